What follows belongs to an exercise in optimizing a design on an open flow for small area, a short achievable clock period and few clock cycles per item; a production flow would make more cautious choices. At most, simulation tests tie the RTL to the original design; equivalence was not proved. Runs are listed by start time; runs that overlapped did not see each other's results, and the first one shown may already differ from the original design. The series may have gaps, and a smaller design here may also do less where the tests do not look. For run 2, only the layout was checked, not whether the RTL still works.

### flow/constraint.sdc
create_clock -name core_clock -period 33.0 [get_ports {clk}]
set_input_delay 6.6000 -clock core_clock [delete_from_list [all_inputs] [get_ports {clk}]]
set_output_delay 6.6000 -clock core_clock [all_outputs]
set_load 0.01 [all_outputs]
### flow/run.sh
#!/bin/bash
# synth_recipe.tcl (not shown) runs the flow's synth.tcl, then flattens the netlist and writes it again
# the make line also repeats each setting of config.mk as NAME=value (left out here)
make -C /OpenROAD-flow-scripts/flow DESIGN_CONFIG=/design/flow/config.mk WORK_HOME=/design/flow/orfs CLKGATE_MAP_FILE= SYNTH_SCRIPT=/design/flow/synth_recipe.tcl finish
### flow/config.mk
export PLATFORM = sky130hd
export DESIGN_NAME = grn_convert
export DESIGN_NICKNAME = grn_convert
export VERILOG_FILES = /design/flow/design.v
export SDC_FILE = /design/flow/constraint.sdc
export NUM_CORES = 4
export LEC_CHECK = 0
export CAP_MARGIN = 20
export CORE_MARGIN = 2
export CORE_UTILIZATION = 40
export SLEW_MARGIN = 20
### flow/design.v
module grn_curve (
    input  wire [19:0] e0,
    input  wire [19:0] e1,
    input  wire [3:0]  f,
    output wire [23:0] x
);
    reg [23:0] d0;
    reg [23:0] d1;
    always @(*) begin
        case (e0[19:18])
            2'd0:    d0 = {e0[17:0], 6'b0};
            2'd1:    d0 = {2'b0, e0[17:0], 4'b0};
            2'd2:    d0 = {4'b0, e0[17:0], 2'b0};
            default: d0 = {6'b0, e0[17:0]};
        endcase
        case (e1[19:18])
            2'd0:    d1 = {e1[17:0], 6'b0};
            2'd1:    d1 = {2'b0, e1[17:0], 4'b0};
            2'd2:    d1 = {4'b0, e1[17:0], 2'b0};
            default: d1 = {6'b0, e1[17:0]};
        endcase
    end
    wire signed [24:0] diff = $signed({1'b0, d1}) - $signed({1'b0, d0});
    wire signed [29:0] prod = diff * $signed({1'b0, f});
    wire signed [29:0] sum  = prod + 30'sd8;
    wire signed [25:0] step = sum >>> 4;
    wire signed [25:0] xs   = $signed({2'b0, d0}) + step;
    assign x = xs[23:0];
endmodule
module grn_lamp (
    input  wire [23:0] x0,
    input  wire [23:0] x1,
    input  wire [23:0] x2,
    input  wire [15:0] m0,        
    input  wire [15:0] m1,
    input  wire [15:0] m2,
    input  wire [15:0] tf,        
    input  wire [15:0] d,         
    input  wire        thermen,
    input  wire        derateen,
    output reg  [23:0] l,
    output reg         clip
);
    localparam [23:0] M24 = 24'hFFFFFF;
    wire signed [40:0] p0 = $signed(m0) * $signed({1'b0, x0});
    wire signed [40:0] p1 = $signed(m1) * $signed({1'b0, x1});
    wire signed [40:0] p2 = $signed(m2) * $signed({1'b0, x2});
    wire signed [42:0] y  = p0 + p1 + p2;
    wire        neg = y[42];
    wire [42:0] ay  = neg ? -y : y;
    wire [42:0] r   = (ay + 43'd8192) >> 14;
    reg  [23:0] yc;
    reg  [23:0] yt;
    wire [40:0] tp = yc * tf + 41'd16384;
    wire [40:0] dp = yt * d + 41'd16384;
    wire [25:0] ts = tp[40:15];
    wire [25:0] ds = dp[40:15];
    always @(*) begin
        clip = 1'b0;
        if (neg) begin
            yc = 24'd0;
            if (r != 43'd0) clip = 1'b1;
        end else if (r > {19'd0, M24}) begin
            yc = M24;
            clip = 1'b1;
        end else begin
            yc = r[23:0];
        end
        yt = yc;
        if (thermen) begin
            if (ts > {2'b0, M24}) begin
                yt = M24;
                clip = 1'b1;
            end else begin
                yt = ts[23:0];
            end
        end
        l = yt;
        if (derateen) begin
            if (ds > {2'b0, M24}) begin
                l = M24;
                clip = 1'b1;
            end else begin
                l = ds[23:0];
            end
        end
    end
endmodule
module grn_convert (
    input  wire         clk,
    input  wire         rst_n,
    input  wire         in_valid,
    output wire         in_ready,
    input  wire [59:0]  in_e0,        
    input  wire [59:0]  in_e1,        
    input  wire [11:0]  in_f,         
    input  wire [143:0] in_m,         
    input  wire [47:0]  in_tf,        
    input  wire [47:0]  in_d,         
    input  wire         in_thermen,
    input  wire         in_derateen,
    output reg          out_valid,
    output wire [71:0]  out_l,        
    output wire [2:0]   out_clip      
);
    wire [23:0] cx0, cx1, cx2;
    grn_curve u_curve0 (.e0(in_e0[19:0]),  .e1(in_e1[19:0]),  .f(in_f[3:0]),  .x(cx0));
    grn_curve u_curve1 (.e0(in_e0[39:20]), .e1(in_e1[39:20]), .f(in_f[7:4]),  .x(cx1));
    grn_curve u_curve2 (.e0(in_e0[59:40]), .e1(in_e1[59:40]), .f(in_f[11:8]), .x(cx2));
    reg [23:0]  x0_r, x1_r, x2_r;
    reg [143:0] m_r;
    reg [47:0]  tf_r;
    reg [47:0]  d_r;
    reg         thermen_r;
    reg         derateen_r;
    reg         busy;
    reg [1:0]   q;
    reg  [15:0] lm0, lm1, lm2, ltf, ld;
    wire [23:0] lamp_l;
    wire        lamp_clip;
    always @(*) begin
        case (q)
            2'd0: begin
                lm0 = m_r[15:0];    lm1 = m_r[31:16];   lm2 = m_r[47:32];
                ltf = tf_r[15:0];   ld  = d_r[15:0];
            end
            2'd1: begin
                lm0 = m_r[63:48];   lm1 = m_r[79:64];   lm2 = m_r[95:80];
                ltf = tf_r[31:16];  ld  = d_r[31:16];
            end
            default: begin
                lm0 = m_r[111:96];  lm1 = m_r[127:112]; lm2 = m_r[143:128];
                ltf = tf_r[47:32];  ld  = d_r[47:32];
            end
        endcase
    end
    grn_lamp u_lamp (
        .x0(x0_r), .x1(x1_r), .x2(x2_r),
        .m0(lm0), .m1(lm1), .m2(lm2),
        .tf(ltf), .d(ld),
        .thermen(thermen_r), .derateen(derateen_r),
        .l(lamp_l), .clip(lamp_clip)
    );
    reg [23:0] l0_r, l1_r, l2_r;
    reg [2:0]  clip_r;
    assign out_l    = {l2_r, l1_r, l0_r};
    assign out_clip = clip_r;
    wire last = busy && (q == 2'd2);
    assign in_ready = !busy || last;
    always @(posedge clk) begin
        if (busy) begin
            case (q)
                2'd0:    begin l0_r <= lamp_l; clip_r[0] <= lamp_clip; end
                2'd1:    begin l1_r <= lamp_l; clip_r[1] <= lamp_clip; end
                default: begin l2_r <= lamp_l; clip_r[2] <= lamp_clip; end
            endcase
        end
        if (in_valid && in_ready) begin
            x0_r       <= cx0;
            x1_r       <= cx1;
            x2_r       <= cx2;
            m_r        <= in_m;
            tf_r       <= in_tf;
            d_r        <= in_d;
            thermen_r  <= in_thermen;
            derateen_r <= in_derateen;
        end
    end
    always @(posedge clk) begin
        if (!rst_n) begin
            busy      <= 1'b0;
            q         <= 2'd0;
            out_valid <= 1'b0;
        end else begin
            out_valid <= last;
            if (in_valid && in_ready) begin
                busy <= 1'b1;
                q    <= 2'd0;
            end else if (last) begin
                busy <= 1'b0;
                q    <= 2'd0;
            end else if (busy) begin
                q    <= q + 2'd1;
            end
        end
    end
endmodule
==> flow_summary.ini, run 1 <==
[run_status]
status = timing/DRC/antenna clean

[clock_tree]
cts.path.max_buffers = 3
cts.htree.levels = 2
clk_pin_slew_worst_paths_ns = 0.06
cts_num_sinks = 393
clk_latency_ns = 0.71
holdBufCountCts = 0
root_buffer = clkbuf_16
cts_buffers = 49
cts_tree = done

[detailed_routing]
via_count = 77260
drt_iter0_drc = 4716
routed_wl_mm = 309.0
drtPass1Iterations = 6
ant_nets = 0
vias_per_cell = 5.241
wire_per_inst_um = 20.96
drcViolationCount = 0

[global_route]
grtUsageTotal_pct = 24.53
grt_overflow_total = 0
grt_pass1_vias = 83070
grt_pass1_wl_mm = 480.8
antenna_found_initial = 12
grt_max_degree = 74

[layout]
final_cells = 14740
n_fill_cell = 24200
final_nets = 14510
drive_gt1_share_pct = 5.701
syn_to_final_growth_pct = 11.83

[yosys]
synth_sequential_area_ratio_pct = 11.81
ys_types = 108
synthFlopType = edfxtp_1
syn_area_sq_mm = 0.09963
synth_cells = 10980
synth_top_cell_by_area = fa_1
synth_fp_nets = 14130
synth_edf_count = 389
syn_avg_cell_area_sq_um = 9.074
synth_area_leaders = fa_1 36%, ha_1 12%, edfxtp_1 12%
synth-seq-cells = 393
yosysTopAreaCellShare_pct = 36.17
yosys_warnings = 3
yosys-top-cells-count = 2127 x inv_1, 1800 x fa_1, 1428 x nand2_1, 975 x ha_1, 767 x and2_1
async_reset_ff_share_pct = 0
yosysMostFrequentCell = inv_1

[timing]
hold-worst-slack_ns = 0.6472
period_share_pct = 95.68
slew_headroom_pct = 19.41
maxSlewViolCount = 0
min_period_ns = 31.57
setup_viol = 0
hold_viol = 0
max_clock_freq_ghz = 0.03167
tightest_slew_ns = 1.209
finalClockSkew_ns = 0.06671

[setup_path]
worstSetupPathType = flop to flop
cp.required_ns = 33.47
cp_max_fo = 23
cpPeakStageDelay_ns = 0.68
crit_arrival_ns = 32.04
cpMostUsedCell = fa_1
slowest_stage = a31oi_2
r2r-start = q[1]$_SDFFE_PP0P_
critPathLaunch = q[1]$_SDFFE_PP0P_
r2r_slack_ns = 1.43
crit_path_end_kind = flop
cp-start-kind = flop

[min_path]
min_from = q[0]$_SDFFE_PP0P_
hold_class = flop to flop

[placement]
dpl.cell_count = 14600
place_hpwl_mm = 257.7
gp_congestion = 0.9286
io_buffers = 453

[floorplan]
die_area_sq_mm = 0.2531
die_x_um = 503.1
coreArea_sq_mm = 0.2482
ios = 454
fp.dieH_um = 503.1
start_util_pct = 40.14
num_rows = 183

[run]
cap_violations = 0
-- cells by family after synthesis --
kind of cell | after synthesis | share of synthesized area (%)
xor+xnor | 375 | 3.348
buf+inv | 2539 | 9.625
mux | 141 | 1.476
compound gates | 1292 | 8.494
fa+ha+maj | 2776 | 48.42
flops | 393 | 11.81
simple gates | 3463 | 16.83
-- worst paths after layout --
| kind | to | cells past startpoint |
|---|---|---|
| min reg2reg | q[0]$_SDFFE_PP0P_ | 3 |
| max reg2reg | l2_r[19]$_DFFE_PP_ | 112 |
| min | q[0]$_SDFFE_PP0P_ | 3 |
| max | l2_r[19]$_DFFE_PP_ | 112 |
-- cell type report --
cell class	instances	area, sq um	share of cell area, %
multi-input cells	8050	78970	70.88
well taps	3330	4167	3.740
flip-flops and latches	393	11760	10.56
repair buffers	738	6794	6.098
clock inverters	31	414.1	0.3717
clock buffers	61	1291	1.159
diodes	10	25.02	0.02246
inverters	2128	7988	7.170
-- layout by cell type (no fill, tap or decap), drive strengths merged, types with 20 or more instances in the layout --
| cell | synthesis | final |
|---|---|---|
| nor4 | 20 | 20 |
| o211ai | 27 | 27 |
| nand3 | 83 | 83 |
| and3 | 32 | 32 |
| xor2 | 88 | 88 |
| a31oi | 56 | 56 |
| a22oi | 47 | 47 |
| fa | 1800 | 1800 |
| a21boi | 28 | 28 |
| clkbuf | 375 | 61 |
| o21a | 92 | 92 |
| or3 | 25 | 25 |
| mux2 | 44 | 46 |
| ha | 975 | 975 |
| a22o | 48 | 48 |
| clkdlybuf4s50 | 0 | 453 |
| a21o | 116 | 116 |
| a21oi | 408 | 408 |
| nor3 | 105 | 105 |
| or2 | 81 | 81 |
| a211oi | 28 | 28 |
| o21bai | 117 | 117 |
| mux2i | 97 | 97 |
| inv | 2127 | 2135 |
| nor2b | 191 | 191 |
| edfxtp | 389 | 389 |
| xnor2 | 284 | 284 |
| nand2b | 74 | 74 |
| o21ai | 194 | 194 |
| nand2 | 1428 | 1428 |
| and2 | 767 | 767 |
| nor2 | 543 | 544 |
| nand4 | 41 | 41 |
| buf | 33 | 285 |
-- repair_timing --
item / 4_1_cts / 5_1_grt
pin swaps: 0 / 21
endpoints found under the setup margin: 75 / 75
gates cloned: 0 / 3
setup buffers: 0 / 37
resized for setup: 5 / 110
hold endpoints to repair: 0 / 0
-- per-stage QoR --
stage | setup slack (ns) | cell area (sq um) | setup TNS, ns | utilization, %
finish | 1.425 | 111400 | 0 | 44.89
global route | -0.07126 | 111400 | -1.400 | 44.88
detailed placement | -0.2097 | 108800 | -10.53 | 43.84
CTS | 0.003279 | 110600 | 0 | 44.54
floorplan | 0.4653 | 99630 | 0 | -
global placement | -0.1458 | 108800 | -9.248 | 43.84
-- state kept, by name (all words and copies together), names as in the netlist, 3 cells and up --
| name | cells |
|---|---|
| tf_r | 48 |
| m_r | 144 |
| d_r | 48 |
| l2_r | 24 |
| x0_r | 24 |
| l1_r | 24 |
| x2_r | 24 |
| l0_r | 24 |
| x1_r | 24 |
| clip_r | 3 |
-- worst max-delay path: cells and delay by family, from the launching register on --
kind,cells,cell delay (ns)
xor+xnor,6,1.30
buf+inv,23,2.83
flops,1,0.32
simple gates,30,7.02
mux,2,0.64
compound gates,20,4.90
fa+ha+maj,31,14.31
-- routing by layer --
layer  global-route usage, %  vias to the layer above  wire length, um
li1                        -                    35060                -
met3                   2.553                      527            15390
met5                       0                        -                0
met1                   30.11                    39510           121900
met2                   44.12                     2155           158100
met4                   9.445                        0            13610
Testbench counts, summed over its fixed seeds: cycles 9,616, items 9,600.
Power of run 1 is not shown: default switching activity piles up to over one toggle a cycle in this logic, so the estimate is an artifact.
==> run 2, diff against run 1 <==
==> flow/design.v (replaced) <==
module grn_curve (
    input  wire [19:0] e0,
    input  wire [19:0] e1,
    input  wire [3:0]  f,
    output wire [23:0] x
);
    reg [23:0] d0;
    reg [23:0] d1;
    always @(*) begin
        case (e0[19:18])
            2'd0:    d0 = {e0[17:0], 6'b0};
            2'd1:    d0 = {2'b0, e0[17:0], 4'b0};
            2'd2:    d0 = {4'b0, e0[17:0], 2'b0};
            default: d0 = {6'b0, e0[17:0]};
        endcase
        case (e1[19:18])
            2'd0:    d1 = {e1[17:0], 6'b0};
            2'd1:    d1 = {2'b0, e1[17:0], 4'b0};
            2'd2:    d1 = {4'b0, e1[17:0], 2'b0};
            default: d1 = {6'b0, e1[17:0]};
        endcase
    end
    wire signed [24:0] diff = $signed({1'b0, d1}) - $signed({1'b0, d0});
    wire signed [29:0] prod = diff * $signed({1'b0, f});
    wire signed [29:0] sum  = prod + 30'sd8;
    wire signed [25:0] step = sum >>> 4;
    wire signed [25:0] xs   = $signed({2'b0, d0}) + step;
    assign x = xs[23:0];
endmodule
module grn_mrow (
    input  wire [23:0] x0,
    input  wire [23:0] x1,
    input  wire [23:0] x2,
    input  wire [15:0] m0,        
    input  wire [15:0] m1,
    input  wire [15:0] m2,
    output wire [23:0] yc,
    output wire        clip
);
    wire signed [42:0] ys = $signed(m0) * $signed({1'b0, x0})
                          + $signed(m1) * $signed({1'b0, x1})
                          + $signed(m2) * $signed({1'b0, x2})
                          + 43'sd8192;
    wire lo = ys[42] || (ys == 43'sd0);
    wire hi = !ys[42] && (ys[41:38] != 4'd0);
    assign yc   = lo ? 24'd0 : hi ? 24'hFFFFFF : ys[37:14];
    assign clip = lo | hi;
endmodule
module grn_fac (
    input  wire [23:0] y,
    input  wire [15:0] k,
    output wire [23:0] l,
    output wire        clip
);
    wire [40:0] p = y * k + 41'd16384;
    assign clip = p[39];
    assign l    = p[39] ? 24'hFFFFFF : p[38:15];
endmodule
module grn_convert (
    input  wire         clk,
    input  wire         rst_n,
    input  wire         in_valid,
    output wire         in_ready,
    input  wire [59:0]  in_e0,        
    input  wire [59:0]  in_e1,        
    input  wire [11:0]  in_f,         
    input  wire [143:0] in_m,         
    input  wire [47:0]  in_tf,        
    input  wire [47:0]  in_d,         
    input  wire         in_thermen,
    input  wire         in_derateen,
    output wire         out_valid,
    output wire [71:0]  out_l,        
    output wire [2:0]   out_clip      
);
    reg ready_r;
    reg [4:0] v;
    assign in_ready  = ready_r;
    assign out_valid = v[4];
    always @(posedge clk) begin
        if (!rst_n) begin
            ready_r <= 1'b0;
            v       <= 5'd0;
        end else begin
            ready_r <= 1'b1;
            v       <= {v[3:0], in_valid & ready_r};
        end
    end
    reg [59:0]  e0_0, e1_0;
    reg [11:0]  f_0;
    reg [143:0] m_0;
    reg [47:0]  tf_0, d_0;
    always @(posedge clk) begin
        e0_0 <= in_e0;
        e1_0 <= in_e1;
        f_0  <= in_f;
        m_0  <= in_m;
        tf_0 <= in_thermen  ? in_tf : {3{16'h8000}};
        d_0  <= in_derateen ? in_d  : {3{16'h8000}};
    end
    wire [23:0] cx0, cx1, cx2;
    grn_curve u_curve0 (.e0(e0_0[19:0]),  .e1(e1_0[19:0]),  .f(f_0[3:0]),  .x(cx0));
    grn_curve u_curve1 (.e0(e0_0[39:20]), .e1(e1_0[39:20]), .f(f_0[7:4]),  .x(cx1));
    grn_curve u_curve2 (.e0(e0_0[59:40]), .e1(e1_0[59:40]), .f(f_0[11:8]), .x(cx2));
    reg [71:0]  x_1;
    reg [143:0] m_1;
    reg [47:0]  tf_1, d_1;
    always @(posedge clk) begin
        x_1  <= {cx2, cx1, cx0};
        m_1  <= m_0;
        tf_1 <= tf_0;
        d_1  <= d_0;
    end
    wire [71:0] yc;
    wire [2:0]  cm;
    genvar q;
    generate for (q = 0; q < 3; q = q + 1) begin : g_row
        grn_mrow u_row (
            .x0(x_1[23:0]), .x1(x_1[47:24]), .x2(x_1[71:48]),
            .m0(m_1[48*q +: 16]), .m1(m_1[48*q + 16 +: 16]), .m2(m_1[48*q + 32 +: 16]),
            .yc(yc[24*q +: 24]), .clip(cm[q])
        );
    end endgenerate
    reg [71:0] y_2;
    reg [2:0]  c_2;
    reg [47:0] tf_2, d_2;
    always @(posedge clk) begin
        y_2  <= yc;
        c_2  <= cm;
        tf_2 <= tf_1;
        d_2  <= d_1;
    end
    wire [71:0] yt;
    wire [2:0]  ct;
    generate for (q = 0; q < 3; q = q + 1) begin : g_th
        grn_fac u_fac (.y(y_2[24*q +: 24]), .k(tf_2[16*q +: 16]), .l(yt[24*q +: 24]), .clip(ct[q]));
    end endgenerate
    reg [71:0] y_3;
    reg [2:0]  c_3;
    reg [47:0] d_3;
    always @(posedge clk) begin
        y_3 <= yt;
        c_3 <= c_2 | ct;
        d_3 <= d_2;
    end
    wire [71:0] yd;
    wire [2:0]  cd;
    generate for (q = 0; q < 3; q = q + 1) begin : g_de
        grn_fac u_fac (.y(y_3[24*q +: 24]), .k(d_3[16*q +: 16]), .l(yd[24*q +: 24]), .clip(cd[q]));
    end endgenerate
    reg [71:0] l_4;
    reg [2:0]  c_4;
    always @(posedge clk) begin
        l_4 <= yd;
        c_4 <= c_3 | cd;
    end
    assign out_l    = l_4;
    assign out_clip = c_4;
endmodule
--- a/flow/config.mk
+++ b/flow/config.mk
@@ -5,6 +5,7 @@
 export SDC_FILE = /design/flow/constraint.sdc
 export NUM_CORES = 4
 export LEC_CHECK = 0
+export ABC_CLOCK_PERIOD_IN_PS = 7000
 export CAP_MARGIN = 20
 export CORE_MARGIN = 2
 export CORE_UTILIZATION = 40
==> flow_summary.ini, run 2 <==
[run_status]
status = timing/DRC/antenna clean

[clock_tree]
cts_buffers = 143
clk_pin_slew_worst_paths_ns = 0.06
holdBufCountCts = 0
cts_tree = done
cts.htree.levels = 4
cts.path.max_buffers = 4
cts_num_sinks = 1059
postCtsSetupBuffers = 0
clk_latency_ns = 0.97
root_buffer = clkbuf_16
cts.repair.resized = 0

[yosys]
synth_area_leaders = fa_1 41%, ha_1 14%, inv_1 9.3%
synth_sequential_area_ratio_pct = 8.989
async_reset_ff_share_pct = 0
synth-seq-cells = 1059
syn_avg_cell_area_sq_um = 9.048
synth_cells = 26060
yosys-top-cells-count = 5812 x inv_1, 4869 x fa_1, 3748 x nand2_1, 2601 x ha_1, 2570 x and2_1
synth_fp_nets = 33910
synth_edf_count = 0
ys_types = 99
yosys_warnings = 2
synthFlopType = dfxtp_1
yosysTopAreaCellShare_pct = 41.33
yosysMostFrequentCell = inv_1
synth_top_cell_by_area = fa_1
syn_area_sq_mm = 0.2358

[placement]
io_buffers = 453
place_hpwl_mm = 519.4
dpl.cell_count = 33560
gp_congestion = 0.9223

[setup_path]
cp-start-kind = flop
cp.required_ns = 33.78
crit_arrival_ns = 12.70
slowest_stage = nor2_1
cpPeakStageDelay_ns = 0.94
cp_max_fo = 27
cpMostUsedCell = fa_1
r2r_end = c_2[2]$_DFF_P_
r2r_slack_ns = 21.08
ff2ff_path_depth = 34
crit_path_end_kind = flop
r2r-start = x_1[37]$_DFF_P_
worstSetupPathType = flop to flop

[timing]
hold-worst-slack_ns = 0.2858
maxSlewViolCount = 0
slew_headroom_pct = 15.83
period_share_pct = 36.14
fin_tns_setup_ns = 0
min_period_ns = 11.92
finalClockSkew_ns = 0.1081
rsz0062_at_grt = no
hold_viol = 0
setup_viol = 0
tightest_slew_ns = 1.263
max_clock_freq_ghz = 0.08386

[detailed_routing]
wire_per_inst_um = 19.42
drcViolationCount = 0
ant_nets = 0
routed_wl_mm = 658.0
vias_per_cell = 5.011
via_count = 169700
drtPass1Iterations = 6
drt_iter0_drc = 9752

[global_route]
grt_pass1_wl_mm = 1045
antenna_found_initial = 47
grt_pass1_vias = 182900
grt_max_degree = 49
grtUsageTotal_pct = 22.41
grt_overflow_total = 0

[min_path]
min_from = m_0[31]$_DFF_P_
hold_class = flop to flop
hold_path_depth = 0
whs_endpoint = m_1[31]$_DFF_P_

[layout]
n_fill_cell = 58030
layout_commonest_cell = inv_1
seq_area_sq_mm = 0.02132
multi_input_area_sq_mm = 0.1888
syn_to_final_growth_pct = 7.570
drive_gt1_share_pct = 3.311
layout_common_cells = 5812 x inv_1, 4869 x fa_1, 3748 x nand2_1, 2601 x ha_1, 2570 x and2_1
final_cells = 33880
reg_top3 = m_0: 144 flops, m_1: 144 flops
final_nets = 33740

[floorplan]
start_util_pct = 40.07
num_rows = 282
ios = 454
die_x_um = 771.8
coreArea_sq_mm = 0.5885
fp.dieH_um = 771.8
die_area_sq_mm = 0.5957

[run]
cap_violations = 0
[run 2: cell types whose count changed in the layout (fill, tap and decap cells not counted), sizes merged, moves of 133 or more]
cell / delta
dfxtp: +1055
a21oi: +197
inv: +3708
and2: +1803
nand2b: +133
ha: +1626
edfxtp: -389
xor2: +156
nand2: +2320
fa: +3069
o21ai: +158
xnor2: +196
a21o: +177
[run 2: routing by layer]
| metal | track usage [%] | part of all wire (%) |
|---|---|---|
| met1 | 29.65 | 43 |
| met2 | 36.45 | 46 |
| met3 | 3.811 | 6.5 |
| met4 | 9.271 | 4.8 |
| met5 | 0 | 0.012 |
[run 2: metrics by stage]
step | worst slack (ns) | utilization (%) | area (sq um)
floorplan | 23.22 | - | 235800
global placement | 21.52 | 42.23 | 248500
detailed placement | 21.31 | 42.24 | 248600
CTS | 21.25 | 43.06 | 253400
global route | 20.65 | 43.10 | 253700
finish | 21.08 | 43.11 | 253700
[run 2: critical path: cells and delay by family (launching register included)]
kind,cells,cell delay [ns]
compound gates,14,4.01
fa+ha+maj,10,4.45
buf+inv,6,0.92
flops,1,0.72
simple gates,4,1.70
[run 2: worst max-delay path by stage]
stage	slack, ns	end	startpoint	cells after the start
3_5_place_dp	21.31	c_2[2]$_DFF_P_	x_1[37]$_DFF_P_	34
2_1_floorplan	23.22	y_2[12]$_SDFF_PP0_	x_1[55]$_DFF_P_	41
5_1_grt	20.65	c_2[2]$_DFF_P_	x_1[37]$_DFF_P_	34
4_1_cts	21.25	c_2[2]$_DFF_P_	x_1[37]$_DFF_P_	34
3_3_place_gp	21.52	c_2[2]$_DFF_P_	x_1[32]$_DFF_P_	31
6_report	21.08	c_2[2]$_DFF_P_	x_1[37]$_DFF_P_	34
[run 2: final cells by class]
type / instances / area share, %
Antenna cell: 60 / 0.05918
Clock buffer: 175 / 1.542
Clock inverter: 82 / 0.3714
Inverter: 5813 / 8.601
Multi-Input combinational cell: 18110 / 74.43
Sequential cell: 1059 / 8.403
Tap cell: 7810 / 3.852
Timing Repair Buffer: 771 / 2.737
[run 2: cell families (layout without fill, tap and decap cells)]
kind of cell,Yosys count,after routing,share of synthesized area (%)
AOI/OAI and AO/OA,1967,1967,5.500
xor gates and xnor gates,724,724,2.692
adders and majority gates,7470,7470,55.13
buffers and inverters,6898,6841,10.99
DFF,1059,1059,8.989
muxes,130,130,0.5751
other,0,60,0
and+or+nand+nor,7816,7816,16.12
Power of run 2 is left out for the same reason.
## Run 3: large edit since run 2, in outline
flow/design.v: 159 -> 6038 lines; modules unchanged: 0
  grn_curve: edited, 29 -> 170 lines
  grn_benc16s: new, 15 lines
  grn_benc16sp: new, 15 lines
  grn_benc16u: new, 17 lines
  grn_mrow: edited, 19 -> 2403 lines, shown in part
  grn_mrowp: new, 2403 lines, not shown
  grn_fac: edited, 10 -> 823 lines, not shown
  grn_fa: new, 10 lines
  grn_ha: new, 9 lines
  grn_bsel: new, 10 lines
  grn_bsel1: new, 8 lines
  grn_bselp: new, 10 lines
  grn_bselp1: new, 8 lines
  grn_convert: edited, 101 -> 137 lines
==> module grn_curve as of run 3 <==
module grn_curve (
    input  wire [19:0] e0,
    input  wire [19:0] e1,
    input  wire [3:0]  f,
    output wire [23:0] x
);
    reg [23:0] d0;
    reg [23:0] d1;
    always @(*) begin
        case (e0[19:18])
            2'd0:    d0 = {e0[17:0], 6'b0};
            2'd1:    d0 = {2'b0, e0[17:0], 4'b0};
            2'd2:    d0 = {4'b0, e0[17:0], 2'b0};
            default: d0 = {6'b0, e0[17:0]};
        endcase
        case (e1[19:18])
            2'd0:    d1 = {e1[17:0], 6'b0};
            2'd1:    d1 = {2'b0, e1[17:0], 4'b0};
            2'd2:    d1 = {4'b0, e1[17:0], 2'b0};
            default: d1 = {6'b0, e1[17:0]};
        endcase
    end
    wire [23:0] r0 = f[0] ? d1 : d0;
    wire [23:0] r1 = f[1] ? d1 : d0;
    wire [23:0] r2 = f[2] ? d1 : d0;
    wire [23:0] r3 = f[3] ? d1 : d0;
    wire cv_s0, cv_c0;
    grn_ha u_cv_s0 (.a(d0[1]), .b(r0[1]), .s(cv_s0), .co(cv_c0));
    wire cv_s1, cv_c1;
    grn_fa u_cv_s1 (.a(d0[2]), .b(r0[2]), .c(r1[1]), .s(cv_s1), .co(cv_c1));
    wire cv_s2, cv_c2;
    grn_ha u_cv_s2 (.a(r2[0]), .b(cv_c0), .s(cv_s2), .co(cv_c2));
    wire cv_s3, cv_c3;
    assign cv_s3 = ~(d0[3] ^ r0[3]);
    assign cv_c3 = d0[3] | r0[3];
    wire cv_s4, cv_c4;
    grn_fa u_cv_s4 (.a(r1[2]), .b(r2[1]), .c(r3[0]), .s(cv_s4), .co(cv_c4));
    wire cv_s5, cv_c5;
    grn_fa u_cv_s5 (.a(cv_c1), .b(cv_s3), .c(cv_s4), .s(cv_s5), .co(cv_c5));
    wire cv_s6, cv_c6;
    grn_fa u_cv_s6 (.a(d0[4]), .b(r0[4]), .c(r1[3]), .s(cv_s6), .co(cv_c6));
    wire cv_s7, cv_c7;
    grn_fa u_cv_s7 (.a(r2[2]), .b(r3[1]), .c(cv_c3), .s(cv_s7), .co(cv_c7));
    wire cv_s8, cv_c8;
    grn_fa u_cv_s8 (.a(cv_c4), .b(cv_s6), .c(cv_c5), .s(cv_s8), .co(cv_c8));
    wire cv_s9, cv_c9;
    grn_fa u_cv_s9 (.a(d0[5]), .b(r0[5]), .c(r1[4]), .s(cv_s9), .co(cv_c9));
    wire cv_s10, cv_c10;
    grn_fa u_cv_s10 (.a(r2[3]), .b(r3[2]), .c(cv_c6), .s(cv_s10), .co(cv_c10));
    wire cv_s11, cv_c11;
    grn_fa u_cv_s11 (.a(cv_s9), .b(cv_c7), .c(cv_s10), .s(cv_s11), .co(cv_c11));
    wire cv_s12, cv_c12;
    grn_fa u_cv_s12 (.a(d0[6]), .b(r0[6]), .c(r1[5]), .s(cv_s12), .co(cv_c12));
    wire cv_s13, cv_c13;
    grn_fa u_cv_s13 (.a(r2[4]), .b(r3[3]), .c(cv_c9), .s(cv_s13), .co(cv_c13));
    wire cv_s14, cv_c14;
    grn_fa u_cv_s14 (.a(cv_s12), .b(cv_c10), .c(cv_s13), .s(cv_s14), .co(cv_c14));
    wire cv_s15, cv_c15;
    grn_fa u_cv_s15 (.a(d0[7]), .b(r0[7]), .c(r1[6]), .s(cv_s15), .co(cv_c15));
    wire cv_s16, cv_c16;
    grn_fa u_cv_s16 (.a(r2[5]), .b(r3[4]), .c(cv_c12), .s(cv_s16), .co(cv_c16));
    wire cv_s17, cv_c17;
    grn_fa u_cv_s17 (.a(cv_s15), .b(cv_c13), .c(cv_s16), .s(cv_s17), .co(cv_c17));
    wire cv_s18, cv_c18;
    grn_fa u_cv_s18 (.a(d0[8]), .b(r0[8]), .c(r1[7]), .s(cv_s18), .co(cv_c18));
    wire cv_s19, cv_c19;
    grn_fa u_cv_s19 (.a(r2[6]), .b(r3[5]), .c(cv_c15), .s(cv_s19), .co(cv_c19));
    wire cv_s20, cv_c20;
    grn_fa u_cv_s20 (.a(cv_s18), .b(cv_c16), .c(cv_s19), .s(cv_s20), .co(cv_c20));
    wire cv_s21, cv_c21;
    grn_fa u_cv_s21 (.a(d0[9]), .b(r0[9]), .c(r1[8]), .s(cv_s21), .co(cv_c21));
    wire cv_s22, cv_c22;
    grn_fa u_cv_s22 (.a(r2[7]), .b(r3[6]), .c(cv_c18), .s(cv_s22), .co(cv_c22));
    wire cv_s23, cv_c23;
    grn_fa u_cv_s23 (.a(cv_s21), .b(cv_c19), .c(cv_s22), .s(cv_s23), .co(cv_c23));
    wire cv_s24, cv_c24;
    grn_fa u_cv_s24 (.a(d0[10]), .b(r0[10]), .c(r1[9]), .s(cv_s24), .co(cv_c24));
    wire cv_s25, cv_c25;
    grn_fa u_cv_s25 (.a(r2[8]), .b(r3[7]), .c(cv_c21), .s(cv_s25), .co(cv_c25));
    wire cv_s26, cv_c26;
    grn_fa u_cv_s26 (.a(cv_s24), .b(cv_c22), .c(cv_s25), .s(cv_s26), .co(cv_c26));
    wire cv_s27, cv_c27;
    grn_fa u_cv_s27 (.a(d0[11]), .b(r0[11]), .c(r1[10]), .s(cv_s27), .co(cv_c27));
    wire cv_s28, cv_c28;
    grn_fa u_cv_s28 (.a(r2[9]), .b(r3[8]), .c(cv_c24), .s(cv_s28), .co(cv_c28));
    wire cv_s29, cv_c29;
    grn_fa u_cv_s29 (.a(cv_s27), .b(cv_c25), .c(cv_s28), .s(cv_s29), .co(cv_c29));
    wire cv_s30, cv_c30;
    grn_fa u_cv_s30 (.a(d0[12]), .b(r0[12]), .c(r1[11]), .s(cv_s30), .co(cv_c30));
    wire cv_s31, cv_c31;
    grn_fa u_cv_s31 (.a(r2[10]), .b(r3[9]), .c(cv_c27), .s(cv_s31), .co(cv_c31));
    wire cv_s32, cv_c32;
    grn_fa u_cv_s32 (.a(cv_s30), .b(cv_c28), .c(cv_s31), .s(cv_s32), .co(cv_c32));
    wire cv_s33, cv_c33;
    grn_fa u_cv_s33 (.a(d0[13]), .b(r0[13]), .c(r1[12]), .s(cv_s33), .co(cv_c33));
    wire cv_s34, cv_c34;
    grn_fa u_cv_s34 (.a(r2[11]), .b(r3[10]), .c(cv_c30), .s(cv_s34), .co(cv_c34));
    wire cv_s35, cv_c35;
    grn_fa u_cv_s35 (.a(cv_s33), .b(cv_c31), .c(cv_s34), .s(cv_s35), .co(cv_c35));
    wire cv_s36, cv_c36;
    grn_fa u_cv_s36 (.a(d0[14]), .b(r0[14]), .c(r1[13]), .s(cv_s36), .co(cv_c36));
    wire cv_s37, cv_c37;
    grn_fa u_cv_s37 (.a(r2[12]), .b(r3[11]), .c(cv_c33), .s(cv_s37), .co(cv_c37));
    wire cv_s38, cv_c38;
    grn_fa u_cv_s38 (.a(cv_s36), .b(cv_c34), .c(cv_s37), .s(cv_s38), .co(cv_c38));
    wire cv_s39, cv_c39;
    grn_fa u_cv_s39 (.a(d0[15]), .b(r0[15]), .c(r1[14]), .s(cv_s39), .co(cv_c39));
    wire cv_s40, cv_c40;
    grn_fa u_cv_s40 (.a(r2[13]), .b(r3[12]), .c(cv_c36), .s(cv_s40), .co(cv_c40));
    wire cv_s41, cv_c41;
    grn_fa u_cv_s41 (.a(cv_s39), .b(cv_c37), .c(cv_s40), .s(cv_s41), .co(cv_c41));
    wire cv_s42, cv_c42;
    grn_fa u_cv_s42 (.a(d0[16]), .b(r0[16]), .c(r1[15]), .s(cv_s42), .co(cv_c42));
    wire cv_s43, cv_c43;
    grn_fa u_cv_s43 (.a(r2[14]), .b(r3[13]), .c(cv_c39), .s(cv_s43), .co(cv_c43));
    wire cv_s44, cv_c44;
    grn_fa u_cv_s44 (.a(cv_s42), .b(cv_c40), .c(cv_s43), .s(cv_s44), .co(cv_c44));
    wire cv_s45, cv_c45;
    grn_fa u_cv_s45 (.a(d0[17]), .b(r0[17]), .c(r1[16]), .s(cv_s45), .co(cv_c45));
    wire cv_s46, cv_c46;
    grn_fa u_cv_s46 (.a(r2[15]), .b(r3[14]), .c(cv_c42), .s(cv_s46), .co(cv_c46));
    wire cv_s47, cv_c47;
    grn_fa u_cv_s47 (.a(cv_s45), .b(cv_c43), .c(cv_s46), .s(cv_s47), .co(cv_c47));
    wire cv_s48, cv_c48;
    grn_fa u_cv_s48 (.a(d0[18]), .b(r0[18]), .c(r1[17]), .s(cv_s48), .co(cv_c48));
    wire cv_s49, cv_c49;
    grn_fa u_cv_s49 (.a(r2[16]), .b(r3[15]), .c(cv_c45), .s(cv_s49), .co(cv_c49));
    wire cv_s50, cv_c50;
    grn_fa u_cv_s50 (.a(cv_s48), .b(cv_c46), .c(cv_s49), .s(cv_s50), .co(cv_c50));
    wire cv_s51, cv_c51;
    grn_fa u_cv_s51 (.a(d0[19]), .b(r0[19]), .c(r1[18]), .s(cv_s51), .co(cv_c51));
    wire cv_s52, cv_c52;
    grn_fa u_cv_s52 (.a(r2[17]), .b(r3[16]), .c(cv_c48), .s(cv_s52), .co(cv_c52));
    wire cv_s53, cv_c53;
    grn_fa u_cv_s53 (.a(cv_s51), .b(cv_c49), .c(cv_s52), .s(cv_s53), .co(cv_c53));
    wire cv_s54, cv_c54;
    grn_fa u_cv_s54 (.a(d0[20]), .b(r0[20]), .c(r1[19]), .s(cv_s54), .co(cv_c54));
    wire cv_s55, cv_c55;
    grn_fa u_cv_s55 (.a(r2[18]), .b(r3[17]), .c(cv_c51), .s(cv_s55), .co(cv_c55));
    wire cv_s56, cv_c56;
    grn_fa u_cv_s56 (.a(cv_s54), .b(cv_c52), .c(cv_s55), .s(cv_s56), .co(cv_c56));
    wire cv_s57, cv_c57;
    grn_fa u_cv_s57 (.a(d0[21]), .b(r0[21]), .c(r1[20]), .s(cv_s57), .co(cv_c57));
    wire cv_s58, cv_c58;
    grn_fa u_cv_s58 (.a(r2[19]), .b(r3[18]), .c(cv_c54), .s(cv_s58), .co(cv_c58));
    wire cv_s59, cv_c59;
    grn_fa u_cv_s59 (.a(cv_s57), .b(cv_c55), .c(cv_s58), .s(cv_s59), .co(cv_c59));
    wire cv_s60, cv_c60;
    grn_fa u_cv_s60 (.a(d0[22]), .b(r0[22]), .c(r1[21]), .s(cv_s60), .co(cv_c60));
    wire cv_s61, cv_c61;
    grn_fa u_cv_s61 (.a(r2[20]), .b(r3[19]), .c(cv_c57), .s(cv_s61), .co(cv_c61));
    wire cv_s62, cv_c62;
    grn_fa u_cv_s62 (.a(cv_s60), .b(cv_c58), .c(cv_s61), .s(cv_s62), .co(cv_c62));
    wire cv_s63, cv_c63;
    grn_fa u_cv_s63 (.a(d0[23]), .b(r0[23]), .c(r1[22]), .s(cv_s63), .co(cv_c63));
    wire cv_s64, cv_c64;
    grn_fa u_cv_s64 (.a(r2[21]), .b(r3[20]), .c(cv_c60), .s(cv_s64), .co(cv_c64));
    wire cv_s65, cv_c65;
    grn_fa u_cv_s65 (.a(cv_s63), .b(cv_c61), .c(cv_s64), .s(cv_s65), .co(cv_c65));
    wire cv_s66, cv_c66;
    grn_fa u_cv_s66 (.a(r1[23]), .b(r2[22]), .c(r3[21]), .s(cv_s66), .co(cv_c66));
    wire cv_s67, cv_c67;
    grn_fa u_cv_s67 (.a(cv_c63), .b(cv_s66), .c(cv_c64), .s(cv_s67), .co(cv_c67));
    wire cv_s68, cv_c68;
    grn_fa u_cv_s68 (.a(r2[23]), .b(r3[22]), .c(cv_c66), .s(cv_s68), .co(cv_c68));
    wire [27:0] cv_ra = {1'b0, r3[23], cv_c67, cv_c65, cv_c62, cv_c59, cv_c56, cv_c53, cv_c50, cv_c47, cv_c44, cv_c41, cv_c38, cv_c35, cv_c32, cv_c29, cv_c26, cv_c23, cv_c20, cv_c17, cv_c14, cv_c11, cv_c8, cv_s7, cv_c2, cv_s1, r1[0], d0[0]};
    wire [27:0] cv_rb = {1'b0, cv_c68, cv_s68, cv_s67, cv_s65, cv_s62, cv_s59, cv_s56, cv_s53, cv_s50, cv_s47, cv_s44, cv_s41, cv_s38, cv_s35, cv_s32, cv_s29, cv_s26, cv_s23, cv_s20, cv_s17, cv_s14, cv_s11, cv_s8, cv_s5, cv_s2, cv_s0, r0[0]};
    wire [27:0] s = cv_ra + cv_rb;
    assign x = s[27:4];
endmodule
==> module grn_benc16s as of run 3 <==
module grn_benc16s (
    input  wire [15:0] m,
    output wire [23:0] e
);
    wire [16:0] mm = {m, 1'b0};
    genvar i;
    generate for (i = 0; i < 8; i = i + 1) begin : g_d
        wire b2 = mm[2 * i + 2];
        wire b1 = mm[2 * i + 1];
        wire b0 = mm[2 * i];
        assign e[3 * i]     = ~(b1 ^ b0);
        assign e[3 * i + 1] = ~((b2 & ~b1 & ~b0) | (~b2 & b1 & b0));
        assign e[3 * i + 2] = b2;
    end endgenerate
endmodule
==> module grn_benc16sp as of run 3 <==
module grn_benc16sp (
    input  wire [15:0] m,
    output wire [23:0] e
);
    wire [16:0] mm = {m, 1'b0};
    genvar i;
    generate for (i = 0; i < 8; i = i + 1) begin : g_d
        wire b2 = mm[2 * i + 2];
        wire b1 = mm[2 * i + 1];
        wire b0 = mm[2 * i];
        assign e[3 * i]     = b1 ^ b0;
        assign e[3 * i + 1] = (b2 & ~b1 & ~b0) | (~b2 & b1 & b0);
        assign e[3 * i + 2] = b2;
    end endgenerate
endmodule
==> module grn_benc16u as of run 3 <==
module grn_benc16u (
    input  wire [15:0] k,
    output wire [25:0] e
);
    wire [16:0] kk = {k, 1'b0};
    genvar i;
    generate for (i = 0; i < 8; i = i + 1) begin : g_d
        wire b2 = kk[2 * i + 2];
        wire b1 = kk[2 * i + 1];
        wire b0 = kk[2 * i];
        assign e[3 * i]     = ~(b1 ^ b0);
        assign e[3 * i + 1] = ~((b2 & ~b1 & ~b0) | (~b2 & b1 & b0));
        assign e[3 * i + 2] = b2;
    end endgenerate
    assign e[24] = ~k[15];
    assign e[25] = 1'b0;
endmodule
==> module grn_mrow, changes in run 3, first 42 of 2420 lines <==
@@ -1,19 +1,2403 @@
 module grn_mrow (
-    input  wire [23:0] x0,
-    input  wire [23:0] x1,
-    input  wire [23:0] x2,
-    input  wire [15:0] m0,        
-    input  wire [15:0] m1,
-    input  wire [15:0] m2,
-    output wire [23:0] yc,
-    output wire        clip
+    input  wire [23:0] xn0,
+    input  wire [23:0] xn1,
+    input  wire [23:0] xn2,
+    input  wire [23:0] e0,
+    input  wire [23:0] e1,
+    input  wire [23:0] e2,
+    output wire [27:0] ys,        
+    output wire        zero       
 );
-    wire signed [42:0] ys = $signed(m0) * $signed({1'b0, x0})
-                          + $signed(m1) * $signed({1'b0, x1})
-                          + $signed(m2) * $signed({1'b0, x2})
-                          + 43'sd8192;
-    wire lo = ys[42] || (ys == 43'sd0);
-    wire hi = !ys[42] && (ys[41:38] != 4'd0);
-    assign yc   = lo ? 24'd0 : hi ? 24'hFFFFFF : ys[37:14];
-    assign clip = lo | hi;
+    wire b0_p0_0;
+    grn_bsel1 u_b0_p0_0 (.sn(e0[0]), .an(xn0[0]), .neg(e0[2]), .p(b0_p0_0));
+    wire b0_p0_1;
+    grn_bsel u_b0_p0_1 (.onen(e0[0]), .twon(e0[1]), .an(xn0[1]), .bn(xn0[0]), .neg(e0[2]), .p(b0_p0_1));
+    wire b0_p0_2;
+    grn_bsel u_b0_p0_2 (.onen(e0[0]), .twon(e0[1]), .an(xn0[2]), .bn(xn0[1]), .neg(e0[2]), .p(b0_p0_2));
+    wire b0_p0_3;
+    grn_bsel u_b0_p0_3 (.onen(e0[0]), .twon(e0[1]), .an(xn0[3]), .bn(xn0[2]), .neg(e0[2]), .p(b0_p0_3));
+    wire b0_p0_4;
+    grn_bsel u_b0_p0_4 (.onen(e0[0]), .twon(e0[1]), .an(xn0[4]), .bn(xn0[3]), .neg(e0[2]), .p(b0_p0_4));
+    wire b0_p0_5;
+    grn_bsel u_b0_p0_5 (.onen(e0[0]), .twon(e0[1]), .an(xn0[5]), .bn(xn0[4]), .neg(e0[2]), .p(b0_p0_5));
+    wire b0_p0_6;
+    grn_bsel u_b0_p0_6 (.onen(e0[0]), .twon(e0[1]), .an(xn0[6]), .bn(xn0[5]), .neg(e0[2]), .p(b0_p0_6));
+    wire b0_p0_7;
==> module grn_fa as of run 3 <==
module grn_fa (
    input  wire a,
    input  wire b,
    input  wire c,
    output wire s,
    output wire co
);
    assign s  = a ^ b ^ c;
    assign co = (a & b) | (a & c) | (b & c);
endmodule
==> module grn_ha as of run 3 <==
module grn_ha (
    input  wire a,
    input  wire b,
    output wire s,
    output wire co
);
    assign s  = a ^ b;
    assign co = a & b;
endmodule
==> module grn_bsel as of run 3 <==
module grn_bsel (
    input  wire onen,
    input  wire twon,
    input  wire an,
    input  wire bn,
    input  wire neg,
    output wire p
);
    assign p = ~((onen | an) & (twon | bn)) ^ neg;
endmodule
==> module grn_bsel1 as of run 3 <==
module grn_bsel1 (
    input  wire sn,
    input  wire an,
    input  wire neg,
    output wire p
);
    assign p = ~(sn | an) ^ neg;
endmodule
==> module grn_bselp as of run 3 <==
module grn_bselp (
    input  wire one,
    input  wire two,
    input  wire a,
    input  wire b,
    input  wire neg,
    output wire p
);
    assign p = ((one & a) | (two & b)) ^ neg;
endmodule
==> module grn_bselp1 as of run 3 <==
module grn_bselp1 (
    input  wire s,
    input  wire a,
    input  wire neg,
    output wire p
);
    assign p = (s & a) ^ neg;
endmodule
==> module grn_convert as of run 3 <==
module grn_convert (
    input  wire         clk,
    input  wire         rst_n,
    input  wire         in_valid,
    output wire         in_ready,
    input  wire [59:0]  in_e0,        
    input  wire [59:0]  in_e1,        
    input  wire [11:0]  in_f,         
    input  wire [143:0] in_m,         
    input  wire [47:0]  in_tf,        
    input  wire [47:0]  in_d,         
    input  wire         in_thermen,
    input  wire         in_derateen,
    output wire         out_valid,
    output wire [71:0]  out_l,        
    output wire [2:0]   out_clip      
);
    reg       ready_r;
    reg [4:0] v;
    assign in_ready  = ready_r;
    assign out_valid = v[4];
    always @(posedge clk) begin
        if (!rst_n) begin
            ready_r <= 1'b0;
            v       <= 5'd0;
        end else begin
            ready_r <= 1'b1;
            v       <= {v[3:0], in_valid & ready_r};
        end
    end
    reg [59:0]  e0_0, e1_0;
    reg [11:0]  f_0;
    reg [143:0] m_0;
    reg [47:0]  tf_0, d_0;
    always @(posedge clk) begin
        e0_0 <= in_e0;
        e1_0 <= in_e1;
        f_0  <= in_f;
        m_0  <= in_m;
        tf_0 <= in_thermen  ? in_tf : {3{16'h8000}};
        d_0  <= in_derateen ? in_d  : {3{16'h8000}};
    end
    wire [71:0] cx;
    genvar j, q;
    generate for (j = 0; j < 3; j = j + 1) begin : g_curve
        grn_curve u_curve (
            .e0(e0_0[20*j +: 20]), .e1(e1_0[20*j +: 20]), .f(f_0[4*j +: 4]),
            .x(cx[24*j +: 24])
        );
    end endgenerate
    wire [215:0] me;
    generate for (j = 0; j < 9; j = j + 1) begin : g_enc
        if (j < 3) begin : g_p
            grn_benc16sp u_enc (.m(m_0[16*j +: 16]), .e(me[24*j +: 24]));
        end else begin : g_n
            grn_benc16s u_enc (.m(m_0[16*j +: 16]), .e(me[24*j +: 24]));
        end
    end endgenerate
    reg [71:0]  x_1, xn_1;
    reg [215:0] me_1;
    reg [47:0]  tf_1, d_1;
    always @(posedge clk) begin
        x_1  <= cx;
        xn_1 <= ~cx;
        me_1 <= me;
        tf_1 <= tf_0;
        d_1  <= d_0;
    end
    wire [83:0] ys;
    wire [2:0]  yz;
    grn_mrowp u_row0 (
        .x0(x_1[23:0]), .x1(x_1[47:24]), .x2(x_1[71:48]),
        .e0(me_1[23:0]), .e1(me_1[47:24]), .e2(me_1[71:48]),
        .ys(ys[27:0]), .zero(yz[0])
    );
    generate for (q = 1; q < 3; q = q + 1) begin : g_row
        grn_mrow u_row (
            .xn0(xn_1[23:0]), .xn1(xn_1[47:24]), .xn2(xn_1[71:48]),
            .e0(me_1[72*q +: 24]), .e1(me_1[72*q + 24 +: 24]), .e2(me_1[72*q + 48 +: 24]),
            .ys(ys[28*q +: 28]), .zero(yz[q])
        );
    end endgenerate
    wire [77:0] tfe;
    generate for (q = 0; q < 3; q = q + 1) begin : g_tfe
        grn_benc16u u_enc (.k(tf_1[16*q +: 16]), .e(tfe[26*q +: 26]));
    end endgenerate
    reg [83:0] ys_2;
    reg [2:0]  yz_2;
    reg [77:0] tfe_2;
    reg [47:0] d_2;
    always @(posedge clk) begin
        ys_2  <= ys;
        yz_2  <= yz;
        tfe_2 <= tfe;
        d_2   <= d_1;
    end
    wire [71:0] ytn;
    wire [2:0]  ct;
    generate for (q = 0; q < 3; q = q + 1) begin : g_th
        wire [27:0] s  = ys_2[28*q +: 28];
        wire        lo = s[27];
        wire        hi = !s[27] && (s[26:24] != 3'd0);
        wire [23:0] yc = lo ? 24'd0 : hi ? 24'hFFFFFF : s[23:0];
        wire [24:0] p;
        grn_fac u_fac (.yn(~yc), .e(tfe_2[26*q +: 26]), .p(p));
        assign ytn[24*q +: 24] = p[24] ? 24'd0 : ~p[23:0];
        assign ct[q] = lo | hi | yz_2[q] | p[24];
    end endgenerate
    wire [77:0] de;
    generate for (q = 0; q < 3; q = q + 1) begin : g_de_enc
        grn_benc16u u_enc (.k(d_2[16*q +: 16]), .e(de[26*q +: 26]));
    end endgenerate
    reg [71:0] ytn_3;
    reg [2:0]  c_3;
    reg [77:0] de_3;
    always @(posedge clk) begin
        ytn_3 <= ytn;
        c_3   <= ct;
        de_3  <= de;
    end
    wire [71:0] ld;
    wire [2:0]  cd;
    generate for (q = 0; q < 3; q = q + 1) begin : g_de
        wire [24:0] p;
        grn_fac u_fac (.yn(ytn_3[24*q +: 24]), .e(de_3[26*q +: 26]), .p(p));
        assign ld[24*q +: 24] = p[24] ? 24'hFFFFFF : p[23:0];
        assign cd[q] = c_3[q] | p[24];
    end endgenerate
    reg [71:0] l_4;
    reg [2:0]  c_4;
    always @(posedge clk) begin
        l_4 <= ld;
        c_4 <= cd;
    end
    assign out_l    = l_4;
    assign out_clip = c_4;
endmodule
removed: flow/run.sh
==> flow/flow/run.sh (new file) <==
#!/bin/bash
# Layout of grn_convert: the standard flow (standard.sh) with two changes.
# 1. One netlist edit between synthesis and floorplan. Synthesis maps each
#    Booth selector alone (SYNTH_HIERARCHICAL 1), and ABC's upsize step then
#    sizes its OR-AND-INVERT (or AND-OR-INVERT) gate to o22ai_2 (a22oi_2)
#    because it sits on that tiny module's only path. Each one drives a
#    single adder input, so it goes back to o22ai_1 (a22oi_1): same function
#    and pins. Registers are untouched.
#    The registers that drive the output ports (l_4, c_4, v[4], ready_r)
#    keep their cell type but get the stronger dfxtp_4, since the paths to
#    the outputs are the slowest.
# 2. Every port still gets its own buffer, but a plain buf_2 instead of the
#    delay cell buffer_ports picks by default.
# Logs: synth.log, resize.log, layout.log in this folder (ORFS's own logs
# are under orfs/logs).
set -euo pipefail
bash standard.sh synth > synth.log 2>&1
R=orfs/results/${FLOW_PLATFORM}/grn_convert/base
n=$(grep -c 'sky130_fd_sc_hd__o22ai_2 ' "$R/1_2_yosys.v" || true)
m=$(grep -c 'sky130_fd_sc_hd__a22oi_2 ' "$R/1_2_yosys.v" || true)
sed -i -e 's/sky130_fd_sc_hd__o22ai_2 /sky130_fd_sc_hd__o22ai_1 /' \
       -e 's/sky130_fd_sc_hd__a22oi_2 /sky130_fd_sc_hd__a22oi_1 /' "$R/1_2_yosys.v"
sed -i -E 's/sky130_fd_sc_hd__dfxtp_1 (\\l_4\[|\\c_4\[|\\v\[4\]|\\ready_r\$)/sky130_fd_sc_hd__dfxtp_4 \1/' "$R/1_2_yosys.v"
k=$(grep -c 'sky130_fd_sc_hd__dfxtp_4 ' "$R/1_2_yosys.v" || true)
echo "o22ai_2 resized to o22ai_1: $n, a22oi_2 resized to a22oi_1: $m, output registers resized to dfxtp_4: $k" > resize.log
export BUFFER_PORTS_ARGS="-buffer_cell sky130_fd_sc_hd__buf_2"
bash standard.sh > layout.log 2>&1
==> flow/standard.sh (new file) <==
#!/bin/bash
# synth_recipe.tcl (not shown) runs the flow's synth.tcl, then flattens the netlist and writes it again
# the make line also repeats each setting of config.mk as NAME=value (left out here)
make -C /OpenROAD-flow-scripts/flow DESIGN_CONFIG=/design/flow/config.mk WORK_HOME=/design/flow/orfs CLKGATE_MAP_FILE= SYNTH_SCRIPT=/design/flow/synth_recipe.tcl "${@:-finish}"
--- a/flow/config.mk
+++ b/flow/config.mk
@@ -8,5 +8,7 @@
 export ABC_CLOCK_PERIOD_IN_PS = 7000
 export CAP_MARGIN = 20
 export CORE_MARGIN = 2
-export CORE_UTILIZATION = 40
+export CORE_UTILIZATION = 45
 export SLEW_MARGIN = 20
+export SYNTH_HIERARCHICAL = 1
+export SYNTH_MINIMUM_KEEP_SIZE = 0
==> flow_summary.ini, run 3 <==
[min_path]
hold_class = flop to flop
min_from = d_0[9]$_SDFF_PN0_

[layout]
syn_to_final_growth_pct = 9.320
design_area_sq_mm = 0.1842
layout_commonest_cell = fa_1
largest-register = me_1
layout_common_cells = 2856 x fa_1, 2625 x xor2_1, 2220 x o22ai_1, 1103 x dfxtp_1, 859 x xnor2_1
drive_gt1_share_pct = 9.814
final_nets = 20900
largest_reg_flops = 216
reg_top3 = me_1: 216 flops, m_0: 144 flops, ys_2: 84 flops

[setup_path]
r2r-start = x_1[62]$_DFF_P_
slowest_stage = dfxtp_4
path_delay_family = flip-flops
crit_path_end_kind = output port
cp_max_fo = 1
cp-start-kind = flop
worstSetupPathType = flop to output port
cp_num_buf_inv = 1
crit_chain = buf_2
cp.required_ns = 26.40
critPathLaunch = l_4[16]$_SDFF_PP1_
crit_arrival_ns = 1.38
cpPeakStageDelay_ns = 0.35

[detailed_routing]
drt_iter0_drc = 18190
vias_per_cell = 6.329
drcViolationCount = 0
via_count = 139100
ant_nets = 0
wire_per_inst_um = 28.36
drtPass1Iterations = 9
routed_wl_mm = 623.1

[timing]
maxSlewViolCount = 0
setup_viol = 0
max_clock_freq_ghz = 0.1253
period_share_pct = 24.18
slew_headroom_pct = 17.98
finalClockSkew_ns = 0.05981
hold-worst-slack_ns = 0.2857
rsz0062_at_grt = no
hold_viol = 0
timing.final.ws_setup_ns = 25.02
fin_tns_setup_ns = 0
min_period_ns = 7.980
tightest_slew_ns = 1.229

[global_route]
grt_pass1_wl_mm = 926.3
antenna_found_initial = 24
grt_overflow_total = 0
grt_pass1_vias = 141500
grtUsageTotal_pct = 32.12
grt_max_degree = 49

[run_status]
status = timing/DRC/antenna clean

[placement]
gp_congestion = 0.9982
place_area_sq_mm = 0.1789
dp_slack_ns = 25.41
place_hpwl_mm = 433.7
io_buffers = 453

[clock_tree]
cts.repair.resized = 0
cts_num_sinks = 1269
postCtsSetupBuffers = 0
cts_buffers = 153
holdBufCountCts = 0
cts.path.max_buffers = 4
root_buffer = clkbuf_16
clk_latency_ns = 0.92
cts.htree.levels = 4
cts_tree = done
clk_pin_slew_worst_paths_ns = 0.06

[floorplan]
num_rows = 224
ios = 454
die_area_sq_mm = 0.3793
start_util_pct = 45.23
coreArea_sq_mm = 0.3725
die_x_um = 615.8
fp.dieH_um = 615.8

[yosys]
syn_area_sq_mm = 0.1685
synth_cells = 16120
yosys_warnings = 8
synth_fp_nets = 20160
syn_avg_cell_area_sq_um = 10.45

[run]
cap_violations = 0
run 3: cell count changes in the layout (fill, tap and decap cells not counted), moves of 452 or more:
| cell | before | now |
|---|---|---|
| a22oi_1 | 6 | 558 |
| and2_1 | 2570 | 109 |
| buf_2 | 1 | 453 |
| clkdlybuf4s50_1 | 452 | 0 |
| fa_1 | 4869 | 2856 |
| ha_1 | 2601 | 810 |
| inv_1 | 5812 | 792 |
| nand2_1 | 3748 | 528 |
| o22ai_1 | 8 | 2220 |
| xor2_1 | 243 | 2625 |
run 3: final timing paths:
| check | slack, ns | to | depth (start not counted) |
|---|---|---|---|
| worst max-delay path | 25.02 | out_l[16] | 1 |
| worst min-delay path | 0.29 | d_1[9]$_DFF_P_ | 0 |
| worst max register to register | 25.19 | ys_2[21]$_DFF_P_ | 20 |
| worst min register to register | 0.29 | d_1[9]$_DFF_P_ | 0 |
run 3: through the flow:
step | util [%] | std cells
after floorplan | - | 16120
after global routing | 49.43 | 21950
after global placement | 48.01 | 21670
final | 49.44 | 21970
after CTS | 49.42 | 21950
after detailed placement | 48.02 | 21670
run 3: area by class of cell:
class	count	area, sq um
inverter	792	2973
timing repair buffer	929	5848
fill	34300	188300
sequential	1269	25800
clock inverter	78	947.2
clock buffer	195	4273
tap	4972	6221
multi-input combinational	13710	138000
antenna	23	57.56
run 3: routing by layer:
metal	wire [um]	vias to the layer above	share of wire [%]	track usage (%)
li1	-	58310	-	-
met1	237600	68320	38	41.33
met2	260500	10150	42	47.09
met3	84900	2254	14	11.81
met4	39830	20	6.4	16.52
met5	332	-	0.053	0.6313
run 3: worst reg2reg max path: cells and delay by family (launching register included):
family                   cells  cell delay [ns]
AND/OR/NAND/NOR              5             0.97
buffers and inverters        1             0.07
adder cells (fa/ha/maj)      9             4.27
AO/OA/AOI/OAI                3             0.66
flip-flops                   1             1.13
XOR/XNOR                     2             0.55
Testbench counts for the RTL of run 3, summed over its fixed seeds: cycles 3,240, items 9,600.
Power of run 3 is left out for the same reason.
==> run 4, diff against run 3 <==
==> flow/run.sh (new file) <==
#!/bin/bash
# synth_recipe.tcl (not shown) runs the flow's synth.tcl, then flattens the netlist and writes it again
# the make line also repeats each setting of config.mk as NAME=value (left out here)
make -C /OpenROAD-flow-scripts/flow DESIGN_CONFIG=/design/flow/config.mk WORK_HOME=/design/flow/orfs CLKGATE_MAP_FILE= SYNTH_SCRIPT=/design/flow/synth_recipe.tcl finish
removed: flow/flow/run.sh
removed: flow/standard.sh
==> flow_summary.ini, run 4 <==
[layout]
largest-register = me_1
largest_reg_flops = 216
reg_top3 = me_1: 216 flops, m_0: 144 flops, ys_2: 84 flops
design_area_sq_mm = 0.2051
layout_common_cells = 2856 x fa_1, 2623 x xor2_1, 2208 x o22ai_2, 1129 x dfxtp_1, 850 x xnor2_1
fin_util_pct = 50.10
final_nets = 21050
layout_commonest_cell = fa_1
syn_to_final_growth_pct = 11.00
drive_gt1_share_pct = 24.41

[setup_path]
cp_num_buf_inv = 1
cpPeakStageDelay_ns = 0.56
cp_max_fo = 1
slowest_stage = clkdlybuf4s50_1
path_delay_family = buffers and inverters
worstSetupPathType = flop to output port
cp.required_ns = 26.40
crit_path_end_kind = output port
crit_arrival_ns = 1.81
cp-start-kind = flop
crit_chain = clkdlybuf4s50_1

[floorplan]
ios = 454
start_util_pct = 45.14
num_rows = 235
coreArea_sq_mm = 0.4093
die_area_sq_mm = 0.4157
die_x_um = 644.7
fp.dieH_um = 644.7

[timing]
setup_viol = 0
min_period_ns = 8.412
fin_tns_setup_ns = 0
tightest_slew_ns = 1.314
period_share_pct = 25.49
hold_viol = 0
timing.final.ws_setup_ns = 24.59
rsz0062_at_grt = no
max_clock_freq_ghz = 0.1189
maxSlewViolCount = 0
slew_headroom_pct = 12.25
finalClockSkew_ns = 0.04740

[clock_tree]
cts_buffers = 160
cts.path.max_buffers = 4
cts_num_sinks = 1269
clk_pin_slew_worst_paths_ns = 0.06
cts.htree.levels = 4
postCtsSetupBuffers = 0
holdBufCountCts = 0
cts.repair.resized = 0
clk_latency_ns = 0.93
cts_tree = done
root_buffer = clkbuf_16

[detailed_routing]
vias_per_cell = 6.165
wl_met2_mm = 290.9
met1Wirelength_mm = 270.4
wl_met3_mm = 68.50
drtPass1Iterations = 7
highest_layer = met5
drcViolationCount = 0
drt_iter0_drc = 13940
ant_nets = 0
via_count = 139400
wire_per_inst_um = 29.72
routed_wl_mm = 672.0

[global_route]
antenna_found_initial = 29
grt_overflow_total = 0
grt_pass1_wl_mm = 990.6
grtUsageTotal_pct = 31.80
grt_max_degree = 49
grt_pass1_vias = 144500

[placement]
gp_congestion = 0.9891
io_buffers = 453
place_area_sq_mm = 0.1995
place_hpwl_mm = 475.4
dp_slack_ns = 25.04

[yosys]
syn_avg_cell_area_sq_um = 11.46
yosys_warnings = 8
synth_fp_nets = 20160
synth_cells = 16120
syn_area_sq_mm = 0.1847

[run_status]
status = timing/DRC/antenna clean

[run]
cap_violations = 0

[min_path]
hold_class = flop to flop
run 4: layout make-up:
class / instances / area [sq um]
clock buffer: 198 / 4307
fill: 37420 / 204200
antenna: 34 / 85.08
inverter: 792 / 2973
clock inverter: 88 / 1126
sequential: 1269 / 25580
multi-input combinational: 13710 / 155000
timing repair buffer: 1069 / 9178
tap: 5451 / 6820
run 4: metal layers:
metal | up-vias | track usage [%]
met5 | - | 0.08094
met4 | 8 | 16.61
met3 | 1767 | 8.121
met2 | 7715 | 47.80
met1 | 71450 | 42.14
li1 | 58470 | -
run 4: metrics by stage:
step,hold WS [ns],instances
4_1_cts,0.3216,22580
3_3_place_gp,0.3112,22290
6_report,0.3173,22610
5_1_grt,0.3208,22610
3_5_place_dp,0.3121,22290
2_1_floorplan,0.3096,16120
run 4: final timing paths:
kind / depth (start not counted) / slack, ns / endpoint / from
min: 0 / 0.32 / d_2[4]$_DFF_P_ / d_1[4]$_DFF_P_
max: 1 / 24.59 / out_l[56] / l_4[56]$_SDFF_PP1_
max reg2reg: 21 / 25.02 / ys_2[54]$_DFF_P_ / xn_1[20]$_DFF_P_
min reg2reg: 0 / 0.32 / d_2[4]$_DFF_P_ / d_1[4]$_DFF_P_
Power of run 4 is left out for the same reason.
==> run 5, diff against run 4 <==
==> flow/flow/run.sh (new file) <==
#!/bin/bash
# Layout of grn_convert: the standard flow (standard.sh) with two changes.
# 1. One netlist edit between synthesis and floorplan. Synthesis maps each
#    Booth selector alone (SYNTH_HIERARCHICAL 1), and ABC's upsize step then
#    sizes its OR-AND-INVERT (or AND-OR-INVERT) gate to o22ai_2 (a22oi_2)
#    because it sits on that tiny module's only path. Each one drives a
#    single adder input, so it goes back to o22ai_1 (a22oi_1): same function
#    and pins. Registers are untouched.
#    The registers that drive the output ports (l_4, c_4, v[4], ready_r)
#    keep their cell type but get the stronger dfxtp_4, since the paths to
#    the outputs are the slowest.
# 2. Every port still gets its own buffer, but a plain buf_2 instead of the
#    delay cell buffer_ports picks by default.
# Logs: synth.log, resize.log, layout.log in this folder (ORFS's own logs
# are under orfs/logs).
set -euo pipefail
bash standard.sh synth > synth.log 2>&1
R=orfs/results/${FLOW_PLATFORM}/grn_convert/base
n=$(grep -c 'sky130_fd_sc_hd__o22ai_2 ' "$R/1_2_yosys.v" || true)
m=$(grep -c 'sky130_fd_sc_hd__a22oi_2 ' "$R/1_2_yosys.v" || true)
sed -i -e 's/sky130_fd_sc_hd__o22ai_2 /sky130_fd_sc_hd__o22ai_1 /' \
       -e 's/sky130_fd_sc_hd__a22oi_2 /sky130_fd_sc_hd__a22oi_1 /' "$R/1_2_yosys.v"
sed -i -E 's/sky130_fd_sc_hd__dfxtp_1 (\\l_4\[|\\c_4\[|\\v\[4\]|\\ready_r\$)/sky130_fd_sc_hd__dfxtp_4 \1/' "$R/1_2_yosys.v"
k=$(grep -c 'sky130_fd_sc_hd__dfxtp_4 ' "$R/1_2_yosys.v" || true)
echo "o22ai_2 resized to o22ai_1: $n, a22oi_2 resized to a22oi_1: $m, output registers resized to dfxtp_4: $k" > resize.log
export BUFFER_PORTS_ARGS="-buffer_cell sky130_fd_sc_hd__buf_2"
bash standard.sh > layout.log 2>&1
==> flow/standard.sh (new file) <==
#!/bin/bash
# synth_recipe.tcl (not shown) runs the flow's synth.tcl, then flattens the netlist and writes it again
# the make line also repeats each setting of config.mk as NAME=value (left out here)
make -C /OpenROAD-flow-scripts/flow DESIGN_CONFIG=/design/flow/config.mk WORK_HOME=/design/flow/orfs CLKGATE_MAP_FILE= SYNTH_SCRIPT=/design/flow/synth_recipe.tcl "${@:-finish}"
--- a/flow/config.mk
+++ b/flow/config.mk
@@ -8,7 +8,8 @@
 export ABC_CLOCK_PERIOD_IN_PS = 7000
 export CAP_MARGIN = 20
 export CORE_MARGIN = 2
-export CORE_UTILIZATION = 45
+export CORE_UTILIZATION = 55
+export PLACE_DENSITY = 0.65
 export SLEW_MARGIN = 20
 export SYNTH_HIERARCHICAL = 1
 export SYNTH_MINIMUM_KEEP_SIZE = 0
removed: flow/run.sh
==> flow_summary.ini, run 5 <==
[placement]
place_area_sq_mm = 0.1777
io_buffers = 453
place_hpwl_mm = 427.1
gp_congestion = 1.024

[setup_path]
crit_chain = buf_2
crit_arrival_ns = 1.35
cpPeakStageDelay_ns = 0.33
cp.required_ns = 26.40
ff2ff_path_depth = 20
path_delay_family = flip-flops
slowest_stage = dfxtp_4
crit_path_end_kind = output port
cp_num_cells = 1
cp-start-kind = flop
worstSetupPathType = flop to output port
cp_max_fo = 1
cp_num_buf_inv = 1

[layout]
layout_common_cells = 2856 x fa_1, 2624 x xor2_1, 2220 x o22ai_1, 1120 x dfxtp_1, 859 x xnor2_1
design_area_sq_mm = 0.1828
drive_gt1_share_pct = 9.614
final_nets = 20880
largest-register = me_1
largest_reg_flops = 216
layout_commonest_cell = fa_1
syn_to_final_growth_pct = 8.538
reg_top3 = me_1: 216 flops, m_0: 144 flops, ys_2: 84 flops
n_fill_cell = 26450

[timing]
period_share_pct = 24.09
finalClockSkew_ns = 0.06758
min_period_ns = 7.950
hold_viol = 0
slew_headroom_pct = 18.04
fin_tns_setup_ns = 0
setup_viol = 0
tightest_slew_ns = 1.229
max_clock_freq_ghz = 0.1258
rsz0062_at_grt = no
maxSlewViolCount = 0

[detailed_routing]
wire_per_inst_um = 28.88
vias_per_cell = 6.627
via_count = 139600
drt_iter0_drc = 18650
drtPass1Iterations = 10
routed_wl_mm = 608.3
drcViolationCount = 0
ant_nets = 0

[clock_tree]
clk_latency_ns = 0.90
cts_num_sinks = 1269
cts.htree.levels = 4
holdBufCountCts = 0
cts.path.max_buffers = 4
postCtsSetupBuffers = 0
clk_pin_slew_worst_paths_ns = 0.07
root_buffer = clkbuf_16
cts_tree = done
cts_buffers = 147
cts.repair.resized = 0

[run]
cap_violations = 0

[yosys]
syn_area_sq_mm = 0.1685
syn_avg_cell_area_sq_um = 10.45
yosys_warnings = 8
synth_fp_nets = 20160
synth_cells = 16120

[min_path]
hold_class = flop to flop
hold_path_depth = 0

[global_route]
grt_pass1_vias = 141700
grt_max_degree = 49
antenna_found_initial = 17
grt_pass1_wl_mm = 907.7
grt_overflow_total = 0
grtUsageTotal_pct = 38.59

[floorplan]
start_util_pct = 55.18
coreArea_sq_mm = 0.3053
ios = 454
die_area_sq_mm = 0.3107
die_x_um = 557.4
fp.dieH_um = 557.4
num_rows = 203

[run_status]
status = timing/DRC/antenna clean
==> run 5: cell types whose count changed in the layout (fill, tap and decap cells not counted), moves of 26 or more <==
cell and change:
o21bai_2 -68, a22oi_2 -552, diode_2 -26, buf_4 -148
o22ai_2 -2208, dfxtp_4 +77, o22ai_1 +2208, a22oi_1 +552
clkdlybuf4s50_1 -452, buf_2 +452, dfxtp_2 -68, o21bai_1 +72
==> run 5: layout make-up <==
| class | instances | area (sq um) | share of cell area (%) |
|---|---|---|---|
| Multi-Input combinational cell | 13710 | 138100 | 75.51 |
| Timing Repair Buffer | 919 | 5773 | 3.157 |
| Inverter | 792 | 2973 | 1.626 |
| Antenna cell | 8 | 20.02 | 0.01095 |
| Tap cell | 4100 | 5130 | 2.806 |
| Clock buffer | 189 | 4100 | 2.242 |
| Clock inverter | 74 | 1007 | 0.5509 |
| Sequential cell | 1269 | 25780 | 14.10 |
==> run 5: final timing paths <==
| path | slack [ns] | startpoint | endpoint |
|---|---|---|---|
| max | 25.05 | l_4[28]$_SDFF_PP1_ | out_l[28] |
| max reg2reg | 25.27 | me_1[10]$_DFF_P_ | ys_2[20]$_DFF_P_ |
| min | 0.31 | d_0[33]$_SDFF_PN0_ | d_1[33]$_DFF_P_ |
| min reg2reg | 0.31 | d_0[33]$_SDFF_PN0_ | d_1[33]$_DFF_P_ |
==> run 5: metrics by stage <==
| stage | setup slack, ns | cells | hold WS [ns] | utilization (%) |
|---|---|---|---|---|
| 3_3_place_gp | 25.27 | 20790 | 0.3101 | 58.19 |
| 4_1_cts | 25.00 | 21050 | 0.3058 | 59.87 |
| 2_1_floorplan | 25.79 | 16120 | 0.3096 | - |
| 6_report | 25.05 | 21060 | 0.3095 | 59.89 |
| 3_5_place_dp | 25.29 | 20790 | 0.3121 | 58.19 |
| 5_1_grt | 24.95 | 21060 | 0.3201 | 59.89 |
==> run 5: layer usage <==
metal / wire (um) / part of all wire, % / GRT usage [%] / up-vias
li1: - / - / - / 58240
met1: 230500 / 38 / 50.19 / 68310
met2: 252900 / 42 / 55.80 / 10530
met3: 86660 / 14 / 14.91 / 2479
met4: 37970 / 6.2 / 19.40 / 24
met5: 278 / 0.046 / 0.2161 / -
Power of run 5 is left out for the same reason.
==> run 6, diff against run 5 <==
--- a/flow/config.mk
+++ b/flow/config.mk
@@ -8,8 +8,9 @@
 export ABC_CLOCK_PERIOD_IN_PS = 7000
 export CAP_MARGIN = 20
 export CORE_MARGIN = 2
-export CORE_UTILIZATION = 55
-export PLACE_DENSITY = 0.65
+export CORE_UTILIZATION = 45
+export CTS_CLUSTER_DIAMETER = 60
+export CTS_CLUSTER_SIZE = 24
 export SLEW_MARGIN = 20
 export SYNTH_HIERARCHICAL = 1
 export SYNTH_MINIMUM_KEEP_SIZE = 0
==> flow_summary.ini, run 6 <==
[detailed_routing]
wire_per_inst_um = 28.29
routed_wl_mm = 620.8
drt_iter0_drc = 17470
vias_per_cell = 6.319
drcViolationCount = 0
drtPass1Iterations = 12
ant_nets = 0
via_count = 138700

[clock_tree]
cts_buffers = 139
cts_tree = done
postCtsSetupBuffers = 0
cts.htree.levels = 4
root_buffer = clkbuf_16
holdBufCountCts = 0
cts.repair.resized = 0
cts.path.max_buffers = 4
clk_pin_slew_worst_paths_ns = 0.09
clk_latency_ns = 0.90
cts_num_sinks = 1269

[setup_path]
crit_path_end_kind = output port
crit_chain = buf_2
slowest_stage = dfxtp_4
path_delay_family = flip-flops
cp_max_fo = 1
worstSetupPathType = flop to output port
cp.required_ns = 26.40
crit_arrival_ns = 1.36
r2r-start = x_1[62]$_DFF_P_
cp-start-kind = flop
r2r_end = ys_2[21]$_DFF_P_
ff2ff_path_depth = 20
cpPeakStageDelay_ns = 0.34
r2r_slack_ns = 25.18
cp_num_buf_inv = 1

[floorplan]
die_x_um = 615.8
start_util_pct = 45.23
fp.dieH_um = 615.8
ios = 454
num_rows = 224
coreArea_sq_mm = 0.3725
die_area_sq_mm = 0.3793

[yosys]
synth_cells = 16120
syn_area_sq_mm = 0.1685
synth_fp_nets = 20160
yosys_warnings = 8
syn_avg_cell_area_sq_um = 10.45

[global_route]
grt_pass1_vias = 141300
grt_overflow_total = 0
grtUsageTotal_pct = 32.03
antenna_found_initial = 23
grt_pass1_wl_mm = 923.8
grt_max_degree = 49

[timing]
hold-worst-slack_ns = 0.3131
period_share_pct = 24.11
maxSlewViolCount = 0
finalClockSkew_ns = 0.05232
min_period_ns = 7.957
fin_tns_setup_ns = 0
max_clock_freq_ghz = 0.1257
tightest_slew_ns = 1.262
slew_headroom_pct = 15.73
hold_viol = 0
setup_viol = 0
rsz0062_at_grt = no

[layout]
layout_common_cells = 2856 x fa_1, 2625 x xor2_1, 2220 x o22ai_1, 1103 x dfxtp_1, 859 x xnor2_1
reg_top3 = me_1: 216 flops, m_0: 144 flops, ys_2: 84 flops
syn_to_final_growth_pct = 9.267
largest_reg_flops = 216
drive_gt1_share_pct = 9.769
n_fill_cell = 34330
largest-register = me_1
layout_commonest_cell = fa_1
final_nets = 20890

[run]
cap_violations = 0

[min_path]
hold_path_depth = 0
hold_class = flop to flop
min_from = d_0[17]$_SDFF_PN0_
whs_endpoint = d_1[17]$_DFF_P_

[placement]
place_hpwl_mm = 433.7
io_buffers = 453
gp_congestion = 0.9982

[run_status]
status = timing/DRC/antenna clean
[run 6: per-stage QoR]
stage | area, sq um | utilization [%] | setup WS [ns] | std cells
finish | 184100 | 49.42 | 25.04 | 21950
global route | 184000 | 49.41 | 24.97 | 21930
detailed placement | 178900 | 48.02 | 25.41 | 21670
global placement | 178800 | 48.01 | 25.42 | 21670
floorplan | 168500 | - | 25.79 | 16120
CTS | 184000 | 49.40 | 24.97 | 21920
[run 6: routing by layer]
| layer | up-vias | track usage [%] | wire length, um |
|---|---|---|---|
| li1 | 58270 | - | - |
| met1 | 68130 | 41.32 | 236800 |
| met2 | 10110 | 46.83 | 259700 |
| met3 | 2160 | 11.64 | 84180 |
| met4 | 22 | 16.75 | 39820 |
| met5 | - | 0.4167 | 243 |
[run 6: how the worst max path moves through the flow]
stage | cells after the start | endpoint | from
6_report | 1 | out_l[24] | l_4[24]$_SDFF_PP1_
5_1_grt | 1 | out_l[26] | l_4[26]$_SDFF_PP1_
4_1_cts | 1 | out_l[56] | l_4[56]$_SDFF_PP1_
3_5_place_dp | 21 | ys_2[77]$_DFF_P_ | xn_1[38]$_DFF_P_
3_3_place_gp | 2 | d_0[32]$_SDFF_PN0_ | in_derateen
2_1_floorplan | 3 | d_0[25]$_SDFF_PN0_ | in_derateen
[run 6: cell type report]
type	instances	area (sq um)	area share, %
repair buffers	929	5848	3.177
diodes	23	57.56	0.03127
clock inverters	102	1569	0.8524
flip-flops and latches	1269	25800	14.02
well taps	4972	6221	3.380
clock buffers	147	3561	1.935
multi-input cells	13710	138000	74.99
inverters	792	2973	1.615
Power of run 6 is left out for the same reason.
==> run 7, diff against run 6 <==
--- a/flow/config.mk
+++ b/flow/config.mk
@@ -8,9 +8,10 @@
 export ABC_CLOCK_PERIOD_IN_PS = 7000
 export CAP_MARGIN = 20
 export CORE_MARGIN = 2
-export CORE_UTILIZATION = 45
+export CORE_UTILIZATION = 55
 export CTS_CLUSTER_DIAMETER = 60
 export CTS_CLUSTER_SIZE = 24
+export PLACE_DENSITY = 0.65
 export SLEW_MARGIN = 20
 export SYNTH_HIERARCHICAL = 1
 export SYNTH_MINIMUM_KEEP_SIZE = 0
==> flow_summary.ini, run 7 <==
[run_status]
status = timing/DRC/antenna clean

[min_path]
hold_class = flop to flop
min_from = d_0[42]$_SDFF_PN0_
hold_path_depth = 0
whs_endpoint = d_1[42]$_DFF_P_

[layout]
layout_commonest_cell = fa_1
largest_reg_flops = 216
final_cells = 21030
reg_top3 = me_1: 216 flops, m_0: 144 flops, ys_2: 84 flops
n_fill_cell = 26500
final_nets = 20860
fin_util_pct = 59.75
syn_to_final_growth_pct = 8.287
layout_common_cells = 2856 x fa_1, 2624 x xor2_1, 2220 x o22ai_1, 1120 x dfxtp_1, 858 x xnor2_1
largest-register = me_1
drive_gt1_share_pct = 9.473

[detailed_routing]
vias_per_cell = 6.629
wire_per_inst_um = 28.84
drt_iter0_drc = 18760
drcViolationCount = 0
ant_nets = 0
routed_wl_mm = 606.5
via_count = 139400
drtPass1Iterations = 9

[clock_tree]
clk_pin_slew_worst_paths_ns = 0.09
cts_buffers = 120
cts.path.max_buffers = 4
cts.repair.resized = 0
holdBufCountCts = 0
postCtsSetupBuffers = 0
cts_tree = done
clk_latency_ns = 0.93
cts.htree.levels = 3
root_buffer = clkbuf_16
cts_num_sinks = 1269

[floorplan]
fp.dieH_um = 557.4
coreArea_sq_mm = 0.3053
num_rows = 203
die_x_um = 557.4
start_util_pct = 55.18
ios = 454
die_area_sq_mm = 0.3107

[global_route]
grtUsageTotal_pct = 38.46
grt_max_degree = 49
grt_pass1_vias = 141300
antenna_found_initial = 29
grt_pass1_wl_mm = 905.4
grt_overflow_total = 0

[timing]
setup_viol = 0
fin_tns_setup_ns = 0
maxSlewViolCount = 0
hold_viol = 0
max_clock_freq_ghz = 0.1249
rsz0062_at_grt = no
tightest_slew_ns = 1.260
min_period_ns = 8.009
period_share_pct = 24.27
hold-worst-slack_ns = 0.3217
slew_headroom_pct = 15.92
finalClockSkew_ns = 0.05738

[setup_path]
crit_path_end_kind = output port
crit_arrival_ns = 1.41
crit_chain = buf_2
cp.required_ns = 26.40
cp-start-kind = flop
cp_max_fo = 1
cpPeakStageDelay_ns = 0.35
cp_num_buf_inv = 1
r2r_end = ys_2[20]$_DFF_P_
slowest_stage = dfxtp_4
r2r-start = me_1[12]$_DFF_P_
worstSetupPathType = flop to output port
path_delay_family = flip-flops
ff2ff_path_depth = 20
r2r_slack_ns = 25.26

[yosys]
syn_avg_cell_area_sq_um = 10.45
synth_cells = 16120
syn_area_sq_mm = 0.1685
synth_fp_nets = 20160
yosys_warnings = 8

[placement]
dpl.cell_count = 20790
place_hpwl_mm = 427.1
gp_congestion = 1.024
io_buffers = 453

[run]
cap_violations = 0
run 7: area by class of cell:
type	count	area (sq um)	area share, %
multi-input cells	13710	138100	75.68
flip-flops and latches	1269	25780	14.13
repair buffers	918	5758	3.156
well taps	4100	5130	2.812
clock buffers	125	3032	1.662
inverters	792	2973	1.630
clock inverters	95	1639	0.8985
diodes	17	42.54	0.02332
run 7: worst max path at each step:
stage	cells past startpoint	start	slack, ns	endpoint
finish	1	l_4[28]$_SDFF_PP1_	24.99	out_l[28]
global route	1	l_4[28]$_SDFF_PP1_	24.93	out_l[28]
CTS	1	l_4[28]$_SDFF_PP1_	24.91	out_l[28]
detailed placement	2	in_derateen	25.29	d_0[33]$_SDFF_PN0_
global placement	2	in_derateen	25.27	d_0[38]$_SDFF_PN0_
floorplan	3	in_derateen	25.79	d_0[25]$_SDFF_PN0_
run 7: layer usage:
layer  GRT usage [%]  share of wire (%)  up-vias
met1           50.33                 38    68070
met5          0.6638              0.093        -
li1                -                  -    58230
met3           14.75                 14     2477
met2           55.80                 42    10580
met4           18.27                6.0       40
run 7: through the flow:
stage | instance area (sq um) | setup WS [ns]
after floorplan | 168500 | 25.79
final | 182400 | 24.99
after global routing | 182400 | 24.93
after detailed placement | 177700 | 25.29
after global placement | 177700 | 25.27
after CTS | 182300 | 24.91
run 7: worst register-to-register path, stage by stage (launching register included):
cell and delay [ns]:
dfxtp_1 1.12, a22oi_1 0.26, xnor2_1 0.20, fa_1 0.54
fa_1 0.55, fa_1 0.46, fa_1 0.48, fa_1 0.44
fa_1 0.51, fa_1 0.42, ha_1 0.42, inv_1 0.07
ha_1 0.48, nand4_2 0.19, nor3_2 0.28, nand3_1 0.09
a31oi_1 0.32, nor3_2 0.13, o31ai_1 0.36, a21oi_1 0.14
xnor2_1 0.15
Power of run 7 is left out for the same reason.

## re-timing with driven ports
The results above use ideal ports. As a check the final layouts listed here were re-extracted and re-timed, cells and wires unchanged.
Step 1 (the two cells are an assumption about what drives the block):
set clk [get_ports {clk}]
set_driving_cell -lib_cell sky130_fd_sc_hd__clkbuf_16 $clk
set_driving_cell -lib_cell sky130_fd_sc_hd__buf_2 [delete_from_list [all_inputs] $clk]
Step 2 adds t to the input delays and takes it off the output delays; t is the mean of the earliest and latest rising clock arrival at the registers after step 1. Input paths then give back, and output paths get back, about the clock's delay inside the block.
Three values: ideal, step 1, step 2; two values: the first two.
| run | t, ns | setup WS [ns] | worst register clock-pin slew, ns |
|---|---|---|---|
| run 1 | 0.756 | 1.425 / 1.425 / 1.425 | 0.08 / 0.08 |
| run 2 | 1.048 | 21.075 / 21.075 / 21.075 | 0.08 / 0.08 |
| run 3 | 0.994 | 25.020 / 24.915 / 25.189 | 0.09 / 0.09 |
| run 4 | 1.034 | 24.588 / 24.461 / 25.023 | 0.08 / 0.08 |
| run 5 | 0.980 | 25.050 / 24.939 / 25.266 | 0.08 / 0.08 |
| run 6 | 0.999 | 25.043 / 24.923 / 25.183 | 0.09 / 0.09 |
| run 7 | 1.020 | 24.991 / 24.874 / 25.257 | 0.10 / 0.10 |
After both steps every run listed still meets setup and hold.
